This design comes from an exercise in tuning for small area, a short achievable clock period and few clock cycles per item on the open sky130 flow, not from production work.
Only simulation tests tie the RTL to the original design; equivalence was not proved.
Runs are listed by start time; runs that overlapped did not see each other's results, and the first one shown may already differ from the original design.
Not every run is shown, and edits may drop behaviour that the tests do not exercise.
No activity file was given, so power comes from the tool's default toggle rates.

## flow/run.sh

```bash
#!/bin/bash
# synth_recipe.tcl (not shown) runs the flow's synth.tcl, then flattens the netlist and writes it again
# the make line also repeats each setting of config.mk as NAME=value (left out here)
make -C /OpenROAD-flow-scripts/flow DESIGN_CONFIG=/design/flow/config.mk WORK_HOME=/design/flow/orfs CLKGATE_MAP_FILE= SYNTH_SCRIPT=/design/flow/synth_recipe.tcl finish
```

## flow/config.mk

```make
export PLATFORM = sky130hd
export DESIGN_NAME = le_law
export DESIGN_NICKNAME = le_law
export VERILOG_FILES = /design/flow/design.v
export SDC_FILE = /design/flow/constraint.sdc
export NUM_CORES = 4
export LEC_CHECK = 0
export ABC_CLOCK_PERIOD_IN_PS = 16000
export CAP_MARGIN = 20
export CORE_MARGIN = 2
export CORE_UTILIZATION = 25
export SLEW_MARGIN = 20
```

## flow/constraint.sdc

```tcl
create_clock -name core_clock -period 20.0 [get_ports {clk}]
set_input_delay 4.0000 -clock core_clock [delete_from_list [all_inputs] [get_ports {clk}]]
set_output_delay 4.0000 -clock core_clock [all_outputs]
set_load 0.01 [all_outputs]
```

## flow/design.v

```verilog
module le_fp_round (
    input  wire               s,
    input  wire signed [12:0] e,
    input  wire [26:0]        m,
    input  wire               sticky,
    output reg  [31:0]        y
);
    reg [12:0] sh;
    reg [26:0] ms;
    reg        st;
    reg [30:0] pack;
    reg        inc;
    integer    i;
    always @* begin
        st = sticky;
        if (e < 1) begin
            sh = 13'd1 - e;
            if (sh > 13'd27) begin
                ms = 27'd0;
                st = sticky | (|m);
            end else begin
                ms = m >> sh;
                for (i = 0; i < 27; i = i + 1)
                    if (i < sh && m[i]) st = 1'b1;
            end
            pack = {8'd0, ms[25:3]};
        end else begin
            sh = 13'd0;
            ms = m;
            pack = {e[7:0], ms[25:3]};
        end
        inc = ms[2] & (ms[1] | ms[0] | st | pack[0]);
        if (m == 27'd0)
            y = {s, 31'd0};
        else if (e > 254)
            y = {s, 8'hFF, 23'd0};
        else
            y = {s, pack + {30'd0, inc}};
    end
endmodule
module le_fp_add (
    input  wire [31:0] a,
    input  wire [31:0] b,
    output reg  [31:0] y
);
    wire        a_nan = (a[30:23] == 8'hFF) && (a[22:0] != 0);
    wire        b_nan = (b[30:23] == 8'hFF) && (b[22:0] != 0);
    wire        a_inf = (a[30:23] == 8'hFF) && (a[22:0] == 0);
    wire        b_inf = (b[30:23] == 8'hFF) && (b[22:0] == 0);
    reg         big_is_a;
    reg  [31:0] x, z;
    reg  [23:0] mx, mz;
    reg  [7:0]  ex, ez;
    reg  [7:0]  d;
    reg  [26:0] zext, zal;
    reg         zst;
    reg  [27:0] sum;
    reg  [4:0]  lz;
    reg  [26:0] mn;
    reg         stn;
    reg signed [12:0] en;
    integer     i;
    wire [31:0] ry;
    le_fp_round u_round (.s(x[31]), .e(en), .m(mn), .sticky(stn), .y(ry));
    always @* begin
        big_is_a = (a[30:0] >= b[30:0]);
        x  = big_is_a ? a : b;
        z  = big_is_a ? b : a;
        ex = (x[30:23] == 0) ? 8'd1 : x[30:23];
        ez = (z[30:23] == 0) ? 8'd1 : z[30:23];
        mx = {x[30:23] != 0, x[22:0]};
        mz = {z[30:23] != 0, z[22:0]};
        d  = ex - ez;
        zext = {mz, 3'b000};
        zst = 1'b0;
        if (d > 8'd26) begin
            zal = 27'd0;
            zst = |mz;
        end else begin
            zal = zext >> d;
            for (i = 0; i < 27; i = i + 1)
                if (i < d && zext[i]) zst = 1'b1;
        end
        zal[0] = zal[0] | zst;
        if (x[31] == z[31])
            sum = {1'b0, mx, 3'b000} + {1'b0, zal};
        else
            sum = {1'b0, mx, 3'b000} - {1'b0, zal};
        lz = 5'd0;
        for (i = 0; i < 27; i = i + 1)
            if (sum[i]) lz = 5'd26 - i[4:0];
        if (sum[27]) begin
            mn  = sum[27:1];
            stn = sum[0];
            en  = {5'd0, ex} + 13'sd1;
        end else begin
            mn  = sum[26:0] << lz;
            stn = 1'b0;
            en  = {5'd0, ex} - {8'd0, lz};
        end
        if (a_nan || b_nan || (a_inf && b_inf && (a[31] != b[31])))
            y = 32'h7FC00000;
        else if (a_inf)
            y = a;
        else if (b_inf)
            y = b;
        else if (sum == 28'd0)
            y = {a[31] & b[31], 31'd0};
        else
            y = ry;
    end
endmodule
module le_fp_mul (
    input  wire [31:0] a,
    input  wire [31:0] b,
    output reg  [31:0] y
);
    wire        a_nan = (a[30:23] == 8'hFF) && (a[22:0] != 0);
    wire        b_nan = (b[30:23] == 8'hFF) && (b[22:0] != 0);
    wire        a_inf = (a[30:23] == 8'hFF) && (a[22:0] == 0);
    wire        b_inf = (b[30:23] == 8'hFF) && (b[22:0] == 0);
    wire        a_zero = (a[30:0] == 0);
    wire        b_zero = (b[30:0] == 0);
    wire        sgn = a[31] ^ b[31];
    reg  [23:0] ma, mb;
    reg  [47:0] p, pn;
    reg  [5:0]  lz;
    reg signed [12:0] e;
    integer     i;
    wire [31:0] ry;
    le_fp_round u_round (.s(sgn), .e(e), .m(pn[47:21]), .sticky(|pn[20:0]), .y(ry));
    always @* begin
        ma = {a[30:23] != 0, a[22:0]};
        mb = {b[30:23] != 0, b[22:0]};
        p  = ma * mb;
        lz = 6'd0;
        for (i = 0; i < 48; i = i + 1)
            if (p[i]) lz = 6'd47 - i[5:0];
        pn = p << lz;
        e  = $signed({5'd0, (a[30:23] == 0) ? 8'd1 : a[30:23]})
           + $signed({5'd0, (b[30:23] == 0) ? 8'd1 : b[30:23]})
           - 13'sd126 - $signed({7'd0, lz});
        if (a_nan || b_nan || (a_inf && b_zero) || (b_inf && a_zero))
            y = 32'h7FC00000;
        else if (a_inf || b_inf)
            y = {sgn, 8'hFF, 23'd0};
        else if (a_zero || b_zero)
            y = {sgn, 31'd0};
        else
            y = ry;
    end
endmodule
module le_fp_div (
    input  wire        clk,
    input  wire        rst,
    input  wire        start,
    input  wire [31:0] a,
    input  wire [31:0] b,
    output reg         done,
    output reg  [31:0] q
);
    wire        a_nan = (a[30:23] == 8'hFF) && (a[22:0] != 0);
    wire        b_nan = (b[30:23] == 8'hFF) && (b[22:0] != 0);
    wire        a_inf = (a[30:23] == 8'hFF) && (a[22:0] == 0);
    wire        b_inf = (b[30:23] == 8'hFF) && (b[22:0] == 0);
    wire        a_zero = (a[30:0] == 0);
    wire        b_zero = (b[30:0] == 0);
    wire [23:0] ma_raw = {a[30:23] != 0, a[22:0]};
    wire [23:0] mb_raw = {b[30:23] != 0, b[22:0]};
    reg  [23:0] ma, mb;
    reg  [4:0]  lza, lzb;
    integer     i;
    always @* begin
        lza = 5'd0;
        lzb = 5'd0;
        for (i = 0; i < 24; i = i + 1) begin
            if (ma_raw[i]) lza = 5'd23 - i[4:0];
            if (mb_raw[i]) lzb = 5'd23 - i[4:0];
        end
        ma = ma_raw << lza;
        mb = mb_raw << lzb;
    end
    reg         busy;
    reg         fin;
    reg  [4:0]  cnt;
    reg  [24:0] rem;
    reg  [23:0] dvs;
    reg  [27:0] quo;
    reg         sgn;
    reg signed [12:0] ediff;
    wire [26:0] mq  = quo[27] ? quo[27:1] : quo[26:0];
    wire        stq = (quo[27] & quo[0]) | (rem != 0);
    wire signed [12:0] eq = quo[27] ? ediff + 13'sd127 : ediff + 13'sd126;
    wire [31:0] rq;
    le_fp_round u_round (.s(sgn), .e(eq), .m(mq), .sticky(stq), .y(rq));
    wire [24:0] rem_sub = rem - {1'b0, dvs};
    wire        ge = (rem >= {1'b0, dvs});
    always @(posedge clk) begin
        done <= 1'b0;
        fin  <= 1'b0;
        if (rst) begin
            busy <= 1'b0;
        end else if (start) begin
            busy <= 1'b0;
            sgn  <= a[31] ^ b[31];
            if (a_nan || b_nan || (a_zero && b_zero) || (a_inf && b_inf)) begin
                q    <= 32'h7FC00000;
                done <= 1'b1;
            end else if (a_inf || b_zero) begin
                q    <= {a[31] ^ b[31], 8'hFF, 23'd0};
                done <= 1'b1;
            end else if (a_zero || b_inf) begin
                q    <= {a[31] ^ b[31], 31'd0};
                done <= 1'b1;
            end else begin
                rem   <= {1'b0, ma};
                dvs   <= mb;
                quo   <= 28'd0;
                cnt   <= 5'd27;
                busy  <= 1'b1;
                ediff <= $signed({5'd0, (a[30:23] == 0) ? 8'd1 : a[30:23]}) - $signed({8'd0, lza})
                       - $signed({5'd0, (b[30:23] == 0) ? 8'd1 : b[30:23]}) + $signed({8'd0, lzb});
            end
        end else if (busy) begin
            quo <= {quo[26:0], ge};
            rem <= (ge ? rem_sub : rem) << 1;
            cnt <= cnt - 5'd1;
            if (cnt == 5'd0) begin
                busy <= 1'b0;
                fin  <= 1'b1;
            end
        end else if (fin) begin
            q    <= rq;
            done <= 1'b1;
        end
    end
endmodule
module le_law (
    input  wire        clk,
    input  wire        rst,
    input  wire        cfg_we,
    input  wire [3:0]  cfg_addr,
    input  wire [31:0] cfg_wdata,
    input  wire        in_valid,
    output wire        in_ready,
    input  wire [31:0] in_y,
    input  wire [31:0] in_sp,
    input  wire [31:0] in_ff,
    output reg         out_valid,
    output reg         out_fail,
    output reg  [31:0] out_us,
    output reg  [31:0] out_r,
    output reg  [31:0] out_e,
    output reg  [31:0] out_u
);
    localparam A_KP = 4'd0, A_KI = 4'd1, A_KD = 4'd2, A_TF = 4'd3, A_KFF = 4'd4,
               A_KAW = 4'd5, A_UMIN = 4'd6, A_UMAX = 4'd7, A_RATE = 4'd8,
               A_TS = 4'd9, A_IINIT = 4'd10, A_CTRL = 4'd11, A_RESTART = 4'd12;
    reg [31:0] kp, ki, kd, tf, kff, kaw, umin, umax, rate, ts, iinit;
    reg        dsrc;
    reg [1:0]  ffsrc;
    reg [31:0] st_i, st_d, st_xp, st_r, st_t;
    reg        first;
    function is_nan(input [31:0] v);
        is_nan = (v[30:23] == 8'hFF) && (v[22:0] != 0);
    endfunction
    function is_nonfinite(input [31:0] v);
        is_nonfinite = (v[30:23] == 8'hFF);
    endfunction
    function flt(input [31:0] a, input [31:0] b);
        if (is_nan(a) || is_nan(b))
            flt = 1'b0;
        else if (a[30:0] == 0 && b[30:0] == 0)
            flt = 1'b0;
        else if (a[31] != b[31])
            flt = a[31];
        else if (a[31] == 1'b0)
            flt = a[30:0] < b[30:0];
        else
            flt = a[30:0] > b[30:0];
    endfunction
    localparam S_IDLE  = 5'd0,  S_RT    = 5'd1,  S_DT    = 5'd2,  S_CLAMP = 5'd3,
               S_RAMP  = 5'd4,  S_ERR   = 5'd5,  S_TFT   = 5'd6,  S_DIVA  = 5'd7,
               S_WAITA = 5'd8,  S_DIVB  = 5'd9,  S_WAITB = 5'd10, S_DX    = 5'd11,
               S_P1    = 5'd12, S_P2    = 5'd13, S_DN    = 5'd14, S_P3    = 5'd15,
               S_U1    = 5'd16, S_U2    = 5'd17, S_P4    = 5'd18, S_U     = 5'd19,
               S_US    = 5'd20, S_KIT   = 5'd21, S_P5    = 5'd22, S_DU    = 5'd23,
               S_KAWT  = 5'd24, S_P6    = 5'd25, S_I1    = 5'd26, S_IN    = 5'd27,
               S_DONE  = 5'd28;
    reg [4:0]  step;
    assign in_ready = (step == S_IDLE);
    reg [31:0] y, sp, ff;
    reg [31:0] w_r, w_t, w_i, w_d, w_xp, x, e;
    reg [31:0] rt, dt, tft, alpha, beta, dx, p1, dn, u1, u, us, t1, t2;
    reg  [31:0] add_a, add_b, mul_a, mul_b;
    wire [31:0] add_y, mul_y;
    reg         div_start;
    reg  [31:0] div_a, div_b;
    wire        div_done;
    wire [31:0] div_q;
    le_fp_add u_add (.a(add_a), .b(add_b), .y(add_y));
    le_fp_mul u_mul (.a(mul_a), .b(mul_b), .y(mul_y));
    le_fp_div u_div (.clk(clk), .rst(rst), .start(div_start), .a(div_a), .b(div_b),
                     .done(div_done), .q(div_q));
    wire [31:0] neg_rt = {~rt[31], rt[30:0]};
    wire [31:0] clamp1 = flt(dt, neg_rt) ? neg_rt : dt;
    wire [31:0] clamp2 = flt(rt, clamp1) ? rt : clamp1;
    wire [31:0] sat1   = flt(u, umin) ? umin : u;
    wire [31:0] sat2   = flt(umax, sat1) ? umax : sat1;
    wire [31:0] ffsel  = (ffsrc == 2'd1) ? ff : (ffsrc == 2'd2) ? w_r : 32'd0;
    wire        rate_zero = (rate[30:0] == 0);
    always @* begin
        add_a = 32'd0;
        add_b = 32'd0;
        mul_a = 32'd0;
        mul_b = 32'd0;
        div_start = 1'b0;
        div_a = 32'd0;
        div_b = 32'd0;
        case (step)
            S_RT:    begin mul_a = rate; mul_b = ts; end
            S_DT:    begin add_a = w_t;  add_b = {~w_r[31], w_r[30:0]}; end
            S_RAMP:  begin add_a = w_r;  add_b = dt; end
            S_ERR:   begin add_a = w_r;  add_b = {~y[31], y[30:0]}; end
            S_TFT:   begin add_a = tf;   add_b = ts; end
            S_DIVA:  begin div_start = 1'b1; div_a = tf; div_b = tft; end
            S_DIVB:  begin div_start = 1'b1; div_a = kd; div_b = tft; end
            S_DX:    begin add_a = x;    add_b = {~w_xp[31], w_xp[30:0]}; end
            S_P1:    begin mul_a = alpha; mul_b = w_d; end
            S_P2:    begin mul_a = beta; mul_b = dx; end
            S_DN:    begin add_a = p1;   add_b = t1; end
            S_P3:    begin mul_a = kp;   mul_b = e; end
            S_U1:    begin add_a = t1;   add_b = w_i; end
            S_U2:    begin add_a = u1;   add_b = dn; end
            S_P4:    begin mul_a = kff;  mul_b = ffsel; end
            S_U:     begin add_a = u1;   add_b = t1; end
            S_KIT:   begin mul_a = ki;   mul_b = ts; end
            S_P5:    begin mul_a = t1;   mul_b = e; end
            S_DU:    begin add_a = us;   add_b = {~u[31], u[30:0]}; end
            S_KAWT:  begin mul_a = kaw;  mul_b = ts; end
            S_P6:    begin mul_a = t2;   mul_b = u1; end
            S_I1:    begin add_a = w_i;  add_b = t1; end
            S_IN:    begin add_a = w_i;  add_b = t2; end
            default: ;
        endcase
    end
    always @(posedge clk) begin
        out_valid <= 1'b0;
        if (rst) begin
            step  <= S_IDLE;
            first <= 1'b1;
            kp <= 32'd0; ki <= 32'd0; kd <= 32'd0; tf <= 32'd0; kff <= 32'd0; kaw <= 32'd0;
            umin <= 32'd0; umax <= 32'd0; rate <= 32'd0; ts <= 32'd0; iinit <= 32'd0;
            dsrc <= 1'b0; ffsrc <= 2'd0;
            st_i <= 32'd0; st_d <= 32'd0; st_xp <= 32'd0; st_r <= 32'd0; st_t <= 32'd0;
            out_fail <= 1'b0;
            out_us <= 32'd0; out_r <= 32'd0; out_e <= 32'd0; out_u <= 32'd0;
        end else begin
            case (step)
                S_IDLE: begin
                    if (cfg_we) begin
                        case (cfg_addr)
                            A_KP:      kp    <= cfg_wdata;
                            A_KI:      ki    <= cfg_wdata;
                            A_KD:      kd    <= cfg_wdata;
                            A_TF:      tf    <= cfg_wdata;
                            A_KFF:     kff   <= cfg_wdata;
                            A_KAW:     kaw   <= cfg_wdata;
                            A_UMIN:    umin  <= cfg_wdata;
                            A_UMAX:    umax  <= cfg_wdata;
                            A_RATE:    rate  <= cfg_wdata;
                            A_TS:      ts    <= cfg_wdata;
                            A_IINIT:   iinit <= cfg_wdata;
                            A_CTRL:    begin dsrc <= cfg_wdata[0]; ffsrc <= cfg_wdata[2:1]; end
                            A_RESTART: first <= 1'b1;
                            default: ;
                        endcase
                    end
                    if (in_valid) begin
                        y  <= in_y;
                        sp <= in_sp;
                        ff <= in_ff;
                        if (first) begin
                            w_r <= in_y;  w_t <= in_sp; w_i <= iinit; w_d <= 32'd0;
                        end else if (in_sp != st_t) begin
                            w_r <= in_y;  w_t <= in_sp; w_i <= st_i;  w_d <= st_d;
                        end else begin
                            w_r <= st_r;  w_t <= st_t;  w_i <= st_i;  w_d <= st_d;
                        end
                        step <= S_RT;
                    end
                end
                S_RT:    begin rt <= mul_y; step <= S_DT; end
                S_DT:    begin dt <= add_y; step <= S_CLAMP; end
                S_CLAMP: begin dt <= clamp2; step <= S_RAMP; end
                S_RAMP:  begin w_r <= rate_zero ? w_t : add_y; step <= S_ERR; end
                S_ERR: begin
                    e <= add_y;
                    x <= dsrc ? add_y : {~y[31], y[30:0]};
                    if (first) w_xp <= dsrc ? add_y : {~y[31], y[30:0]};
                    else       w_xp <= st_xp;
                    step <= S_TFT;
                end
                S_TFT:   begin tft <= add_y; step <= S_DIVA; end
                S_DIVA:  step <= S_WAITA;
                S_WAITA: if (div_done) begin alpha <= div_q; step <= S_DIVB; end
                S_DIVB:  step <= S_WAITB;
                S_WAITB: if (div_done) begin beta <= div_q; step <= S_DX; end
                S_DX:    begin dx <= add_y; step <= S_P1; end
                S_P1:    begin p1 <= mul_y; step <= S_P2; end
                S_P2:    begin t1 <= mul_y; step <= S_DN; end
                S_DN:    begin dn <= add_y; step <= S_P3; end
                S_P3:    begin t1 <= mul_y; step <= S_U1; end
                S_U1:    begin u1 <= add_y; step <= S_U2; end
                S_U2:    begin u1 <= add_y; step <= S_P4; end
                S_P4:    begin t1 <= mul_y; step <= S_U; end
                S_U:     begin u <= add_y; step <= S_US; end
                S_US:    begin us <= sat2; step <= S_KIT; end
                S_KIT:   begin t1 <= mul_y; step <= S_P5; end
                S_P5:    begin t1 <= mul_y; step <= S_DU; end
                S_DU:    begin u1 <= add_y; step <= S_KAWT; end
                S_KAWT:  begin t2 <= mul_y; step <= S_P6; end
                S_P6:    begin t2 <= mul_y; step <= S_I1; end
                S_I1:    begin w_i <= add_y; step <= S_IN; end
                S_IN:    begin w_i <= add_y; step <= S_DONE; end
                S_DONE: begin
                    out_valid <= 1'b1;
                    out_us <= us;
                    out_r  <= w_r;
                    out_e  <= e;
                    out_u  <= u;
                    if (is_nan(y) || is_nan(sp) || (ffsrc == 2'd1 && is_nan(ff)) ||
                        is_nonfinite(us) || is_nonfinite(w_r) || is_nonfinite(e) ||
                        is_nonfinite(u)) begin
                        out_fail <= 1'b1;
                    end else begin
                        out_fail <= 1'b0;
                        st_i  <= w_i;
                        st_d  <= dn;
                        st_xp <= x;
                        st_r  <= w_r;
                        st_t  <= w_t;
                        first <= 1'b0;
                    end
                    step <= S_IDLE;
                end
                default: step <= S_IDLE;
            endcase
        end
    end
endmodule
```

==> results of run 1 <==
## area by class of cell
type                    count  area (um^2)  area share (%)
flip-flops and latches   1517        39000            28.5
repair buffers           1343        11100            8.09
well taps                6125         7660            5.60
clock buffers             227         4880            3.57
diodes                     70          175           0.128
inverters                 683         2560            1.87
clock inverters            93         1120           0.819
multi-input cells       10200        70300            51.4
## layer usage
metal | wire (um) | vias to the layer above
li1 | - | 49400
met1 | 255000 | 57200
met2 | 290000 | 6342
met3 | 56700 | 1530
met4 | 60200 | 20
met5 | 118 | -
## power by group
group | leakage, nW | total [mW] | switching, mW | internal, mW
clock network | 2.94 | 3.48 | 1.48 | 2.00
registers | 13.2 | 3.92 | 0.149 | 3.77
logic | 34.4 | 15.6 | 10.5 | 5.17
## cells by family (layout without fill, tap and decap cells)
group | Yosys count | count (layout)
adders and majority gates | 972 | 972
muxes | 577 | 577
AOI/OAI and AO/OA | 3465 | 3466
and+or+nand+nor | 4904 | 4904
DFF | 1517 | 1517
other | 0 | 70
xor gates and xnor gates | 256 | 256
buffers and inverters | 1586 | 2346
## repair_timing
action                     in CTS  in global routing
hold endpoints to repair        0                  0
gates resized for setup         0                 31
setup endpoints to repair       0                343
setup buffers                   0                 12
## through the flow
stage	area (um^2)	worst slack [ns]	std cells	power, mW	utilization (%)
after global routing	137000	0.0583	20200	23.6	29.9
after global placement	130000	0.845	19800	19.2	28.5
after detailed placement	130000	0.841	19800	18.9	28.5
after floorplan	115000	0.446	13300	11.1	-
after CTS	136000	0.739	20100	22.4	29.9
final	137000	0.934	20200	23.0	30.0
## path summary, 6_finish.rpt
path,from,to,slack (ns),depth (start not counted)
setup reg to reg,step[4],p1[29],0.93,68
hold / removal,u_div.q[20],alpha[20],0.44,0
hold reg to reg,u_div.q[20],alpha[20],0.44,0
setup / recovery,step[4],p1[29],0.93,68
## cell usage after synthesis (all sizes together), types with 30 or more instances
| cell | instances | area [um^2] |
|---|---|---|
| a2111oi | 47 | 485 |
| a211oi | 130 | 996 |
| a21o | 131 | 983 |
| a21oi | 1133 | 5690 |
| a221o | 37 | 370 |
| a221oi | 73 | 646 |
| a222oi | 106 | 1060 |
| a22o | 70 | 613 |
| a22oi | 332 | 2490 |
| a31oi | 91 | 606 |
| and2 | 166 | 1040 |
| and3 | 77 | 482 |
| and4 | 37 | 327 |
| buf | 165 | 831 |
| clkbuf | 738 | 2770 |
| dfxtp | 654 | 13100 |
| edfxtp | 863 | 25900 |
| fa | 493 | 9870 |
| ha | 476 | 5960 |
| inv | 676 | 2540 |
| mux2 | 49 | 552 |
| mux2i | 515 | 5160 |
| nand2 | 2276 | 8540 |
| nand2b | 103 | 644 |
| nand3 | 309 | 1560 |
| nand4 | 192 | 1210 |
| nor2 | 969 | 3640 |
| nor2b | 145 | 907 |
| nor3 | 256 | 1330 |
| nor4 | 164 | 1100 |
| o2111ai | 37 | 330 |
| o211ai | 127 | 958 |
| o21a | 39 | 293 |
| o21ai | 541 | 2730 |
| o21bai | 30 | 225 |
| o221ai | 45 | 400 |
| o22ai | 91 | 582 |
| o31ai | 68 | 531 |
| or2 | 42 | 263 |
| or3 | 45 | 282 |
| xnor2 | 166 | 1450 |
| xor2 | 90 | 788 |
## worst max-delay path, delay by kind of cell (launching register included)
family	cells	cell delay, ns
compound gates	28	6.76
fa+ha+maj	11	4.89
simple gates	16	4.28
buf+inv	11	2.13
flops	1	0.34
mux	1	0.18
xor+xnor	1	0.17
==> flow_summary_export.csv, run 1 <==
group,metric,value,unit
status,outcome,"timing/DRC/antenna clean",
sta,final.setup_skew,0.0841,ns
die,die_w,681,um
route,first_iter_violations,15400,
worst_setup_path,cp-end-kind,"register",
yosys,syn-num-nets,14400,
finish,fillers,48500,
yosys,compound_gate_portion_of_the_synthesized_area,20.1,%
worst_setup_path,critical_path_peak_fanout,16,
clock_network,cts_root_buf,"clkbuf_16",
placement,place_hpwl,519000,um
yosys,synthMuxAreaShare,5.23,%
placement,finalWeightedCongestion,1.04,
worst_setup_path,critical_path.slowest_cell,"or4_1",
yosys,synthXorXnorAreaFrac,1.95,%
finish,leading_cell_type_in_the_layout_fill_and_taps_excluded,"nand2_1",
yosys,yosys_warnings,5,
yosys,synth-async-reset-ratio,0,%
clock_network,clkLatencyLatePin,0.92,ns
worst_setup_path,critical_path_class,"reg -> reg",
die,core,457000,um^2
grt,gr-usage-met1,33.5,%
worst_setup_path,cp_data_arrival_time,19.72,ns
route,wl,662000,um
yosys,ys_dominant_reg_cell,"edfxtp_1",
worst_setup_path,critical_path.max_stage_delay,0.73,ns
route,postRouteAntennaNets,0,
finish,area_delta_synth_final,19.2,%
yosys,number_of_synthesized_register_bits,1517,
flow_run,cap_viol_max_count,0,
grt,congestion_overflow_gr,0,
die,site_rows,248,
yosys,synth_simple_gate_area_share,19.5,%
grt,grt_pass1_vias,108000,
grt,grt_max_degree,203,
die,die_area,464000,um^2
sta,timing_hold_violations_final,0,
hold_path,worstHoldPathType,"reg -> reg",
die,start_util,25.1,%
grt,grt_first_pass_wirelength,901000,um
grt,globalRouteMet3Util,5.59,%
sta,fin_setup_tns,0,ns
sta,finalSetupViolCount,0,
route,viasPerCell,5.66,
route,vias,114000,
clock_network,tritoncts_num_sinks,1517,
power,power_density,168,nW/um^2
yosys,dominant_combinational_cell_family_by_area_after_synthesis,"compound AO/OA/AOI/OAI gates",
yosys,syn-cell-area,115000,um^2
die,dieHeight,681,um
yosys,ys_types,134,
yosys,seq_area_frac_synth,34.0,%
grt,grt_util_met2,42.8,%
worst_setup_path,timing.critical_path.mode_cell,"fa_1",
finish,commonest_non_fill_non_tap_cells_in_the_layout,"nand2_1, a21oi_1, buf_4",
power,ir_worst_vdd,0.000267,V
sta,finalCriticalPeriod,19.07,ns
route,dr.pass1.iters,7,
route,wl_per_cell,32.7,um
yosys,avgSynthCellArea,8.64,um^2
worst_setup_path,cp.required,20.66,ns
clock_network,clk_pin_slew_worst_paths,0.06,ns
sta,final_max_slew_viol_count,0,
clock_network,ctsLongestPathBuffers,4,
die,ios,267,
clock_network,cts_hold_buffers,0,
clock_network,cts.htree.levels,4,
grt,grt.busiest_layer,"met2",
route,drc_errors,0,
sta,maxSlewHeadroom,12.6,%
sta,rsz0062_at_grt,"false",
sta,hold_slack,0.435,ns
sta,max_clock_freq,52.4,MHz
yosys,synthCells,13300,
yosys,synth-adder-area-share,13.8,%
sta,final_min_period_over_clock_period,95.3,%
clock_network,cts_tree,"built",
clock_network,cts_inserted_buffers,173,
worst_setup_path,crit_path_start_kind,"register",
power,leakagePower,50.5,nW
finish,drive_above_1_share,12.2,%
grt,number_of_antenna_violations_at_the_first_check_in_global_routing,85,
grt,grt.total_usage,27.4,%
placement,io_buffers,266,
finish,nNetsFinal,15000,
yosys,count_of_flip_flops_with_a_built_in_enable_after_synthesis,863,
sta,measured_slew_at_the_worst_slew_check_pin,1.31,ns
Testbench counts, summed over its fixed seeds: cycles 121,808, samples 1,600.
==> run 2, diff against run 1 <==
==> flow/design.v (replaced) <==
module fadd (
    input  wire [31:0] a,
    input  wire [31:0] b,
    output wire [31:0] y
);
    function [4:0] lzc32(input [31:0] v);
        reg [15:0] v16;
        reg [7:0]  v8;
        reg [3:0]  v4;
        reg [1:0]  v2;
        reg        z16, z8, z4, z2;
        begin
            z16 = ~(|v[31:16]);  v16 = z16 ? v[15:0]  : v[31:16];
            z8  = ~(|v16[15:8]); v8  = z8  ? v16[7:0] : v16[15:8];
            z4  = ~(|v8[7:4]);   v4  = z4  ? v8[3:0]  : v8[7:4];
            z2  = ~(|v4[3:2]);   v2  = z2  ? v4[1:0]  : v4[3:2];
            lzc32 = {z16, z8, z4, z2, ~v2[1]};
        end
    endfunction
    wire a_nan = (&a[30:23]) & (|a[22:0]);
    wire b_nan = (&b[30:23]) & (|b[22:0]);
    wire a_inf = (&a[30:23]) & ~(|a[22:0]);
    wire b_inf = (&b[30:23]) & ~(|b[22:0]);
    reg  [31:0] cg, cl;
    integer     w, j;
    always @* begin
        cg = {1'b0, b[30:0] & ~a[30:0]};
        cl = {1'b0, ~b[30:0] & a[30:0]};
        for (w = 1; w < 32; w = w * 2)
            for (j = 31; j >= 0; j = j - 1)
                if (j % (2 * w) == 2 * w - 1) begin
                    cg[j] = cg[j] | (~cl[j] & cg[j - w]);
                    cl[j] = cl[j] | (~cg[j] & cl[j - w]);
                end
    end
    wire        swap = cg[31];
    wire [31:0] x = swap ? b : a;
    wire [31:0] z = swap ? a : b;
    wire        xn = |x[30:23];
    wire        zn = |z[30:23];
    wire [7:0]  ex = {x[30:24], x[23] | ~xn};
    wire [7:0]  ea1 = {a[30:24], a[23] | ~(|a[30:23])};
    wire [7:0]  eb1 = {b[30:24], b[23] | ~(|b[30:23])};
    wire [7:0]  dab = ea1 - eb1;
    wire [7:0]  dba = eb1 - ea1;
    wire [7:0]  d  = swap ? dba : dab;
    wire [23:0] mx = {xn, x[22:0]};
    wire [23:0] mz = {zn, z[22:0]};
    reg  [26:0] al;
    reg         st;
    always @* begin
        al = {mz, 3'b000};
        st = 1'b0;
        if (d[0]) begin st = st | al[0];      al = {1'b0,  al[26:1]};  end
        if (d[1]) begin st = st | (|al[1:0]); al = {2'b0,  al[26:2]};  end
        if (d[2]) begin st = st | (|al[3:0]); al = {4'b0,  al[26:4]};  end
        if (d[3]) begin st = st | (|al[7:0]); al = {8'b0,  al[26:8]};  end
        if (d[4]) begin st = st | (|al[15:0]); al = {16'b0, al[26:16]}; end
        if (|d[7:5]) begin st = st | (|al); al = 27'd0; end
    end
    wire        sub = x[31] ^ z[31];
    wire [27:0] xs = {1'b0, mx, 3'b000};
    wire [27:0] zs = {1'b0, al[26:1], al[0] | st};
    wire [27:0] s  = xs + (zs ^ {28{sub}}) + {27'd0, sub};
    wire [26:0] sent = (ex > 8'd27) ? 27'd0 : (27'd1 << (8'd27 - ex));
    wire [26:0] sl = s[26:0] | sent;
    wire [4:0]  lz = lzc32({sl, 5'b11111});
    wire [26:0] sh = s[26:0] << lz;
    wire [26:0] m  = s[27] ? {s[27:2], s[1] | s[0]} : sh;
    wire [8:0]  en = s[27] ? {1'b0, ex} + 9'd1 : {1'b0, ex} - {4'd0, lz};
    wire [7:0]  fe = m[26] ? en[7:0] : 8'd0;
    wire        inc = m[2] & (m[1] | m[0] | m[3]);
    wire [30:0] pk = {fe, m[25:3]} + {30'd0, inc};
    wire        zero = ~(|s);
    wire        ovf = s[27] & (ex == 8'd254);
    assign y = (a_nan | b_nan | (a_inf & b_inf & (a[31] ^ b[31]))) ? 32'h7FC00000 :
               a_inf ? a : b_inf ? b :
               zero ? {a[31] & b[31], 31'd0} :
               ovf ? {x[31], 8'hFF, 23'd0} :
               {x[31], pk};
endmodule
module mul24 (
    input  wire [23:0] a,
    input  wire [23:0] b,
    output wire [47:0] p
);
    wire [26:0] be = {2'b00, b, 1'b0};
    wire [25:0] ae = {1'b0, a, 1'b0};    
    reg  [47:0] row [0:12];
    reg  [12:0] ng;
    reg         one, two;
    integer     j, i;
    always @* begin
        for (j = 0; j < 13; j = j + 1) begin
            one = be[2*j+1] ^ be[2*j];
            two = (be[2*j+2] & ~be[2*j+1] & ~be[2*j]) | (~be[2*j+2] & be[2*j+1] & be[2*j]);
            ng[j] = be[2*j+2];
            row[j] = 48'd0;
            for (i = 0; i < 25; i = i + 1)
                if (2*j + i < 48)
                    row[j][2*j+i] = ((one & ae[i+1]) | (two & ae[i])) ^ ng[j];
            if (j == 0) begin row[0][25] = ng[0]; row[0][26] = ng[0]; row[0][27] = ~ng[0]; end
            else if (j < 12) row[j][2*j+25] = ~ng[j];
            if (j >= 1 && j <= 10) row[j][2*j+26] = 1'b1;
            if (j > 0) row[j][2*j-2] = ng[j-1];
        end
    end
    assign p = row[0] + row[1] + row[2] + row[3] + row[4] + row[5] + row[6] + row[7] +
               row[8] + row[9] + row[10] + row[11] + row[12];
endmodule
module fmul (
    input  wire        clk,
    input  wire        rst,
    input  wire        req,
    input  wire [31:0] a,
    input  wire [31:0] b,
    output wire [31:0] y,
    output wire        stall
);
    wire a_nan = (&a[30:23]) & (|a[22:0]);
    wire b_nan = (&b[30:23]) & (|b[22:0]);
    wire a_inf = (&a[30:23]) & ~(|a[22:0]);
    wire b_inf = (&b[30:23]) & ~(|b[22:0]);
    wire a_zero = ~(|a[30:0]);
    wire b_zero = ~(|b[30:0]);
    wire sg = a[31] ^ b[31];
    wire an = |a[30:23];
    wire bn = |b[30:23];
    wire tiny = ~an & ~bn;
    wire special = a_nan | b_nan | a_inf | b_inf | a_zero | b_zero | tiny;
    wire [7:0]  ea = {a[30:24], a[23] | ~an};
    wire [7:0]  eb = {b[30:24], b[23] | ~bn};
    wire [9:0]  esum = {2'b0, ea} + {2'b0, eb};
    wire signed [10:0] e47f = $signed({1'b0, esum}) - 11'sd126;
    wire slow = ~special & (~an | ~bn | (e47f < 11'sd2));
    reg  [2:0]  fs;
    reg  [4:0]  lz;
    reg  [26:0] wm;
    reg         ws;
    reg signed [10:0] we;
    wire        sw = ~bn;
    wire [23:0] mu = sw ? {bn, b[22:0]} : {an, a[22:0]};
    wire [23:0] mv = sw ? {an, a[22:0]} : {bn, b[22:0]};
    wire [47:0] p;
    mul24 u_m (.a(fs == 3'd0 ? mu : wm[23:0]), .b(mv), .p(p));
    wire [26:0] m0 = p[47] ? p[47:21] : p[46:20];
    wire        s0 = p[47] ? (|p[20:0]) : (|p[19:0]);
    wire signed [10:0] e0 = p[47] ? e47f : e47f - 11'sd1;
    always @(posedge clk) begin
        if (rst) begin
            fs <= 3'd0;
        end else begin
            case (fs)
                3'd0: if (req && slow) begin
                          wm <= {3'd0, mu};
                          lz <= 5'd0;
                          fs <= 3'd1;
                      end
                3'd1: if (wm[23]) fs <= 3'd2;
                      else begin wm <= {3'd0, wm[22:0], 1'b0}; lz <= lz + 5'd1; end
                3'd2: begin
                          wm <= m0; ws <= s0; we <= e0 - $signed({6'd0, lz});
                          fs <= 3'd3;
                      end
                3'd3: if (we < 11'sd1) begin
                          if (we < -11'sd30) begin
                              ws <= ws | (|wm);
                              wm <= 27'd0;
                              we <= 11'sd1;
                          end else begin
                              ws <= ws | wm[0];
                              wm <= {1'b0, wm[26:1]};
                              we <= we + 11'sd1;
                          end
                      end else fs <= 3'd4;
                default: fs <= 3'd0;
            endcase
        end
    end
    assign stall = req & slow & (fs != 3'd4);
    wire        sl  = (fs == 3'd4);
    wire [26:0] m1  = sl ? wm : m0;
    wire        s1  = sl ? ws : s0;
    wire signed [10:0] e1 = sl ? we : e0;
    wire [7:0]  fe  = m1[26] ? e1[7:0] : 8'd0;
    wire        inc = m1[2] & (m1[1] | m1[0] | s1 | m1[3]);
    wire [30:0] pk  = {fe, m1[25:3]} + {30'd0, inc};
    wire        ovf = e1 > 11'sd254;
    assign y = (a_nan | b_nan | (a_inf & b_zero) | (b_inf & a_zero)) ? 32'h7FC00000 :
               (a_inf | b_inf) ? {sg, 8'hFF, 23'd0} :
               (a_zero | b_zero | tiny) ? {sg, 31'd0} :
               ovf ? {sg, 8'hFF, 23'd0} :
               {sg, pk};
endmodule
module fdiv (
    input  wire        clk,
    input  wire        rst,
    input  wire        start,
    input  wire [31:0] a,
    input  wire [31:0] b,
    output wire        done,
    output wire [31:0] q
);
    localparam D_DONE = 3'd0, D_NORM = 3'd1, D_DIV = 3'd2, D_FIX = 3'd3, D_DEN = 3'd4;
    wire a_nan = (&a[30:23]) & (|a[22:0]);
    wire b_nan = (&b[30:23]) & (|b[22:0]);
    wire a_inf = (&a[30:23]) & ~(|a[22:0]);
    wire b_inf = (&b[30:23]) & ~(|b[22:0]);
    wire a_zero = ~(|a[30:0]);
    wire b_zero = ~(|b[30:0]);
    reg  [2:0]  st;
    reg  [1:0]  kind;          
    reg         sg;
    reg  [24:0] rem;
    reg  [23:0] dvs;
    reg  [27:0] quo;
    reg         stk;
    reg signed [9:0] ea, eb;
    reg  [4:0]  cnt;
    wire [25:0] dif = {1'b0, rem} - {2'b0, dvs};
    wire        ge  = ~dif[25];
    wire [7:0]  fe  = quo[26] ? ea[7:0] : 8'd0;
    wire        inc = quo[2] & (quo[1] | quo[0] | stk | quo[3]);
    assign done = (st == D_DONE);
    assign q = (kind == 2'd1) ? 32'h7FC00000 :
               (kind == 2'd2 || (kind == 2'd0 && ea > 10'sd254)) ? {sg, 8'hFF, 23'd0} :
               (kind == 2'd3) ? {sg, 31'd0} :
               {sg, {fe, quo[25:3]} + {30'd0, inc}};
    always @(posedge clk) begin
        if (rst) begin
            st <= D_DONE;
            kind <= 2'd1;
        end else if (start) begin
            sg <= a[31] ^ b[31];
            st <= D_DONE;
            if (a_nan | b_nan | (a_zero & b_zero) | (a_inf & b_inf)) begin
                kind <= 2'd1;
            end else if (a_inf | b_zero) begin
                kind <= 2'd2;
            end else if (a_zero | b_inf) begin
                kind <= 2'd3;
            end else begin
                kind <= 2'd0;
                rem <= {1'b0, |a[30:23], a[22:0]};
                dvs <= {|b[30:23], b[22:0]};
                ea  <= {2'b0, a[30:24], a[23] | ~(|a[30:23])};
                eb  <= {2'b0, b[30:24], b[23] | ~(|b[30:23])};
                st  <= D_NORM;
            end
        end else begin
            case (st)
                D_NORM: begin
                    if (!rem[23]) begin rem <= {rem[23:0], 1'b0}; ea <= ea - 10'sd1; end
                    if (!dvs[23]) begin dvs <= {dvs[22:0], 1'b0}; eb <= eb - 10'sd1; end
                    if (rem[23] & dvs[23]) begin
                        quo <= 28'd0;
                        cnt <= 5'd27;
                        ea  <= ea - eb;
                        st  <= D_DIV;
                    end
                end
                D_DIV: begin
                    quo <= {quo[26:0], ge};
                    rem <= ge ? {dif[23:0], 1'b0} : {rem[23:0], 1'b0};
                    cnt <= cnt - 5'd1;
                    if (cnt == 5'd0) st <= D_FIX;
                end
                D_FIX: begin
                    if (quo[27]) begin
                        quo <= {1'b0, quo[27:1]};
                        stk <= quo[0] | (|rem);
                        ea  <= ea + 10'sd127;
                    end else begin
                        stk <= |rem;
                        ea  <= ea + 10'sd126;
                    end
                    st <= D_DEN;
                end
                D_DEN: begin
                    if (ea < 10'sd1) begin
                        if (ea < -10'sd30) begin
                            stk <= stk | (|quo[26:0]);
                            quo <= 28'd0;
                            ea  <= 10'sd1;
                        end else begin
                            stk <= stk | quo[0];
                            quo <= {2'b0, quo[26:1]};
                            ea  <= ea + 10'sd1;
                        end
                    end else begin
                        st <= D_DONE;
                    end
                end
                default: st <= D_DONE;
            endcase
        end
    end
endmodule
module le_law (
    input  wire        clk,
    input  wire        rst,
    input  wire        cfg_we,
    input  wire [3:0]  cfg_addr,
    input  wire [31:0] cfg_wdata,
    input  wire        in_valid,
    output wire        in_ready,
    input  wire [31:0] in_y,
    input  wire [31:0] in_sp,
    input  wire [31:0] in_ff,
    output reg         out_valid,
    output reg         out_fail,
    output wire [31:0] out_us,
    output wire [31:0] out_r,
    output wire [31:0] out_e,
    output wire [31:0] out_u
);
    localparam A_KP = 4'd0, A_KI = 4'd1, A_KD = 4'd2, A_TF = 4'd3, A_KFF = 4'd4,
               A_KAW = 4'd5, A_UMIN = 4'd6, A_UMAX = 4'd7, A_RATE = 4'd8,
               A_TS = 4'd9, A_IINIT = 4'd10, A_CTRL = 4'd11, A_RESTART = 4'd12;
    reg [31:0] kp, ki, kd, tf, kff, kaw, umin, umax, rate, ts, iinit;
    reg        dsrc;
    reg [1:0]  ffsrc;
    reg [31:0] c_rt, c_kit, c_kawt, c_alpha, c_beta;
    reg [31:0] st_i, st_d, st_xp, st_r, st_t;
    reg        first;
    reg [31:0] y, sp, ff;
    reg        in_bad;
    reg [31:0] rr, re, ru, rdn, rti, rtx, ma, mb, mc;
    function is_nan(input [31:0] v);
        is_nan = (&v[30:23]) & (|v[22:0]);
    endfunction
    function is_nonfinite(input [31:0] v);
        is_nonfinite = &v[30:23];
    endfunction
    function flt(input [31:0] a, input [31:0] b);
        if (is_nan(a) || is_nan(b))
            flt = 1'b0;
        else if (a[30:0] == 0 && b[30:0] == 0)
            flt = 1'b0;
        else if (a[31] != b[31])
            flt = a[31];
        else if (a[31] == 1'b0)
            flt = a[30:0] < b[30:0];
        else
            flt = a[30:0] > b[30:0];
    endfunction
    function [1:0] magcmp31(input [30:0] a, input [30:0] b);
        reg [31:0] g, l;
        integer i, w;
        begin
            g = {1'b0, a & ~b};
            l = {1'b0, ~a & b};
            for (w = 1; w < 32; w = w * 2)
                for (i = 31; i >= 0; i = i - 1)
                    if (i % (2 * w) == 2 * w - 1) begin
                        g[i] = g[i] | (~l[i] & g[i - w]);
                        l[i] = l[i] | (~g[i] & l[i - w]);
                    end
            magcmp31 = {g[31], l[31]};
        end
    endfunction
    function [31:0] neg(input [31:0] v);
        neg = {~v[31], v[30:0]};
    endfunction
    reg [7:0]  kk;             
    reg        fin;            
    reg [2:0]  tail;           
    reg        dirty;          
    reg [2:0]  pre;            
    wire busy = |kk;
    wire idle_ready = !busy && !fin && tail == 3'd0 && pre == 3'd0 && !dirty;
    assign in_ready = last || idle_ready;
    wire take = in_valid && in_ready;
    wire cfg_take = cfg_we && idle_ready;
    wire        chg_s = (sp != mb);
    wire        chg   = (sp != st_t);
    wire [31:0] r0_0  = fin ? (chg_s ? y : rr) : ((first || chg) ? y : st_r);
    wire [31:0] r0    = (first || chg) ? y : st_r;
    wire [31:0] i_p   = first ? iinit : st_i;
    wire [31:0] d_p   = first ? 32'd0 : st_d;
    wire [31:0] d_p0  = fin ? rdn : d_p;
    wire [31:0] x     = dsrc ? re : neg(y);
    wire [31:0] xp    = first ? x : st_xp;
    wire [31:0] xp0   = fin ? mc : xp;
    wire        last  = dsrc ? kk[7] : kk[6];
    wire [31:0] ffsel = (ffsrc == 2'd1) ? ff : (ffsrc == 2'd2) ? rr : 32'd0;
    wire        rate_zero = (rate[30:0] == 31'd0);
    wire [31:0] neg_rt = neg(c_rt);
    wire [1:0]  dcmp   = magcmp31(rdn[30:0], c_rt[30:0]);      
    wire        d_nan  = is_nan(rdn);
    wire        rt_nan = is_nan(c_rt);
    wire        d_z    = (rdn[30:0] == 31'd0);
    wire        rt_z   = (c_rt[30:0] == 31'd0);
    wire        c_lo   = !d_nan && !rt_nan && !(d_z && rt_z) &&
                         ((rdn[31] != !c_rt[31]) ? rdn[31] :
                          (rdn[31] ? dcmp[1] : dcmp[0]));
    wire        c_hi   = !d_nan && !rt_nan && !(d_z && rt_z) &&
                         ((c_rt[31] != rdn[31]) ? c_rt[31] :
                          (c_rt[31] ? dcmp[0] : dcmp[1]));
    wire        c_rr   = !rt_nan && !rt_z && c_rt[31];
    wire [31:0] clamp2 = c_lo ? (c_rr ? c_rt : neg_rt) : (c_hi ? c_rt : rdn);
    wire [31:0] sat1 = flt(ru, umin) ? umin : ru;
    wire [31:0] sat2 = flt(umax, sat1) ? umax : sat1;
    wire        fail = in_bad || is_nonfinite(sat2) || is_nonfinite(rr) || is_nonfinite(re) ||
                       is_nonfinite(ru);
    reg  [31:0] ax_a, ax_b, ay_a, ay_b, m_a, m_b;
    wire [31:0] ax_y, ay_y, m_y;
    reg         div_start;
    reg  [31:0] div_a;
    wire        div_done;
    wire [31:0] div_q;
    wire        m_use = (dsrc ? (kk[1] | kk[3] | kk[4] | kk[5] | kk[6])
                              : (kk[0] | kk[1] | kk[3] | kk[4] | kk[5])) | tail[1] |
                        pre == 3'd1 || pre == 3'd2 || pre == 3'd3;
    wire        mstall;
    fadd u_ax (.a(ax_a), .b(ax_b), .y(ax_y));
    fadd u_ay (.a(ay_a), .b(ay_b), .y(ay_y));
    fmul u_m  (.clk(clk), .rst(rst), .req(m_use), .a(m_a), .b(m_b), .y(m_y), .stall(mstall));
    fdiv u_div (.clk(clk), .rst(rst), .start(div_start), .a(div_a), .b(rtx),
                .done(div_done), .q(div_q));
    wire d1 = dsrc;
    wire d0 = !dsrc;
    wire p1 = (pre == 3'd1), p2 = (pre == 3'd2), p3 = (pre == 3'd3);
    wire xa_sp  = kk[0];
    wire xa_r0  = kk[1];
    wire xa_rr  = kk[2];
    wire xa_x   = d1 & kk[3];
    wire xa_ma  = (d0 & kk[3]) | (d1 & kk[5]);
    wire xa_mc  = kk[4];
    wire xa_ru  = (d0 & (kk[5] | kk[6])) | (d1 & (kk[6] | kk[7]));
    wire xb_r0  = kk[0];
    wire xb_cl  = kk[1];
    wire xb_y   = kk[2];
    wire xb_xp  = d1 & kk[3];
    wire xb_mc  = (d0 & kk[3]) | (d1 & kk[5]);
    wire xb_ip  = kk[4];
    wire xb_dn  = (d0 & kk[5]) | (d1 & kk[6]);
    wire xb_mb  = (d0 & kk[6]) | (d1 & kk[7]);
    wire ma_al  = (d0 & kk[0]) | (d1 & kk[1]);
    wire ma_be  = (d0 & kk[1]) | (d1 & kk[4]);
    wire ma_kp  = kk[3];
    wire ma_ki  = (d0 & kk[4]) | (d1 & kk[5]);
    wire ma_kf  = (d0 & kk[5]) | (d1 & kk[6]);
    wire mb_dp  = ma_al;
    wire mb_tx  = ma_be | tail[1];
    wire mb_re  = kk[3] | ma_ki;
    wire mb_ff  = ma_kf;
    wire mb_ts  = p1 | p2 | p3;
    wire ya_y   = d0 & kk[0];
    wire ya_ip  = (d0 & kk[5]) | (d1 & kk[6]);
    wire ya_mb  = tail[0];
    wire ya_ti  = tail[2];
    wire ya_tf  = !(ya_y | ya_ip | ya_mb | ya_ti);
    function [31:0] sel(input s, input [31:0] v);
        sel = {32{s}} & v;
    endfunction
    always @* begin
        ax_a = sel(xa_sp, sp) | sel(xa_r0, r0) | sel(xa_rr, rr) | sel(xa_x, x) |
               sel(xa_ma, ma) | sel(xa_mc, mc) | sel(xa_ru, ru);
        ax_b = sel(xb_r0, neg(r0_0)) | sel(xb_cl, clamp2) | sel(xb_y, neg(y)) |
               sel(xb_xp, neg(xp)) | sel(xb_mc, mc) | sel(xb_ip, i_p) | sel(xb_dn, rdn) |
               sel(xb_mb, mb);
        m_a  = sel(ma_al, c_alpha) | sel(ma_be, c_beta) | sel(ma_kp, kp) | sel(ma_ki, c_kit) |
               sel(ma_kf, kff) | sel(tail[1], c_kawt) | sel(p1, rate) | sel(p2, ki) | sel(p3, kaw);
        m_b  = sel(mb_dp, d_p0) | sel(mb_tx, rtx) | sel(mb_re, re) | sel(mb_ff, ffsel) |
               sel(mb_ts, ts);
        ay_a = sel(ya_y, neg(y)) | sel(ya_ip, i_p) | sel(ya_mb, mb) | sel(ya_ti, rti) |
               sel(ya_tf, tf);
        ay_b = sel(ya_y, neg(xp0)) | sel(ya_ip, mc) | sel(ya_mb, neg(ru)) | sel(ya_ti, rtx) |
               sel(ya_tf, ts);
    end
    always @* begin
        div_start = 1'b0;
        div_a = tf;
        if (pre == 3'd2 && !mstall) div_start = 1'b1;
        if (pre == 3'd4 && div_done) begin div_start = 1'b1; div_a = kd; end
    end
    always @(posedge clk) begin
        out_valid <= 1'b0;
        if (rst) begin
            kk <= 8'd0;
            fin <= 1'b0;
            tail <= 3'd0;
            dirty <= 1'b0;
            pre <= 3'd0;
            first <= 1'b1;
            kp <= 32'd0; ki <= 32'd0; kd <= 32'd0; tf <= 32'd0; kff <= 32'd0; kaw <= 32'd0;
            umin <= 32'd0; umax <= 32'd0; rate <= 32'd0; ts <= 32'd0; iinit <= 32'd0;
            dsrc <= 1'b0; ffsrc <= 2'd0;
            c_rt <= 32'd0; c_kit <= 32'd0; c_kawt <= 32'd0;
            c_alpha <= 32'h7FC00000; c_beta <= 32'h7FC00000;
            st_i <= 32'd0; st_d <= 32'd0; st_xp <= 32'd0; st_r <= 32'd0; st_t <= 32'd0;
            out_fail <= 1'b0;
        end else if (!mstall) begin
            if (cfg_take) begin
                case (cfg_addr)
                    A_KP:      kp    <= cfg_wdata;
                    A_KI:      ki    <= cfg_wdata;
                    A_KD:      kd    <= cfg_wdata;
                    A_TF:      tf    <= cfg_wdata;
                    A_KFF:     kff   <= cfg_wdata;
                    A_KAW:     kaw   <= cfg_wdata;
                    A_UMIN:    umin  <= cfg_wdata;
                    A_UMAX:    umax  <= cfg_wdata;
                    A_RATE:    rate  <= cfg_wdata;
                    A_TS:      ts    <= cfg_wdata;
                    A_IINIT:   iinit <= cfg_wdata;
                    A_CTRL:    begin dsrc <= cfg_wdata[0]; ffsrc <= cfg_wdata[2:1]; end
                    A_RESTART: first <= 1'b1;
                    default: ;
                endcase
                if (cfg_addr == A_KI || cfg_addr == A_KD || cfg_addr == A_TF ||
                    cfg_addr == A_KAW || cfg_addr == A_RATE || cfg_addr == A_TS)
                    dirty <= 1'b1;
            end
            case (pre)
                3'd0: if (dirty && !busy && !fin && tail == 3'd0) begin
                          rtx <= ay_y;             
                          pre <= 3'd1;
                      end
                3'd1: begin c_rt  <= m_y; pre <= 3'd2; end
                3'd2: begin c_kit <= m_y; pre <= 3'd3; end
                3'd3: begin c_kawt <= m_y; pre <= 3'd4; end
                3'd4: if (div_done) begin c_alpha <= div_q; pre <= 3'd5; end
                3'd5: if (div_done) begin c_beta <= div_q; pre <= 3'd0; dirty <= 1'b0; end
                default: pre <= 3'd0;
            endcase
            if (take) begin
                y  <= in_y;
                sp <= in_sp;
                ff <= in_ff;
            end
            kk <= {kk[6:0], 1'b0};
            if (last || !busy) kk <= {7'd0, take};
            fin <= last;
            tail <= {tail[1:0], 1'b0};
            if (kk[0]) in_bad <= is_nan(y) || is_nan(sp) || (ffsrc == 2'd1 && is_nan(ff));
            if (last) begin
                mb <= sp;                        
                mc <= x;                         
            end
            if (kk[0] | (d0 & kk[3]) | (d1 & kk[5])) rdn <= ax_y;
            if (kk[1]) rr <= rate_zero ? sp : ax_y;
            if (kk[2]) re <= ax_y;
            if (d0 & kk[0]) rtx <= ay_y;
            if (d1 & kk[3]) rtx <= ax_y;
            if (ma_al) ma <= m_y;
            if ((d0 & (kk[1] | kk[3] | kk[4])) | (d1 & (kk[3] | kk[4] | kk[5]))) mc <= m_y;
            if (ma_kf) mb <= m_y;
            if ((d0 & (kk[4] | kk[5] | kk[6])) | (d1 & (kk[4] | kk[6] | kk[7]))) ru <= ax_y;
            if (ya_ip) rti <= ay_y;
            if (fin) begin
                mb <= sat2;
                out_valid <= 1'b1;
                out_fail <= fail;
                if (!fail) begin
                    st_r  <= rr;
                    st_t  <= mb;
                    st_xp <= mc;
                    st_d  <= rdn;
                    first <= 1'b0;
                    tail  <= 3'b001;
                end else if (kk[0]) begin
                    kk <= 8'd1;                  
                end
            end
            if (tail[0]) rtx <= ay_y;            
            if (tail[1]) rtx <= m_y;             
            if (tail[2]) st_i <= ay_y;
        end
    end
    assign out_us = mb;
    assign out_r  = rr;
    assign out_e  = re;
    assign out_u  = ru;
endmodule
--- a/flow/config.mk
+++ b/flow/config.mk
@@ -6,7 +6,10 @@
 export NUM_CORES = 4
 export LEC_CHECK = 0
-export ABC_CLOCK_PERIOD_IN_PS = 16000
+export ABC_AREA = 0
+export ABC_CLOCK_PERIOD_IN_PS = 12000
 export CAP_MARGIN = 20
 export CORE_MARGIN = 2
-export CORE_UTILIZATION = 25
+export CORE_UTILIZATION = 30
+export PLACE_DENSITY = 0.45
+export SETUP_SLACK_MARGIN = 4
 export SLEW_MARGIN = 20
==> flow_summary_export.csv, run 2 <==
group,metric,value,unit
status,outcome,"timing/DRC/antenna clean",
finish,leading_cell_type_in_the_layout_fill_and_taps_excluded,"nand2_1",
sta,fin_setup_tns,0,ns
sta,timing_hold_violations_final,0,
clock_network,cts.htree.levels,4,
clock_network,cts_tree,"built",
sta,max_clock_freq,60.1,MHz
sta,finalCriticalPeriod,16.65,ns
yosys,avgSynthCellArea,7.96,um^2
grt,grt.total_usage,32.5,%
yosys,ys_types,139,
yosys,syn-num-nets,13800,
sta,final_max_slew_viol_count,0,
die,ios,267,
die,core,344000,um^2
grt,congestion_overflow_gr,0,
yosys,count_of_flip_flops_with_a_built_in_enable_after_synthesis,533,
sta,final_min_period_over_clock_period,83.2,%
finish,drive_above_1_share,13.9,%
sta,maxSlewHeadroom,9.12,%
grt,grt_first_pass_wirelength,817000,um
grt,number_of_antenna_violations_at_the_first_check_in_global_routing,57,
die,dieHeight,592,um
route,wl_per_cell,33.3,um
route,first_iter_violations,15800,
clock_network,cts_hold_buffers,0,
finish,final_design_area_no_fill,123000,um^2
yosys,synth_area_leader_cell,"edfxtp_1",
finish,commonest_non_fill_non_tap_cells_in_the_layout,"nand2_1, a21oi_1, nor2_1",
clock_network,clkLatencyLatePin,0.88,ns
clock_network,cts_root_buf,"clkbuf_16",
placement,dpl_cell_area,113000,um^2
route,postRouteAntennaNets,0,
sta,final.setup_skew,0.0975,ns
route,dr.pass1.iters,13,
placement,place_hpwl,440000,um
finish,fillers,36100,
sta,measured_slew_at_the_worst_slew_check_pin,1.36,ns
clock_network,ctsLongestPathBuffers,4,
finish,nNetsFinal,14000,
worst_setup_path,setup.reg_to_reg.worst_slack,3.35,ns
worst_setup_path,critical_path_class,"reg -> reg",
route,viasPerCell,6.17,
die,site_rows,215,
worst_setup_path,cp_data_arrival_time,17.42,ns
route,wl,597000,um
sta,rsz0062_at_grt,"true",
flow_run,cap_viol_max_count,0,
worst_setup_path,crit_path_start_kind,"register",
worst_setup_path,critical_path.max_stage_delay,0.53,ns
yosys,post-synth-top-count-cell,"nand2_1",
yosys,ys_dominant_reg_cell,"dfxtp_1",
yosys,synth-async-reset-ratio,0,%
worst_setup_path,timing.critical_path.mode_cell,"o21a_1",
sta,finalSetupViolCount,0,
yosys,synthTopCellsByCount,"nand2_1, a21oi_1, nor2_1, clkbuf_1, dfxtp_1",
grt,grt_pass1_vias,101000,
yosys,synthCells,13000,
worst_setup_path,cp.required,20.77,ns
die,start_util,30.2,%
route,drc_errors,0,
placement,finalWeightedCongestion,1.02,
worst_setup_path,cp-end-kind,"register",
yosys,synthTopCellsByArea,"edfxtp_1, dfxtp_1, nand2_1, a21oi_1, ha_1",
die,die_area,351000,um^2
route,vias,111000,
die,die_w,592,um
worst_setup_path,critical_path.slowest_cell,"or4_4",
clock_network,clk_pin_slew_worst_paths,0.07,ns
grt,grt_max_degree,179,
yosys,seq_area_frac_synth,29.0,%
placement,io_buffers,266,
yosys,syn-cell-area,104000,um^2
finish,area_delta_synth_final,18.6,%
yosys,share_of_the_synthesized_area_in_the_top_cell_type,15.4,%
hold_path,worstHoldPathType,"reg -> reg",
clock_network,cts_inserted_buffers,157,
clock_network,tritoncts_num_sinks,1235,
worst_setup_path,critical_path_peak_fanout,25,
yosys,yosys_warnings,6,
yosys,number_of_synthesized_register_bits,1235,
run 2: changes by cell type in the layout (fill, tap and decap cells not counted), sizes merged, moves of 90 or more:
cell    before   now
xnor2      166   515
a22oi      332   200
edfxtp     863   533
a221oi      73   163
mux2i      515   353
o22ai       91   338
buf       1088   766
ha         476   386
fa         493   238
xor2        90   184
inv        696   537
a21oi     1134  1302
run 2: repair_timing:
item,4_1_cts,5_1_grt
resized for setup,256,352
gates cloned,13,3
pin swaps,88,115
endpoints found under the setup margin,416,388
setup buffers,155,127
run 2: worst max-delay path: cells and delay by family (launching register included):
kind | cells | cell delay [ns]
xor+xnor | 3 | 0.37
buf+inv | 20 | 3.04
compound gates | 37 | 6.95
simple gates | 14 | 2.17
mux | 1 | 0.38
fa+ha+maj | 8 | 3.17
flops | 1 | 0.43
run 2: logic make-up (layout without fill, tap and decap cells):
family,Yosys count,after routing,share of synthesized area [%]
AOI/OAI and AO/OA,3912,3915,25.2
other,0,27,0
adders and majority gates,645,645,9.45
muxes,481,484,4.92
buffers and inverters,1546,1853,5.92
and+or+nand+nor,4524,4527,19.6
xor gates and xnor gates,698,699,5.92
DFF,1235,1235,29.0
run 2: cell type report:
cell class	count	area [um^2]	share of cell area [%]
clock buffer	230	4660	3.79
inverter	542	2050	1.67
sequential	1235	30100	24.4
clock inverter	49	435	0.354
timing repair buffer	1030	9160	7.44
timing repair inverter	2	11.3	0.00915
antenna	27	67.6	0.0549
multi-input combinational	10300	70900	57.6
tap	4557	5700	4.63
run 2: path summary, 6_finish.rpt:
kind,startpoint,to,cells after the start
min,st_r[18],st_r[18],2
max,dsrc,c_rt[3],83
min reg2reg,st_r[18],st_r[18],2
max reg2reg,dsrc,c_rt[3],83
run 2: metal layers:
metal / up-vias / global-route usage, % / routed length (um)
li1: 48000 / - / -
met1: 54300 / 40.7 / 232000
met2: 6750 / 49.5 / 257000
met3: 1730 / 8.81 / 62800
met4: 20 / 20.2 / 44600
met5: - / 0.352 / 155
run 2: metrics by stage:
| step | setup WS, ns | instances | hold slack (ns) | util (%) |
|---|---|---|---|---|
| after floorplan | 3.59 | 13000 | 0.428 | - |
| after global placement | 0.794 | 17300 | 0.437 | 32.8 |
| after detailed placement | 0.507 | 17300 | 0.443 | 32.8 |
| after CTS | 3.54 | 17800 | 0.452 | 35.0 |
| after global routing | 2.78 | 17900 | 0.463 | 35.8 |
| final | 3.35 | 17900 | 0.452 | 35.8 |
Testbench counts for the RTL of run 2, summed over its fixed seeds: cycles 11,624, samples 1,600.
Power of run 2 is left out: the tool's default activity adds up to more than one toggle a clock period on the data nets, which glitch-free logic cannot reach.
==> run 3, diff against run 2 <==
--- a/flow/design.v
+++ b/flow/design.v
@@ -135,16 +135,18 @@
     wire slow = ~special & (~an | ~bn | (e47f < 11'sd2));
     reg  [2:0]  fs;
+    reg         ua;            
     reg  [4:0]  lz;
     reg  [26:0] wm;
     reg         ws;
     reg signed [10:0] we;
-    wire        sw = ~bn;
-    wire [23:0] mu = sw ? {bn, b[22:0]} : {an, a[22:0]};
-    wire [23:0] mv = sw ? {an, a[22:0]} : {bn, b[22:0]};
+    wire [23:0] ma = {an, a[22:0]};
+    wire [23:0] mb = {bn, b[22:0]};
+    wire        nz = (fs != 3'd0);
     wire [47:0] p;
-    mul24 u_m (.a(fs == 3'd0 ? mu : wm[23:0]), .b(mv), .p(p));
+    mul24 u_m (.a(nz && !ua ? wm[23:0] : mb), .b(nz && ua ? wm[23:0] : ma), .p(p));
     wire [26:0] m0 = p[47] ? p[47:21] : p[46:20];
     wire        s0 = p[47] ? (|p[20:0]) : (|p[19:0]);
-    wire signed [10:0] e0 = p[47] ? e47f : e47f - 11'sd1;
+    wire signed [10:0] e0h = e47f - $signed({6'd0, lz});
+    wire signed [10:0] e0l = e47f - 11'sd1 - $signed({6'd0, lz});
     always @(posedge clk) begin
         if (rst) begin
@@ -153,5 +155,6 @@
             case (fs)
                 3'd0: if (req && slow) begin
-                          wm <= {3'd0, mu};
+                          ua <= ~an;
+                          wm <= {3'd0, ~an ? ma : mb};
                           lz <= 5'd0;
                           fs <= 3'd1;
@@ -160,5 +163,5 @@
                       else begin wm <= {3'd0, wm[22:0], 1'b0}; lz <= lz + 5'd1; end
                 3'd2: begin
-                          wm <= m0; ws <= s0; we <= e0 - $signed({6'd0, lz});
+                          wm <= m0; ws <= s0; we <= p[47] ? e0h : e0l;
                           fs <= 3'd3;
                       end
@@ -179,17 +182,22 @@
     end
     assign stall = req & slow & (fs != 3'd4);
-    wire        sl  = (fs == 3'd4);
-    wire [26:0] m1  = sl ? wm : m0;
-    wire        s1  = sl ? ws : s0;
-    wire signed [10:0] e1 = sl ? we : e0;
-    wire [7:0]  fe  = m1[26] ? e1[7:0] : 8'd0;
-    wire        inc = m1[2] & (m1[1] | m1[0] | s1 | m1[3]);
-    wire [30:0] pk  = {fe, m1[25:3]} + {30'd0, inc};
-    wire        ovf = e1 > 11'sd254;
+    wire        sth  = |p[20:0];
+    wire        stl  = |p[19:0];
+    wire        inch = p[23] & (p[22] | p[21] | sth | p[24]);
+    wire        incl = p[22] & (p[21] | p[20] | stl | p[23]);
+    wire signed [10:0] e47l = e47f - 11'sd1;
+    wire [30:0] pkh  = {e47f[7:0], p[46:24]} + {30'd0, inch};
+    wire [30:0] pkl  = {e47l[7:0], p[45:23]} + {30'd0, incl};
+    wire        ovfh = e47f > 11'sd254;
+    wire        ovfl = e47l > 11'sd254;
+    wire [30:0] pkf  = p[47] ? (ovfh ? {8'hFF, 23'd0} : pkh) : (ovfl ? {8'hFF, 23'd0} : pkl);
+    wire        sl   = (fs == 3'd4);
+    wire [7:0]  fes  = wm[26] ? we[7:0] : 8'd0;
+    wire        incs = wm[2] & (wm[1] | wm[0] | ws | wm[3]);
+    wire [30:0] pks  = (we > 11'sd254) ? {8'hFF, 23'd0} : {fes, wm[25:3]} + {30'd0, incs};
     assign y = (a_nan | b_nan | (a_inf & b_zero) | (b_inf & a_zero)) ? 32'h7FC00000 :
                (a_inf | b_inf) ? {sg, 8'hFF, 23'd0} :
                (a_zero | b_zero | tiny) ? {sg, 31'd0} :
-               ovf ? {sg, 8'hFF, 23'd0} :
-               {sg, pk};
+               {sg, sl ? pks : pkf};
 endmodule
 module fdiv (
@@ -455,4 +463,39 @@
         sel = {32{s}} & v;
     endfunction
+    wire [7:0] kk_n   = (fin && fail && kk[0]) ? 8'd1 :
+                        (last || !busy) ? {7'd0, take} : {kk[6:0], 1'b0};
+    wire [2:0] tail_n = (fin && !fail) ? 3'b001 : {tail[1:0], 1'b0};
+    reg  [2:0] pre_n;
+    always @* begin
+        case (pre)
+            3'd0: pre_n = (dirty && !busy && !fin && tail == 3'd0) ? 3'd1 : 3'd0;
+            3'd1: pre_n = 3'd2;
+            3'd2: pre_n = 3'd3;
+            3'd3: pre_n = 3'd4;
+            3'd4: pre_n = div_done ? 3'd5 : 3'd4;
+            3'd5: pre_n = div_done ? 3'd0 : 3'd5;
+            default: pre_n = 3'd0;
+        endcase
+    end
+    wire [31:0] m_a_n = sel((d0 & kk_n[0]) | (d1 & kk_n[1]), c_alpha) |
+                        sel((d0 & kk_n[1]) | (d1 & kk_n[4]), c_beta) |
+                        sel(kk_n[3], kp) |
+                        sel((d0 & kk_n[4]) | (d1 & kk_n[5]), c_kit) |
+                        sel((d0 & kk_n[5]) | (d1 & kk_n[6]), kff) |
+                        sel(tail_n[1], c_kawt) |
+                        sel(pre_n == 3'd1, rate) | sel(pre_n == 3'd2, ki) | sel(pre_n == 3'd3, kaw);
+    wire [31:0] d_n   = d0 ? (last ? rdn : d_p) : ((fin && !fail) ? rdn : d_p);
+    wire [31:0] m_b_n = sel((d0 & kk_n[0]) | (d1 & kk_n[1]), d_n) |
+                        sel((d0 & kk_n[1]) | tail_n[1], ay_y) |
+                        sel(kk_n[3] | (d1 & kk_n[4]), ax_y) |
+                        sel((d0 & kk_n[4]) | (d1 & kk_n[5]), re) |
+                        sel((d0 & kk_n[5]) | (d1 & kk_n[6]), ffsel) |
+                        sel(pre_n == 3'd1 || pre_n == 3'd2 || pre_n == 3'd3, ts);
+    reg  [31:0] m_ar, m_br;
+    always @(posedge clk)
+        if (!mstall) begin
+            m_ar <= m_a_n;
+            m_br <= m_b_n;
+        end
     always @* begin
         ax_a = sel(xa_sp, sp) | sel(xa_r0, r0) | sel(xa_rr, rr) | sel(xa_x, x) |
@@ -461,8 +504,6 @@
                sel(xb_xp, neg(xp)) | sel(xb_mc, mc) | sel(xb_ip, i_p) | sel(xb_dn, rdn) |
                sel(xb_mb, mb);
-        m_a  = sel(ma_al, c_alpha) | sel(ma_be, c_beta) | sel(ma_kp, kp) | sel(ma_ki, c_kit) |
-               sel(ma_kf, kff) | sel(tail[1], c_kawt) | sel(p1, rate) | sel(p2, ki) | sel(p3, kaw);
-        m_b  = sel(mb_dp, d_p0) | sel(mb_tx, rtx) | sel(mb_re, re) | sel(mb_ff, ffsel) |
-               sel(mb_ts, ts);
+        m_a  = m_ar;
+        m_b  = m_br;
         ay_a = sel(ya_y, neg(y)) | sel(ya_ip, i_p) | sel(ya_mb, mb) | sel(ya_ti, rti) |
                sel(ya_tf, tf);
--- a/flow/config.mk
+++ b/flow/config.mk
@@ -6,5 +6,5 @@
 export NUM_CORES = 4
 export LEC_CHECK = 0
-export ABC_AREA = 0
+export ABC_AREA = 1
 export ABC_CLOCK_PERIOD_IN_PS = 12000
 export CAP_MARGIN = 20
@@ -12,4 +12,4 @@
 export CORE_UTILIZATION = 30
 export PLACE_DENSITY = 0.45
-export SETUP_SLACK_MARGIN = 4
+export SETUP_SLACK_MARGIN = 5
 export SLEW_MARGIN = 20
==> flow_summary_export.csv, run 3 <==
group,metric,value,unit
route,first_iter_violations,16600,
grt,congestion_overflow_gr,0,
yosys,synthTopCellsByArea,"edfxtp_1, dfxtp_1, nand2_1, inv_1, o21ai_0",
clock_network,cts_tree,"built",
die,core,361000,um^2
sta,rsz0062_at_grt,"true",
worst_setup_path,cp.required,20.59,ns
worst_setup_path,worst_r2r_endpoint,"m_br[0]",
die,die_w,606,um
yosys,avgSynthCellArea,6.95,um^2
finish,seqCellArea,32000,um^2
finish,fillers,39200,
grt,grt_first_pass_wirelength,928000,um
route,drc_errors,0,
worst_setup_path,timing.critical_path.to,"m_br[0]",
yosys,synth-async-reset-ratio,0,%
route,wl_per_cell,33.2,um
clock_network,tritoncts_num_sinks,1300,
route,dr.pass1.iters,8,
yosys,syn-num-nets,16400,
route,wl,686000,um
route,viasPerCell,5.82,
worst_setup_path,critical_path_class,"reg -> reg",
worst_setup_path,r2r.worst_path.cells,73,
worst_setup_path,startpoint,"dsrc",
die,ios,267,
finish,drive_above_1_share,8.52,%
flow_run,cap_viol_max_count,0,
yosys,synth_area_leader_cell,"edfxtp_1",
worst_setup_path,cp-end-kind,"register",
clock_network,clkLatencyLatePin,0.95,ns
sta,finalCriticalPeriod,14.38,ns
finish,multi_input_area,66700,um^2
yosys,syn-cell-area,109000,um^2
die,site_rows,221,
yosys,post-synth-top-count-cell,"nand2_1",
die,dieHeight,606,um
grt,grt_pass1_vias,110000,
clock_network,ctsLongestPathBuffers,4,
sta,final.setup_skew,0.114,ns
worst_setup_path,critical_path.max_stage_delay,0.96,ns
die,start_util,30.1,%
clock_network,cts_inserted_buffers,165,
clock_network,clk_pin_slew_worst_paths,0.06,ns
worst_setup_path,cp_data_arrival_time,14.96,ns
route,vias,120000,
die,die_area,367000,um^2
route,postRouteAntennaNets,0,
grt,number_of_antenna_violations_at_the_first_check_in_global_routing,85,
sta,max_clock_freq,69.6,MHz
sta,fin_setup_tns,0,ns
worst_setup_path,setup.reg_to_reg.worst_slack,5.62,ns
clock_network,cts_hold_buffers,0,
yosys,yosys_warnings,6,
yosys,ys_types,96,
yosys,count_of_flip_flops_with_a_built_in_enable_after_synthesis,598,
worst_setup_path,crit-reg2reg-launch,"dsrc",
finish,area_delta_synth_final,14.6,%
placement,finalWeightedCongestion,1.12,
grt,grt_max_degree,118,
grt,grt.total_usage,36.1,%
sta,finalSetupViolCount,0,
sta,final_min_period_over_clock_period,71.9,%
sta,timing_hold_violations_final,0,
worst_setup_path,critical_path_peak_fanout,37,
placement,place_hpwl,524000,um
hold_path,worstHoldPathType,"reg -> reg",
placement,io_buffers,266,
yosys,seq_area_frac_synth,29.4,%
sta,measured_slew_at_the_worst_slew_check_pin,1.39,ns
sta,maxSlewHeadroom,7.14,%
worst_setup_path,critical_path.slowest_cell,"inv_1",
yosys,share_of_the_synthesized_area_in_the_top_cell_type,16.5,%
yosys,synthCells,15600,
worst_setup_path,timing.critical_path.mode_cell,"nand2_1",
sta,final_max_slew_viol_count,0,
yosys,number_of_synthesized_register_bits,1300,
finish,nNetsFinal,16500,
finish,commonest_non_fill_non_tap_cells_in_the_layout,"nand2_1, inv_1, o21ai_0",
yosys,synthTopCellsByCount,"nand2_1, inv_1, o21ai_0, nor2_1, a21oi_1",
clock_network,cts_root_buf,"clkbuf_16",
clock_network,cts.htree.levels,4,
worst_setup_path,crit_path_start_kind,"register",
status,outcome,"timing/DRC/antenna clean",
yosys,ys_dominant_reg_cell,"dfxtp_1",
finish,leading_cell_type_in_the_layout_fill_and_taps_excluded,"nand2_1",
run 3: changes by cell type in the layout (fill, tap and decap cells not counted), moves of 304 or more:
| cell | change |
|---|---|
| nand3_1 | +814 |
| nor2_1 | +315 |
| nand2_1 | +969 |
| xnor2_1 | -400 |
| inv_1 | +1370 |
| o21ai_0 | +926 |
| mux2i_1 | -304 |
| xor2_1 | +348 |
run 3: how the worst min path moves through the flow:
stage | from | end | slack (ns) | cells past startpoint
final | kd[2] | kd[2] | 0.44 | 2
after global routing | kd[10] | kd[10] | 0.46 | 2
after CTS | kd[2] | kd[2] | 0.44 | 2
after detailed placement | kd[19] | kd[19] | 0.43 | 2
after global placement | kd[28] | kd[28] | 0.43 | 2
after floorplan | kd[0] | kd[0] | 0.42 | 2
run 3: area by class of cell:
class,count,area share (%)
Clock buffer,239,3.84
Multi-Input combinational cell,11400,53.5
Inverter,2077,6.38
Timing Repair Buffer,711,5.19
Sequential cell,1300,25.7
Clock inverter,55,0.433
Tap cell,4794,4.81
Antenna cell,50,0.100
run 3: kinds of logic (layout without fill, tap and decap cells):
| kind of cell | Yosys count | after routing | synth area share, % |
|---|---|---|---|
| AND/OR/NAND/NOR | 6211 | 6219 | 24.9 |
| AO/OA/AOI/OAI | 3952 | 3957 | 21.2 |
| buffers and inverters | 2927 | 3082 | 10.5 |
| flip-flops | 1300 | 1300 | 29.4 |
| adder cells (fa/ha/maj) | 633 | 633 | 8.95 |
| XOR/XNOR | 605 | 605 | 4.91 |
| multiplexers | 13 | 13 | 0.120 |
| other | 0 | 50 | 0 |
run 3: timing repair:
| action | in CTS | in global routing |
|---|---|---|
| setup buffers | 23 | 59 |
| pin swaps | 6 | 26 |
| hold endpoints to repair | 0 | 0 |
| setup endpoints to repair | 413 | 403 |
| resized for setup | 95 | 197 |
| cloned | 5 | 9 |
run 3: routing by layer:
metal | vias to the layer above | part of all wire [%] | track usage (%)
met4 | 26 | 7.9 | 24.2
met1 | 58200 | 40 | 46.3
met3 | 1672 | 11 | 10.9
met2 | 6926 | 41 | 52.0
met5 | - | 0.12 | 0.300
li1 | 53300 | - | -
run 3: stage by stage:
stage                     cells  worst slack [ns]  utilization [%]  hold slack (ns)  area [um^2]
final                     20700              5.62             34.5            0.442       125000
after global routing      20600              4.94             34.4            0.458       124000
after CTS                 20500              5.00             34.0            0.443       123000
after detailed placement  20200              2.56             32.4            0.434       117000
after global placement    20200              2.19             32.3            0.429       117000
after floorplan           15600              7.66                -            0.420       109000
run 3: worst max-delay path: cells and delay by family (launching register included):
kind                       cells  cell delay [ns]
DFF                            1             0.42
AOI/OAI and AO/OA             14             3.92
and+or+nand+nor               48             6.43
buffers and inverters          9             2.65
adders and majority gates      2             0.54
Testbench counts for the RTL of run 3, summed over its fixed seeds: cycles 11,624, samples 1,600.
Power of run 3 is left out for the same reason.
==> run 4, diff against run 3 <==
--- a/flow/config.mk
+++ b/flow/config.mk
@@ -11,5 +11,4 @@
 export CORE_MARGIN = 2
 export CORE_UTILIZATION = 30
-export PLACE_DENSITY = 0.45
 export SETUP_SLACK_MARGIN = 5
 export SLEW_MARGIN = 20
==> flow_summary_export.csv, run 4 <==
group,metric,value,unit
status,outcome,"timing/DRC/antenna clean",
finish,drive_above_1_share,9.33,%
worst_setup_path,cp_data_arrival_time,15.02,ns
grt,grt_first_pass_wirelength,954000,um
finish,multi_input_area,66900,um^2
clock_network,ctsLongestPathBuffers,4,
route,wl_per_cell,34.5,um
grt,grt_pass1_vias,111000,
sta,measured_slew_at_the_worst_slew_check_pin,1.33,ns
route,first_iter_violations,17800,
hold_path,worstHoldPathType,"reg -> reg",
route,drc_errors,0,
sta,max_clock_freq,69.4,MHz
finish,leading_cell_type_in_the_layout_fill_and_taps_excluded,"nand2_1",
worst_setup_path,critical_path.slowest_cell,"o21ai_1",
sta,rsz0062_at_grt,"true",
yosys,seq_area_frac_synth,29.4,%
yosys,avgSynthCellArea,6.95,um^2
yosys,synth-async-reset-ratio,0,%
die,die_area,367000,um^2
worst_setup_path,crit_path_start_kind,"register",
worst_setup_path,timing.critical_path.to,"rtx[22]",
clock_network,cts_hold_buffers,0,
worst_setup_path,crit-reg2reg-launch,"y[22]",
yosys,yosys_warnings,6,
route,vias,123000,
yosys,syn-cell-area,109000,um^2
finish,nNetsFinal,16500,
yosys,synthTopCellsByCount,"nand2_1, inv_1, o21ai_0, nor2_1, a21oi_1",
worst_setup_path,setup.reg_to_reg.worst_slack,5.59,ns
clock_network,cts_inserted_buffers,162,
sta,timing_hold_violations_final,0,
worst_setup_path,cp.required,20.60,ns
yosys,ys_types,96,
clock_network,tritoncts_num_sinks,1300,
route,viasPerCell,5.94,
die,die_w,606,um
yosys,post-synth-top-count-cell,"nand2_1",
sta,finalCriticalPeriod,14.41,ns
finish,fillers,39200,
sta,final_min_period_over_clock_period,72.1,%
worst_setup_path,worstPathBufferInverterCount,7,
worst_setup_path,startpoint,"y[22]",
grt,congestion_overflow_gr,0,
worst_setup_path,critical_path_peak_fanout,32,
route,wl,716000,um
grt,grt_max_degree,110,
die,site_rows,221,
finish,seqCellArea,32000,um^2
clock_network,cts_tree,"built",
worst_setup_path,worst_r2r_endpoint,"rtx[22]",
worst_setup_path,timing.critical_path.mode_cell,"nand2_1",
worst_setup_path,cp_num_cells,77,
sta,fin_setup_tns,0,ns
sta,hold_slack,0.442,ns
placement,io_buffers,266,
yosys,share_of_the_synthesized_area_in_the_top_cell_type,16.5,%
yosys,synthTopCellsByArea,"edfxtp_1, dfxtp_1, nand2_1, inv_1, o21ai_0",
flow_run,cap_viol_max_count,0,
yosys,ys_dominant_reg_cell,"dfxtp_1",
die,core,361000,um^2
yosys,synthCells,15600,
yosys,synth_area_leader_cell,"edfxtp_1",
grt,grt.total_usage,37.5,%
sta,final_max_slew_viol_count,0,
die,start_util,30.1,%
worst_setup_path,r2r.worst_path.cells,77,
clock_network,clkLatencyLatePin,0.93,ns
yosys,count_of_flip_flops_with_a_built_in_enable_after_synthesis,598,
yosys,syn-num-nets,16400,
worst_setup_path,critical_path.max_stage_delay,0.89,ns
worst_setup_path,cp-end-kind,"register",
worst_setup_path,cp_top_family,"simple AND/OR/NAND/NOR gates",
placement,finalWeightedCongestion,1.13,
yosys,number_of_synthesized_register_bits,1300,
die,ios,267,
clock_network,clk_pin_slew_worst_paths,0.06,ns
placement,place_hpwl,551000,um
die,dieHeight,606,um
route,dr.pass1.iters,9,
clock_network,cts.htree.levels,4,
finish,area_delta_synth_final,15.4,%
route,postRouteAntennaNets,0,
worst_setup_path,critical_path_class,"reg -> reg",
sta,final.setup_skew,0.128,ns
finish,commonest_non_fill_non_tap_cells_in_the_layout,"nand2_1, inv_1, o21ai_0",
clock_network,cts_root_buf,"clkbuf_16",
sta,finalSetupViolCount,0,
grt,number_of_antenna_violations_at_the_first_check_in_global_routing,124,
sta,maxSlewHeadroom,10.7,%
==> run 4: cell counts after synthesis <==
Identical to the previous run, type by type.
==> run 4: through the flow <==
step,instance area [um^2],setup slack [ns],std cells,utilization (%)
CTS,123000,4.92,20600,34.1
finish,125000,5.59,20800,34.7
global route,125000,4.95,20700,34.7
global placement,117000,3.17,20300,32.5
floorplan,109000,7.66,15600,-
detailed placement,117000,3.21,20300,32.5
==> run 4: per-layer routing <==
layer	part of all wire, %	up-vias	GRT usage, %
li1	-	53500	-
met1	39	59800	47.3
met2	41	8133	54.3
met3	11	1902	10.4
met4	8.9	52	28.2
met5	0.083	-	0
==> run 4: cell families (layout without fill, tap and decap cells) <==
family,count (synthesis),in the layout,synth area share [%]
AND/OR/NAND/NOR,6211,6219,24.9
AO/OA/AOI/OAI,3952,3956,21.2
buffers and inverters,2927,3173,10.5
flip-flops,1300,1300,29.4
adder cells (fa/ha/maj),633,633,8.95
XOR/XNOR,605,605,4.91
multiplexers,13,13,0.120
other,0,74,0
==> run 4: worst min path at each step <==
stage / startpoint / end / slack, ns / cells past startpoint
finish: kd[28] / kd[28] / 0.44 / 2
global placement: kd[30] / kd[30] / 0.43 / 2
floorplan: kd[0] / kd[0] / 0.42 / 2
CTS: kd[30] / kd[30] / 0.44 / 2
global route: kd[27] / kd[27] / 0.46 / 2
detailed placement: kd[30] / kd[30] / 0.43 / 2
==> run 4: cell type report <==
cell class / count / area share, %
clock inverters: 66 / 0.514
repair inverters: 1 / 0.00399
repair buffers: 809 / 5.71
well taps: 4794 / 4.78
flip-flops and latches: 1300 / 25.5
multi-input cells: 11400 / 53.3
clock buffers: 220 / 3.68
inverters: 2077 / 6.30
diodes: 74 / 0.148
==> run 4: what timing repair did <==
item                                    CTS  global route
endpoints found under the setup margin  378           426
gates cloned                              8             8
resized for setup                       105           231
setup buffers                            11           104
pin swaps                                12            31
==> run 4: worst reg2reg max path: cells and delay by family, from the launching register on <==
family | cells | cell delay, ns
flip-flops | 1 | 0.65
adder cells (fa/ha/maj) | 3 | 0.78
AND/OR/NAND/NOR | 46 | 7.10
buffers and inverters | 7 | 1.30
AO/OA/AOI/OAI | 20 | 4.11
multiplexers | 1 | 0.24
Power of run 4 is left out for the same reason.

[re-timing with driven ports]
In the flow no input, the clock included, has a driving cell. The finished layouts below were timed again as built, in two steps. Step 1 (the two cells are an assumption about what drives the block):
set clk [get_ports {clk}]
set_driving_cell -lib_cell sky130_fd_sc_hd__clkbuf_16 $clk
set_driving_cell -lib_cell sky130_fd_sc_hd__buf_2 [delete_from_list [all_inputs] $clk]
Step 2, shift: input delay + t, output delay - t, t = (earliest + latest rising clock arrival at the registers) / 2. This alone moves slack from input paths to output paths. Three values: no drivers, after step 1, after step 2; two values: the first two.
| run | t (ns) | slack for setup (ns) | worst setup path at the end | worst register clock-pin slew, ns |
|---|---|---|---|---|
| run 1 | 0.960 | 0.934 / 0.934 / 0.934 | register to register | 0.07 / 0.07 |
| run 2 | 0.935 | 3.352 / 3.352 / 3.352 | register to register | 0.07 / 0.07 |
| run 3 | 1.008 | 5.623 / 5.623 / 5.623 | register to register | 0.07 / 0.07 |
| run 4 | 0.984 | 5.587 / 5.587 / 5.587 | register to register | 0.07 / 0.07 |
After both steps every run listed still meets setup and hold.
